This design comes from an exercise in tuning for small area, a short achievable clock period and few clock cycles per item on the open sky130 flow, not from production work. Where RTL was checked, it was by simulation tests only, not by an equivalence proof against the original. Order is by start time. A run may have started before the one above it ended, and the first run may already hold edits. The series may have gaps, and a smaller design here may also do less where the tests do not look. The RTL of runs 2 and 3 was laid out without a check of its function.

`config.mk`:
```
export PLATFORM = sky130hd
export DESIGN_NAME = srn_place
export DESIGN_NICKNAME = srn_place
export VERILOG_FILES = /design/flow/design.v
export SDC_FILE = /design/flow/constraint.sdc
export NUM_CORES = 4
export LEC_CHECK = 0
export CAP_MARGIN = 20
export CORE_MARGIN = 2
export CORE_UTILIZATION = 40
export SLEW_MARGIN = 20
```
`constraint.sdc`:
```
create_clock -name core_clock -period 12.0 [get_ports {clk}]
set_input_delay 2.4000 -clock core_clock [delete_from_list [all_inputs] [get_ports {clk}]]
set_output_delay 2.4000 -clock core_clock [all_outputs]
set_load 0.01 [all_outputs]
```
`design.v`:
```
module srn_sipround (
    input  wire [63:0] v0_i,
    input  wire [63:0] v1_i,
    input  wire [63:0] v2_i,
    input  wire [63:0] v3_i,
    output wire [63:0] v0_o,
    output wire [63:0] v1_o,
    output wire [63:0] v2_o,
    output wire [63:0] v3_o
);
    wire [63:0] a0 = v0_i + v1_i;
    wire [63:0] a1 = {v1_i[50:0], v1_i[63:51]} ^ a0;       
    wire [63:0] a0r = {a0[31:0], a0[63:32]};                
    wire [63:0] a2 = v2_i + v3_i;
    wire [63:0] a3 = {v3_i[47:0], v3_i[63:48]} ^ a2;       
    wire [63:0] b0 = a0r + a3;
    wire [63:0] b3 = {a3[42:0], a3[63:43]} ^ b0;           
    wire [63:0] b2 = a2 + a1;
    wire [63:0] b1 = {a1[46:0], a1[63:47]} ^ b2;           
    assign v0_o = b0;
    assign v1_o = b1;
    assign v2_o = {b2[31:0], b2[63:32]};                    
    assign v3_o = b3;
endmodule
module srn_place (
    input  wire         clk,
    input  wire         rst,           
    input  wire         key_load,      
    input  wire [127:0] key,           
    input  wire         req_valid,
    output wire         req_ready,
    input  wire [15:0]  req_frame,
    input  wire [8:0]   req_block,
    input  wire [7:0]   req_tweak,
    input  wire [5:0]   req_line,
    output wire         resp_valid,
    input  wire         resp_ready,
    output wire [5:0]   resp_chan
);
    localparam [63:0] C0 = 64'h736f6d6570736575;
    localparam [63:0] C1 = 64'h646f72616e646f6d;
    localparam [63:0] C2 = 64'h6c7967656e657261;
    localparam [63:0] C3 = 64'h7465646279746573;
    localparam [63:0] M1 = 64'h0800000000000000;
    localparam [1:0] S_IDLE = 2'd0,
                     S_RUN  = 2'd1,
                     S_DONE = 2'd2;
    reg  [1:0]   state;
    reg  [2:0]   rnd;
    reg  [127:0] kb;
    reg  [63:0]  m0;
    reg  [5:0]   line_r;
    reg  [5:0]   chan_r;
    reg  [63:0]  v0, v1, v2, v3;
    wire [63:0] k0 = kb[63:0];
    wire [63:0] k1 = kb[127:64];
    wire [63:0] req_m0 = {24'd0, req_tweak, 7'd0, req_block, req_frame};
    wire [63:0] r0, r1, r2, r3;
    srn_sipround u_round (
        .v0_i(v0), .v1_i(v1), .v2_i(v2), .v3_i(v3),
        .v0_o(r0), .v1_o(r1), .v2_o(r2), .v3_o(r3)
    );
    wire [63:0] h = r0 ^ r1 ^ r2 ^ r3;
    localparam [23:0] SB = {3'd2, 3'd5, 3'd3, 3'd0, 3'd7, 3'd1, 3'd4, 3'd6};
    reg [2:0] fl, fr, ft;
    integer r;
    always @(*) begin
        fl = line_r[5:3];
        fr = line_r[2:0];
        for (r = 0; r < 6; r = r + 1) begin
            ft = fl ^ SB[3*(fr ^ h[3*r +: 3]) +: 3];
            fl = fr;
            fr = ft;
        end
    end
    assign req_ready  = (state == S_IDLE);
    assign resp_valid = (state == S_DONE);
    assign resp_chan  = chan_r;
    always @(posedge clk) begin
        if (key_load)
            kb <= key;
    end
    always @(posedge clk) begin
        if (rst) begin
            state <= S_IDLE;
            rnd   <= 3'd0;
        end else begin
            case (state)
                S_IDLE: begin
                    if (req_valid) begin
                        m0     <= req_m0;
                        line_r <= req_line;
                        v0     <= k0 ^ C0;
                        v1     <= k1 ^ C1;
                        v2     <= k0 ^ C2;
                        v3     <= k1 ^ C3 ^ req_m0;
                        rnd    <= 3'd0;
                        state  <= S_RUN;
                    end
                end
                S_RUN: begin
                    v1  <= r1;
                    rnd <= rnd + 3'd1;
                    case (rnd)
                        3'd1: begin            
                            v0 <= r0 ^ m0;
                            v2 <= r2;
                            v3 <= r3 ^ M1;
                        end
                        3'd3: begin            
                            v0 <= r0 ^ M1;
                            v2 <= r2 ^ 64'h00000000000000ff;
                            v3 <= r3;
                        end
                        default: begin
                            v0 <= r0;
                            v2 <= r2;
                            v3 <= r3;
                        end
                    endcase
                    if (rnd == 3'd7) begin
                        chan_r <= {fl, fr};
                        state  <= S_DONE;
                    end
                end
                S_DONE: begin
                    if (resp_ready)
                        state <= S_IDLE;
                end
                default: state <= S_IDLE;
            endcase
        end
    end
endmodule
```
`run.sh`:
```
#!/bin/bash
# synth_recipe.tcl (not shown) runs the flow's synth.tcl, then flattens the netlist and writes it again
# the make line also repeats each setting of config.mk as NAME=value (left out here)
make -C /OpenROAD-flow-scripts/flow DESIGN_CONFIG=/design/flow/config.mk WORK_HOME=/design/flow/orfs CLKGATE_MAP_FILE= SYNTH_SCRIPT=/design/flow/synth_recipe.tcl finish
```
==> qor.yml, run 1 <==
floorplan:
  floorplan.initialDensity: 0.402
  core.rowCount: 106
  num_io_pins: 180
  die_footprint_mm2: 0.0862
  core-area_mm2: 0.0834
  die_height_um: 294
  floorplan.die.width_um: 294
clock_network:
  insertion_delay_ns: 0.64
  cts_root_buf: "sky130_fd_sc_hd__clkbuf_16"
  cts_tree: "done"
  cts_inserted_buffers: 52
  ctsHtreeMaxLevel: 2
  cts_max_path_buffers: 3
  ctsHoldBuffers: 0
  path_clk_slew_ns: 0.06
  numClockSinks: 434
setup_path:
  critical_path.max_fanout: 6
  worst-setup-path-type: "reg -> reg"
  worst_r2r_path_depth: 45
  worstPathRequired_ns: 12.36
  crit_arrival_ns: 11.74
  start_kind: "flip-flop"
  cp-end-kind: "flip-flop"
  worst-r2r-setup-slack_ns: 0.62
  r2r-start: "v1[0]$_DFFE_PP_"
  cp_slowest_cell: "sky130_fd_sc_hd__o211ai_1"
  critical_path.max_stage_delay_ns: 0.51
  worst_r2r_endpoint: "chan_r[2]$_DFFE_PP_"
route:
  routed-via-count: 29400
  wl_per_cell_um: 35.4
  drt_first_iter_violations: 3852
  route.final.wire_length_um: 170000
  drcViolationCount: 0
  final_antenna_net_count: 0
  drt_first_pass_iters: 6
  viasPerCell: 6.12
yosys:
  syn_area_per_cell_um2: 9.85
  number_of_flops_mapped_to_enable_cells_by_yosys: 429
  yosys-mux-area-fraction: 0.00895
  synth_area_leaders: "sky130_fd_sc_hd__edfxtp_1 (38%), sky130_fd_sc_hd__ha_1 (9.8%), sky130_fd_sc_hd__xnor2_1 (8.2%), sky130_fd_sc_hd__xor2_1 (7.0%), sky130_fd_sc_hd__a21oi_1 (4.9%)"
  ys_dominant_reg_cell: "sky130_fd_sc_hd__edfxtp_1"
  synth_comb_area_leader: "compound AO/OA/AOI/OAI gates"
  post_synth_xor_area_fraction: 0.171
  yosys.cell_count.top_type: "sky130_fd_sc_hd__edfxtp_1"
  synth-adder-area-share: 0.101
  synth-seq-cells: 434
  synthesis.area_mm2: 0.0336
  synth_compound_gate_area_share: 0.193
  synth_top_cell_by_area: "sky130_fd_sc_hd__edfxtp_1"
  synth_cell_type_count: 102
  postSynth.asyncResetShare: 0
  ys_warn_count: 1
  syn_nets: 3848
  ys_seq_area_frac: 0.387
  yosysTopAreaCellShare: 0.384
  netlist_instances: 3408
  synth_simple_gate_area_frac: 0.116
  yosys-top-cells-count: "sky130_fd_sc_hd__edfxtp_1 (429), sky130_fd_sc_hd__a21oi_1 (327), sky130_fd_sc_hd__nand2_1 (324)"
sta:
  hold_viol: 0
  period_share: 0.948
  worst_slew_pin_slew_ns: 1.31
  fin_crit_ns: 11.38
  worst_clock_skew_ns: 0.0354
  timing.max_slew.rel_slack: 0.126
  number_of_pins_with_negative_max_slew_slack_in_the_final_report: 0
  fmax_mhz: 87.9
  report.final.setup_viol: 0
finish:
  drive_gt1_frac: 0.0859
  final_cell_area_mm2: 0.0392
  syn_to_final_growth_pct: 16.9
  final.fill_count: 8050
  final_nets: 4112
  finalNonFillerCells: 4796
place:
  postPlaceCellArea_mm2: 0.0374
  cell_count_after_placement: 4692
  gp_routability_congestion: 1.07
  place.detailed.hpwl_um: 145000
  numPortBuffers: 179
global_route:
  grt_start_max_net_pins: 135
  gr-usage-all-layers: 0.390
  grt-ovfl-total: 0
  number_of_antenna_violations_at_the_first_check_in_global_routing: 7
  grt_pass1_vias: 28200
  grt_pass1_wl_um: 229000
worst_hold_path:
  hold_removal_path_class: "reg -> reg"
  holdPathEnd: "rnd[1]$_SDFFE_PP0P_"
  holdCritStartpoint: "rnd[1]$_SDFFE_PP0P_"
  min_delay_path_depth: 2
flow_run:
  max_cap_viol_count: 0
outcome:
  run_status: "finished clean"
[per-layer routing]
layer / vias to the layer above / global-route usage / wire length, µm
li1: 13000 / - / -
met2: 1511 / 0.578 / 71200
met4: 2 / 0.244 / 13200
met1: 14500 / 0.522 / 70300
met5: - / 0 / 12
met3: 317 / 0.0748 / 15300
[worst max-delay path by stage]
stage	startpoint	end	slack (ns)	depth (start not counted)
4_1_cts	v1[0]$_DFFE_PP_	chan_r[0]$_DFFE_PP_	0.40	43
3_5_place_dp	v1[0]$_DFFE_PP_	chan_r[0]$_DFFE_PP_	0.51	43
2_1_floorplan	v3[2]$_DFFE_PP_	chan_r[0]$_DFFE_PP_	1.75	50
5_1_grt	v1[0]$_DFFE_PP_	chan_r[1]$_DFFE_PP_	-0.08	50
6_report	v1[0]$_DFFE_PP_	chan_r[2]$_DFFE_PP_	0.62	45
3_3_place_gp	v1[0]$_DFFE_PP_	chan_r[0]$_DFFE_PP_	0.65	48
[cells in the final DEF (no fill, tap or decap), types with 10 or more instances in the layout]
master and n:
sky130_fd_sc_hd__nand4_1 24, sky130_fd_sc_hd__xnor2_1 307, sky130_fd_sc_hd__a211oi_1 33, sky130_fd_sc_hd__and3_1 18
sky130_fd_sc_hd__mux2i_1 17, sky130_fd_sc_hd__and4_1 12, sky130_fd_sc_hd__a31oi_1 20, sky130_fd_sc_hd__a21oi_1 327
sky130_fd_sc_hd__o31ai_1 16, sky130_fd_sc_hd__nor2_1 191, sky130_fd_sc_hd__clkdlybuf4s50_1 178, sky130_fd_sc_hd__nand4b_1 15
sky130_fd_sc_hd__ha_1 263, sky130_fd_sc_hd__edfxtp_1 429, sky130_fd_sc_hd__a21o_1 112, sky130_fd_sc_hd__nand3_1 52
sky130_fd_sc_hd__clkbuf_16 53, sky130_fd_sc_hd__buf_4 137, sky130_fd_sc_hd__nor2b_1 27, sky130_fd_sc_hd__o21a_1 46
sky130_fd_sc_hd__o22ai_1 14, sky130_fd_sc_hd__nand2_1 324, sky130_fd_sc_hd__xnor2_2 13, sky130_fd_sc_hd__o211ai_1 24
sky130_fd_sc_hd__inv_1 96, sky130_fd_sc_hd__nor3_1 34, sky130_fd_sc_hd__nand2b_1 49, sky130_fd_sc_hd__o21ai_1 10
sky130_fd_sc_hd__xor2_1 265, sky130_fd_sc_hd__nor4_1 13, sky130_fd_sc_hd__o21ai_0 269, sky130_fd_sc_hd__a21boi_0 20
sky130_fd_sc_hd__and2_1 14, sky130_fd_sc_hd__o21bai_1 44
[repair_timing]
action | 4_1_cts | 5_1_grt
setup buffers | 0 | 6
endpoints found under the setup margin | 0 | 3
gates resized for setup | 0 | 18
[worst max-delay path, delay by kind of cell (launching register included)]
| family | cells | cell delay (ns) |
|---|---|---|
| xor gates and xnor gates | 14 | 3.57 |
| muxes | 2 | 0.49 |
| buffers and inverters | 3 | 0.27 |
| DFF | 1 | 0.38 |
| and+or+nand+nor | 8 | 1.71 |
| AOI/OAI and AO/OA | 12 | 2.85 |
| adders and majority gates | 6 | 1.86 |
[cell type report]
| type | instances | area [µm²] | area share |
|---|---|---|---|
| well taps | 1080 | 1350 | 0.0345 |
| flip-flops and latches | 434 | 13000 | 0.331 |
| repair buffers | 319 | 2880 | 0.0735 |
| clock inverters | 36 | 359 | 0.00916 |
| inverters | 98 | 368 | 0.00938 |
| multi-input cells | 2767 | 19900 | 0.508 |
| clock buffers | 61 | 1360 | 0.0346 |
| diodes | 1 | 2.50 | 0.0000638 |
[kinds of logic after synthesis]
kind of cell    after synthesis
xor+xnor                    613
simple gates                821
compound gates             1037
flops                       434
mux                          28
buf+inv                     207
fa+ha+maj                   268
[state kept, by name, indices dropped and copies added (netlist names)]
signal and cells:
kb 128, v0 64, v1 64, v2 64, v3 64, m0 33, chan_r 6, line_r 6
rnd 3, state 2
[through the flow]
step | utilization | hold slack [ns] | TNS, ns | setup WS [ns]
global route | 0.470 | 0.588 | -0.154 | -0.0799
finish | 0.470 | 0.518 | 0 | 0.624
CTS | 0.468 | 0.525 | 0 | 0.399
floorplan | - | 0.481 | 0 | 1.75
detailed placement | 0.448 | 0.511 | 0 | 0.507
global placement | 0.448 | 0.507 | 0 | 0.651
Testbench counts, summed over its fixed seeds: cycles 48,000, items 4,800.
Power of run 1 is not shown: default switching activity piles up to over one toggle a cycle in this logic, so the estimate is an artifact.
==> inputs of run 2 (changes only) <==
==> design.v (replaced) <==
module srn_sipround (
    input  wire        second,     
    input  wire [63:0] p_i,
    input  wire [63:0] q_i,
    input  wire [63:0] r_i,
    input  wire [63:0] s_i,
    output wire [63:0] p_o,
    output wire [63:0] q_o,
    output wire [63:0] r_o,
    output wire [63:0] s_o
);
    wire [63:0] x = p_i + q_i;
    wire [63:0] y = r_i + s_i;
    wire [63:0] qr = second ? {q_i[46:0], q_i[63:47]}       
                            : {q_i[50:0], q_i[63:51]};      
    wire [63:0] sr = second ? {s_i[42:0], s_i[63:43]}       
                            : {s_i[47:0], s_i[63:48]};      
    assign p_o = y;
    assign q_o = qr ^ x;
    assign r_o = {x[31:0], x[63:32]};                        
    assign s_o = sr ^ y;
endmodule
module srn_place (
    input  wire         clk,
    input  wire         rst,           
    input  wire         key_load,      
    input  wire [127:0] key,           
    input  wire         req_valid,
    output wire         req_ready,
    input  wire [15:0]  req_frame,
    input  wire [8:0]   req_block,
    input  wire [7:0]   req_tweak,
    input  wire [5:0]   req_line,
    output wire         resp_valid,
    input  wire         resp_ready,
    output wire [5:0]   resp_chan
);
    localparam [63:0] C0 = 64'h736f6d6570736575;
    localparam [63:0] C1 = 64'h646f72616e646f6d;
    localparam [63:0] C2 = 64'h6c7967656e657261;
    localparam [63:0] C3 = 64'h7465646279746573;
    localparam [63:0] M1 = 64'h0800000000000000;
    localparam [23:0] SB = {3'd2, 3'd5, 3'd3, 3'd0, 3'd7, 3'd1, 3'd4, 3'd6};
    reg  [127:0] kb;
    wire [63:0]  k0 = kb[63:0];
    wire [63:0]  k1 = kb[127:64];
    reg  [32:0]  tag;           
    reg          tag_ok;        
    reg          pending;       
    reg          rdy;
    reg  [6:0]   q_mem [0:15];  
    reg  [4:0]   q_wp, q_rp;
    wire [32:0]  req_tag = {req_tweak, req_block, req_frame};
    wire         accept  = req_valid & rdy & ~rst;
    wire         new_blk = ~tag_ok | (req_tag != tag);
    reg  [63:0]  p, q, r, s;
    reg  [3:0]   hc;            
    reg          hrun;
    reg  [17:0]  hn;            
    reg          hn_ok;
    reg  [17:0]  hc_key;        
    wire [63:0]  m0 = {24'd0, tag[32:25], 7'd0, tag[24:16], tag[15:0]};
    wire [63:0]  p_n, q_n, r_n, s_n;
    srn_sipround u_half (
        .second(hc[0]),
        .p_i(p), .q_i(q), .r_i(r), .s_i(s),
        .p_o(p_n), .q_o(q_n), .r_o(r_n), .s_o(s_n)
    );
    wire         last   = hrun & (hc == 4'd15);
    wire         finish = last & ~hn_ok;
    wire         start  = pending & (~hrun | finish);
    wire         adv    = hrun & ~(last & hn_ok);
    wire [63:0]  h_full = p_n ^ q_n ^ r_n ^ s_n;
    wire [6:0]   head   = q_mem[q_rp[3:0]];
    wire         q_any  = (q_wp != q_rp);
    wire         pop    = q_any & (~head[6] | hn_ok) & (~resp_valid_r | resp_ready);
    wire [17:0]  hk     = head[6] ? hn : hc_key;
    reg  [5:0]   chan_r;
    reg          resp_valid_r;
    reg [2:0] fl, fr, ft;
    integer i;
    always @(*) begin
        fl = head[5:3];
        fr = head[2:0];
        for (i = 0; i < 6; i = i + 1) begin
            ft = fl ^ SB[3*(fr ^ hk[3*i +: 3]) +: 3];
            fl = fr;
            fr = ft;
        end
    end
    assign req_ready  = rdy;
    assign resp_valid = resp_valid_r;
    assign resp_chan  = chan_r;
    wire [4:0]   q_wp_n  = q_wp + {4'd0, accept};
    wire [4:0]   q_rp_n  = q_rp + {4'd0, pop};
    wire [4:0]   q_cnt_n = q_wp_n - q_rp_n;
    wire         pend_n  = (pending & ~start) | (accept & new_blk);
    wire         run_n   = start | (hrun & ~finish);
    wire [3:0]   hc_n    = start ? 4'd0 : (adv ? hc + 4'd1 : hc);
    wire         m0_busy = run_n & (hc_n < 4'd4);
    always @(posedge clk) begin
        if (key_load)
            kb <= key;
    end
    always @(posedge clk) begin
        if (accept) begin
            tag <= req_tag;
            q_mem[q_wp[3:0]] <= {new_blk, req_line};
        end
        if (pop)
            chan_r <= {fl, fr};
    end
    always @(posedge clk) begin
        if (rst) begin
            q_wp         <= 5'd0;
            q_rp         <= 5'd0;
            pending      <= 1'b0;
            tag_ok       <= 1'b0;
            rdy          <= 1'b1;
            hrun         <= 1'b0;
            hn_ok        <= 1'b0;
            resp_valid_r <= 1'b0;
        end else begin
            q_wp    <= q_wp_n;
            q_rp    <= q_rp_n;
            pending <= pend_n;
            hrun    <= run_n;
            rdy     <= ~pend_n & ~m0_busy & ~q_cnt_n[4];
            if (key_load)
                tag_ok <= 1'b0;
            else if (accept)
                tag_ok <= 1'b1;
            if (finish)
                hn_ok <= 1'b1;
            else if (pop & head[6])
                hn_ok <= 1'b0;
            if (pop)
                resp_valid_r <= 1'b1;
            else if (resp_ready)
                resp_valid_r <= 1'b0;
        end
    end
    always @(posedge clk) begin
        if (start) begin
            p  <= k0 ^ C0;
            q  <= k1 ^ C1;
            r  <= k0 ^ C2;
            s  <= k1 ^ C3 ^ m0;
            hc <= 4'd0;
        end else if (adv) begin
            hc <= hc + 4'd1;
            q  <= q_n;
            case (hc)
                4'd3: begin            
                    p <= p_n ^ m0;
                    r <= r_n;
                    s <= s_n ^ M1;
                end
                4'd7: begin            
                    p <= p_n ^ M1;
                    r <= r_n ^ 64'h00000000000000ff;
                    s <= s_n;
                end
                default: begin
                    p <= p_n;
                    r <= r_n;
                    s <= s_n;
                end
            endcase
        end
        if (finish)
            hn <= h_full[17:0];
        if (pop & head[6])
            hc_key <= hn;
    end
endmodule
==> qor.yml, run 2 <==
clock_network:
  cts_tree: "done"
  ctsHoldBuffers: 0  # unchanged
  cts_max_path_buffers: 3  # unchanged
  numClockSinks: 591  # +36%
  cts_inserted_buffers: 70  # +35%
  ctsHtreeMaxLevel: 3  # +1
  cts_root_buf: "sky130_fd_sc_hd__clkbuf_16"
  cts-resized-gates: 0  # unchanged
  number_of_post_cts_setup_repair_buffers: 0  # unchanged
  path_clk_slew_ns: 0.06  # about the same
  insertion_delay_ns: 0.65  # about the same
sta:
  period_share: 0.727  # -0.221
  fmax_mhz: 115  # +30%
  timing.max_slew.rel_slack: 0.178  # +0.0514
  report.final.setup_viol: 0  # unchanged
  worst_clock_skew_ns: 0.0386  # +0.00316 ns
  number_of_pins_with_negative_max_slew_slack_in_the_final_report: 0  # unchanged
  worst_slew_pin_slew_ns: 1.22  # -0.0815 ns
  setup-tns-final_ns: 0  # unchanged
  fin_crit_ns: 8.73  # -2.65 ns
  rsz0062_at_grt: "false"
  hold_viol: 0  # unchanged
  layout_setup_ws_ns: 3.27  # +2.65 ns
yosys:
  synth_top_cell_by_area: "sky130_fd_sc_hd__edfxtp_1"
  post_synth_xor_area_fraction: 0.127  # -0.0435
  synth_simple_gate_area_frac: 0.0839  # -0.0319
  synthesis.area_mm2: 0.0336  # +0.16%
  yosys.cell_count.top_type: "sky130_fd_sc_hd__edfxtp_1"
  yosysTopAreaCellShare: 0.510  # +0.126
  synth_comb_area_leader: "XOR/XNOR gates"
  ys_warn_count: 1  # unchanged
  yosys-mux-area-fraction: 0.0841  # +0.0752
  yosys-top-cells-count: "sky130_fd_sc_hd__edfxtp_1 (571), sky130_fd_sc_hd__nand2_1 (266), sky130_fd_sc_hd__xnor2_1 (264)"
  synth_area_leaders: "sky130_fd_sc_hd__edfxtp_1 (51%), sky130_fd_sc_hd__xnor2_1 (6.9%), sky130_fd_sc_hd__mux2i_1 (6.0%), sky130_fd_sc_hd__ha_1 (5.2%), sky130_fd_sc_hd__xor2_1 (4.1%)"
  synth_cell_type_count: 80  # -22%
  synth-seq-cells: 591  # +36%
  postSynth.asyncResetShare: 0  # unchanged
  syn_area_per_cell_um2: 12.0  # +21%
  ys_seq_area_frac: 0.522  # +0.135
  ys_dominant_reg_cell: "sky130_fd_sc_hd__edfxtp_1"
  syn_nets: 3126  # -19%
  synth_compound_gate_area_share: 0.110  # -0.0821
  synth-adder-area-share: 0.0533  # -0.0475
  number_of_flops_mapped_to_enable_cells_by_yosys: 571  # +33%
  netlist_instances: 2812  # -17%
floorplan:
  die_height_um: 294  # about the same
  die_footprint_mm2: 0.0864  # +0.15%
  num_io_pins: 180  # unchanged
  core-area_mm2: 0.0834  # unchanged
  core.rowCount: 106  # unchanged
  floorplan.die.width_um: 294  # about the same
  floorplan.initialDensity: 0.403  # +0.000630
global_route:
  number_of_antenna_violations_at_the_first_check_in_global_routing: 7  # unchanged
  grt_pass1_vias: 23300  # -18%
  grt_pass1_wl_um: 163000  # -29%
  grt-ovfl-total: 0  # unchanged
  grt_start_max_net_pins: 81  # -40%
  gr-usage-all-layers: 0.265  # -0.124
finish:
  layout_common_cells: "sky130_fd_sc_hd__edfxtp_1 (571), sky130_fd_sc_hd__nand2_1 (264), sky130_fd_sc_hd__xnor2_1 (262)"
  commonest_non_fill_non_tap_cell_in_the_layout: "sky130_fd_sc_hd__edfxtp_1"
  largest_register_ff_count: 128  # unchanged
  final_nets: 3292  # -20%
  largest_register: "kb"
  final.fill_count: 7479  # -7.1%
  drive_gt1_frac: 0.0683  # -0.0176
  syn_to_final_growth_pct: 16.1
route:
  drt_first_iter_violations: 2826  # -27%
  final_antenna_net_count: 0  # unchanged
  drcViolationCount: 0  # unchanged
  viasPerCell: 5.75  # -6.1%
  routed-via-count: 23700  # -19%
  route.final.wire_length_um: 115000  # -32%
  wl_per_cell_um: 28.0  # -21%
  drt_first_pass_iters: 6  # unchanged
setup_path:
  cp_slowest_cell: "sky130_fd_sc_hd__dfxtp_1"
  cp-end-kind: "flip-flop"
  start_kind: "flip-flop"
  r2r-start: "q_rp[1]$_SDFF_PP0_"
  worst_path_dominant_cell_family: "XOR/XNOR gates"
  crit_arrival_ns: 9.10  # -2.64 ns
  critical_path.max_fanout: 14  # +8
  critical_path.max_stage_delay_ns: 0.84  # +0.33 ns
  worst-setup-path-type: "reg -> reg"
  worstPathRequired_ns: 12.37  # about the same
  worst_path_bufs_invs: 3  # unchanged
  timing.critical_path.from: "q_rp[1]$_SDFF_PP0_"
place:
  place_worst_setup_slack_ns: 3.36  # +2.85 ns
  numPortBuffers: 179  # unchanged
  place.detailed.hpwl_um: 90600  # -37%
  gp_routability_congestion: 1.03  # -3.3%
worst_hold_path:
  holdCritStartpoint: "hn[13]$_DFFE_PP_"
  hold_removal_path_class: "reg -> reg"
outcome:
  run_status: "finished clean"
flow_run:
  max_cap_viol_count: 0  # unchanged
-- run 2: cells by family (layout without fill, tap and decap cells) --
logic type | Yosys count | in the layout
simple gates | 613 | 613
compound gates | 609 | 609
flops | 591 | 591
xor+xnor | 448 | 448
mux | 241 | 241
buf+inv | 168 | 387
fa+ha+maj | 142 | 142
other cells | 0 | 2
-- run 2: routing by layer --
| layer | share of wire | global-route usage |
|---|---|---|
| met5 | 0.00027 | 0 |
| met1 | 0.40 | 0.342 |
| met3 | 0.075 | 0.0428 |
| met4 | 0.045 | 0.111 |
| met2 | 0.48 | 0.443 |
-- run 2: final timing paths --
kind / endpoint / cells past startpoint / slack [ns]
max: chan_r[0]$_DFFE_PP_ / 26 / 3.27
min: hc_key[13]$_DFFE_PP_ / 0 / 0.46
max reg2reg: chan_r[0]$_DFFE_PP_ / 26 / 3.27
min reg2reg: hc_key[13]$_DFFE_PP_ / 0 / 0.46
-- run 2: layout make-up --
type                            count  area [µm²]  area share
Clock buffer                       82        1870      0.0479
Multi-Input combinational cell   2053       15500       0.396
Inverter                           60         225     0.00577
Timing Repair Buffer              202        1970      0.0504
Antenna cell                        2        5.00    0.000128
Tap cell                         1080        1350      0.0346
Clock inverter                     43         589      0.0151
Sequential cell                   591       17600       0.450
-- run 2: worst reg2reg max path, delay by kind of cell (launching register included) --
family / cells / cell delay, ns
compound gates: 2 / 0.72
flops: 1 / 0.84
buf+inv: 3 / 0.53
mux: 6 / 1.86
xor+xnor: 6 / 2.05
simple gates: 6 / 1.57
fa+ha+maj: 3 / 0.90
-- run 2: stage by stage --
step | util | instances | instance area (µm²) | hold slack, ns
finish | 0.468 | 4113 | 39000 | 0.462
global route | 0.468 | 4111 | 39000 | 0.485
CTS | 0.468 | 4111 | 39000 | 0.471
detailed placement | 0.438 | 3986 | 36600 | 0.454
global placement | 0.438 | 3986 | 36500 | 0.449
floorplan | - | 2812 | 33600 | 0.420
Power of run 2 is not shown: the default activity estimate is doubtful for this run.
==> inputs of run 3 (changes only) <==
==> design.v (replaced) <==
module srn_sipround (
    input  wire        second,     
    input  wire [63:0] p_i,
    input  wire [63:0] q_i,
    input  wire [63:0] r_i,
    input  wire [63:0] s_i,
    output wire [63:0] x_o,
    output wire [63:0] y_o,
    output wire [63:0] qr_o,
    output wire [63:0] sr_o
);
    assign x_o  = p_i + q_i;
    assign y_o  = r_i + s_i;
    assign qr_o = second ? {q_i[46:0], q_i[63:47]}       
                         : {q_i[50:0], q_i[63:51]};      
    assign sr_o = second ? {s_i[42:0], s_i[63:43]}       
                         : {s_i[47:0], s_i[63:48]};      
endmodule
module srn_place (
    input  wire         clk,
    input  wire         rst,           
    input  wire         key_load,      
    input  wire [127:0] key,           
    input  wire         req_valid,
    output wire         req_ready,
    input  wire [15:0]  req_frame,
    input  wire [8:0]   req_block,
    input  wire [7:0]   req_tweak,
    input  wire [5:0]   req_line,
    output wire         resp_valid,
    input  wire         resp_ready,
    output wire [5:0]   resp_chan
);
    localparam [63:0] C0 = 64'h736f6d6570736575;
    localparam [63:0] C1 = 64'h646f72616e646f6d;
    localparam [63:0] C2 = 64'h6c7967656e657261;
    localparam [63:0] C3 = 64'h7465646279746573;
    localparam [63:0] M1 = 64'h0800000000000000;
    localparam [23:0] SB = {3'd2, 3'd5, 3'd3, 3'd0, 3'd7, 3'd1, 3'd4, 3'd6};
    reg  [127:0] kb;
    wire [63:0]  k0 = kb[63:0];
    wire [63:0]  k1 = kb[127:64];
    reg  [32:0]  tag;           
    reg          tag_ok;        
    reg          pending;       
    reg          rdy;
    reg  [6:0]   q_mem [0:15];  
    reg  [4:0]   q_wp, q_rp;
    wire [32:0]  req_tag = {req_tweak, req_block, req_frame};
    wire         accept  = req_valid & rdy & ~rst;
    wire         new_blk = ~tag_ok | (req_tag != tag);
    reg  [63:0]  p, q, r, s;
    reg  [3:0]   hc;            
    reg          hrun;
    reg  [32:0]  mt;            
    reg  [17:0]  h_cur, h_n1, h_n2;
    reg          ok1, ok2;
    wire [63:0]  m0_new = {24'd0, tag[32:25], 7'd0, tag[24:16], tag[15:0]};
    wire [63:0]  m0     = {24'd0, mt[32:25], 7'd0, mt[24:16], mt[15:0]};
    wire [63:0]  x, y, qr, sr;
    srn_sipround u_half (
        .second(hc[0]),
        .p_i(p), .q_i(q), .r_i(r), .s_i(s),
        .x_o(x), .y_o(y), .qr_o(qr), .sr_o(sr)
    );
    wire [63:0]  p_inj = (hc == 4'd3) ? m0 : (hc == 4'd7) ? M1 : 64'd0;
    wire [63:0]  r_inj = (hc == 4'd7) ? 64'h00000000000000ff : 64'd0;
    wire [63:0]  s_inj = (hc == 4'd3) ? M1 : 64'd0;
    wire [63:0]  p_n = y ^ p_inj;
    wire [63:0]  q_n = qr ^ x;
    wire [63:0]  r_n = {x[31:0], x[63:32]} ^ r_inj;
    wire [63:0]  s_n = (sr ^ s_inj) ^ y;
    wire         fin    = hrun & (hc == 4'd15);
    wire [17:0]  h_fin  = y[17:0] ^ q_n[17:0] ^ x[49:32] ^ s_n[17:0];
    wire         start  = pending & (~hrun | fin) & ~ok1;
    wire [6:0]   head   = q_mem[q_rp[3:0]];
    wire         q_any  = (q_wp != q_rp);
    reg          f1_v;
    reg  [5:0]   f1_lr;
    reg  [11:0]  f1_k;           
    reg  [5:0]   chan_r;
    reg          resp_valid_r;
    wire         out_free = ~resp_valid_r | resp_ready;
    wire         s1_free  = ~f1_v | out_free;
    wire         pop      = q_any & (~head[6] | ok1) & s1_free;
    wire         fpop     = pop & head[6];
    wire         s1_adv   = f1_v & out_free;
    wire [17:0]  hk       = head[6] ? h_n1 : h_cur;
    reg [2:0] fl, fr, ft, gl, gr, gt;
    integer i;
    always @(*) begin
        fl = head[5:3];
        fr = head[2:0];
        for (i = 0; i < 2; i = i + 1) begin
            ft = fl ^ SB[3*(fr ^ hk[3*i +: 3]) +: 3];
            fl = fr;
            fr = ft;
        end
        gl = f1_lr[5:3];
        gr = f1_lr[2:0];
        for (i = 0; i < 4; i = i + 1) begin
            gt = gl ^ SB[3*(gr ^ f1_k[3*i +: 3]) +: 3];
            gl = gr;
            gr = gt;
        end
    end
    assign req_ready  = rdy;
    assign resp_valid = resp_valid_r;
    assign resp_chan  = chan_r;
    wire [4:0]   q_wp_n  = q_wp + {4'd0, accept};
    wire [4:0]   q_rp_n  = q_rp + {4'd0, pop};
    wire [4:0]   q_cnt_n = q_wp_n - q_rp_n;
    wire         pend_n  = (pending & ~start) | (accept & new_blk);
    wire         run_n   = start | (hrun & ~fin);
    wire [3:0]   hc_n    = start ? 4'd0 : hc + 4'd1;
    always @(posedge clk) begin
        if (key_load)
            kb <= key;
    end
    always @(posedge clk) begin
        if (accept) begin
            tag <= req_tag;
            q_mem[q_wp[3:0]] <= {new_blk, req_line};
        end
        if (pop) begin
            f1_lr <= {fl, fr};
            f1_k  <= hk[17:6];
        end
        if (s1_adv)
            chan_r <= {gl, gr};
    end
    always @(posedge clk) begin
        if (rst) begin
            q_wp         <= 5'd0;
            q_rp         <= 5'd0;
            pending      <= 1'b0;
            tag_ok       <= 1'b0;
            rdy          <= 1'b1;
            hrun         <= 1'b0;
            ok1          <= 1'b0;
            ok2          <= 1'b0;
            f1_v         <= 1'b0;
            resp_valid_r <= 1'b0;
        end else begin
            q_wp    <= q_wp_n;
            q_rp    <= q_rp_n;
            pending <= pend_n;
            hrun    <= run_n;
            rdy     <= ~pend_n & ~q_cnt_n[4];
            if (key_load)
                tag_ok <= 1'b0;
            else if (accept)
                tag_ok <= 1'b1;
            ok1  <= (fpop ? ok2 : ok1) | fin;
            ok2  <= (~fpop & ok2) | (fin & (fpop ? ok2 : ok1));
            f1_v <= pop | (f1_v & ~out_free);
            resp_valid_r <= s1_adv | (resp_valid_r & ~resp_ready);
        end
    end
    always @(posedge clk) begin
        hc <= hc_n;
        if (start) begin
            p  <= k0 ^ C0;
            q  <= k1 ^ C1;
            r  <= k0 ^ C2;
            s  <= k1 ^ C3 ^ m0_new;
            mt <= tag;
        end else begin
            p <= p_n;
            q <= q_n;
            r <= r_n;
            s <= s_n;
        end
        if (fpop) begin
            h_cur <= h_n1;
            h_n1  <= h_n2;
        end
        if (fin & ~(fpop ? ok2 : ok1))
            h_n1 <= h_fin;
        if (fin & (fpop ? ok2 : ok1))
            h_n2 <= h_fin;
    end
endmodule
==> qor.yml, run 3 <==
yosys:
  ys_dominant_reg_cell: "sky130_fd_sc_hd__edfxtp_1"
  synth_cell_type_count: 83  # +3.8%
  synth-seq-cells: 662  # +12%
  yosysTopAreaCellShare: 0.343  # -0.167
  netlist_instances: 3021  # +7.4%
  postSynth.asyncResetShare: 0  # unchanged
  synth_area_leaders: "sky130_fd_sc_hd__edfxtp_1 (34%), sky130_fd_sc_hd__dfxtp_1 (17%), sky130_fd_sc_hd__xnor2_1 (6.6%), sky130_fd_sc_hd__ha_1 (5.3%), sky130_fd_sc_hd__mux2i_1 (5.2%)"
  yosys.cell_count.top_type: "sky130_fd_sc_hd__edfxtp_1"
  ys_seq_area_frac: 0.508  # -0.0138
  syn_nets: 3337  # +6.7%
  ys_warn_count: 1  # unchanged
  synthesis.area_mm2: 0.0336  # about the same
  syn_area_per_cell_um2: 11.1  # -6.8%
  yosys-top-cells-count: "sky130_fd_sc_hd__edfxtp_1 (384), sky130_fd_sc_hd__nand2_1 (305), sky130_fd_sc_hd__dfxtp_1 (278)"
  synth_top_cell_by_area: "sky130_fd_sc_hd__edfxtp_1"
  number_of_flops_mapped_to_enable_cells_by_yosys: 384  # -33%
setup_path:
  worst-r2r-setup-slack_ns: 7.18  # +3.91 ns
  cp-endpoint: "rdy$_SDFF_PP1_"
  critical_path.max_fanout: 36  # +22
  start_kind: "input pin"
  cp-end-kind: "flip-flop"
  worstPathCellList: "clkdlybuf4s50_1, or2_2, inv_1, buf_4, ha_1, ha_1, ha_1, a21o_1, a21o_1, a21oi_1, xnor2_1, a21o_1"
  crit_arrival_ns: 5.68  # -3.42 ns
  worst_r2r_path_depth: 13  # -50%
  critical_path.max_stage_delay_ns: 0.76  # -0.08 ns
  worst_r2r_endpoint: "q[55]$_DFF_P_"
  cp_slowest_cell: "sky130_fd_sc_hd__clkdlybuf4s50_1"
  r2r-start: "q[1]$_DFF_P_"
  worstPathRequired_ns: 12.56  # +0.19 ns
  worst-setup-path-type: "in -> reg"
  timing.critical_path.from: "rst"
global_route:
  number_of_antenna_violations_at_the_first_check_in_global_routing: 6  # -1
  grt_pass1_wl_um: 160000  # -2.0%
  grt_start_max_net_pins: 175  # +120%
  grt_pass1_vias: 23200  # -0.49%
  grt-ovfl-total: 0  # unchanged
  gr-usage-all-layers: 0.257  # -0.00860
place:
  gp_routability_congestion: 1.00  # -2.8%
  numPortBuffers: 179  # unchanged
  place.detailed.hpwl_um: 88600  # -2.1%
  cell_count_after_placement: 4179  # +4.8%
  postPlaceCellArea_mm2: 0.0365  # about the same
finish:
  layout_common_cells: "sky130_fd_sc_hd__edfxtp_1 (384), sky130_fd_sc_hd__nand2_1 (305), sky130_fd_sc_hd__dfxtp_1 (276)"
  syn_to_final_growth_pct: 16.3
  final_cell_area_mm2: 0.0391  # +0.26%
  final_nets: 3492  # +6.1%
  finalNonFillerCells: 4320  # +5.0%
  largest_register: "kb"
  drive_gt1_frac: 0.0806  # +0.0123
  largest_register_ff_count: 128  # unchanged
  commonest_non_fill_non_tap_cell_in_the_layout: "sky130_fd_sc_hd__edfxtp_1"
  final.fill_count: 7681  # +2.7%
clock_network:
  cts-resized-gates: 0  # unchanged
  cts_inserted_buffers: 75  # +7.1%
  cts_root_buf: "sky130_fd_sc_hd__clkbuf_16"
  number_of_post_cts_setup_repair_buffers: 0  # unchanged
  cts_tree: "done"
  insertion_delay_ns: 0.66  # about the same
  ctsHoldBuffers: 0  # unchanged
  numClockSinks: 662  # +12%
  cts_max_path_buffers: 3  # unchanged
  path_clk_slew_ns: 0.06  # about the same
  ctsHtreeMaxLevel: 3  # unchanged
worst_hold_path:
  hold_removal_path_class: "reg -> reg"
  holdCritStartpoint: "kb[34]$_DFFE_PP_"
route:
  drt_first_pass_iters: 7  # +1
  routed-via-count: 24000  # +1.2%
  drcViolationCount: 0  # unchanged
  drt_first_iter_violations: 2452  # -13%
  viasPerCell: 5.54  # -3.6%
  route.final.wire_length_um: 112000  # -3.0%
  final_antenna_net_count: 0  # unchanged
  wl_per_cell_um: 25.9  # -7.6%
floorplan:
  die_height_um: 294  # about the same
  floorplan.initialDensity: 0.403  # about the same
  core.rowCount: 106  # unchanged
  num_io_pins: 180  # unchanged
  core-area_mm2: 0.0834  # unchanged
  die_footprint_mm2: 0.0864  # about the same
  floorplan.die.width_um: 294  # about the same
sta:
  rsz0062_at_grt: "false"
  fin_crit_ns: 5.13  # -3.60 ns
  setup-tns-final_ns: 0  # unchanged
  fmax_mhz: 195  # +70%
  worst_slew_pin_slew_ns: 1.17  # -0.0586 ns
  number_of_pins_with_negative_max_slew_slack_in_the_final_report: 0  # unchanged
  hold_viol: 0  # unchanged
  timing.max_slew.rel_slack: 0.217  # +0.0394
  report.final.setup_viol: 0  # unchanged
  period_share: 0.427  # -0.300
  worst_clock_skew_ns: 0.0554  # +0.0169 ns
outcome:
  run_status: "finished clean"
flow_run:
  max_cap_viol_count: 0  # unchanged
run 3: cell count changes after synthesis, sizes merged, moves of 13 or more:
cell / previous run / this run
dfxtp: 20 / 278
edfxtp: 571 / 384
nand2: 267 / 305
xor2: 160 / 191
mux2: 7 / 36
mux2i: 205 / 176
a21oi: 161 / 187
nor2: 134 / 157
xnor3: 20 / 0
nor3: 24 / 39
clkbuf: 85 / 98
run 3: area by class of cell:
| cell class | count | area (µm²) | area share |
|---|---|---|---|
| multi-input combinational | 2175 | 15900 | 0.405 |
| clock inverter | 43 | 524 | 0.0134 |
| inverter | 55 | 211 | 0.00540 |
| sequential | 662 | 17100 | 0.437 |
| timing repair buffer | 207 | 2020 | 0.0515 |
| antenna | 2 | 5.00 | 0.000128 |
| clock buffer | 96 | 2060 | 0.0526 |
| tap | 1080 | 1350 | 0.0345 |
run 3: critical path: cells and delay by family:
family	cells	cell delay [ns]
compound gates	4	0.68
fa+ha+maj	3	0.78
simple gates	1	0.49
buf+inv	3	1.23
xor+xnor	1	0.08
run 3: how the worst min path moves through the flow:
stage	endpoint	slack, ns	cells past startpoint
CTS	p[34]$_DFF_P_	0.44	1
floorplan	r[6]$_DFF_P_	0.42	1
finish	p[34]$_DFF_P_	0.44	1
detailed placement	r[0]$_DFF_P_	0.44	1
global placement	r[35]$_DFF_P_	0.44	2
global route	p[34]$_DFF_P_	0.45	1
run 3: logic make-up (layout without fill, tap and decap cells):
group,Yosys count,after routing,synth area share
fa+ha+maj,144,144,0.0540
xor+xnor,453,453,0.121
flops,662,662,0.508
buf+inv,184,401,0.0209
mux,245,245,0.0867
compound gates,647,647,0.117
simple gates,686,686,0.0915
other cells,0,2,0
run 3: layer usage:
metal	GRT usage	routed length, µm
met4	0.118	5610
met2	0.394	49800
met5	0	43
met1	0.352	48200
met3	0.0464	8290
run 3: through the flow:
stage	setup WS, ns	util	hold WS, ns
after floorplan	6.75	-	0.419
after global placement	6.16	0.438	0.439
after detailed placement	6.17	0.438	0.440
after CTS	6.86	0.469	0.441
after global routing	6.58	0.469	0.455
final	6.87	0.469	0.442
Power of run 3 is left out: the tool's default activity adds up to more than one toggle a clock period on the data nets, which glitch-free logic cannot reach.
==> inputs of run 4 (changes only) <==
--- a/design.v
+++ b/design.v
@@ -47,14 +47,16 @@
     reg  [6:0]   q_mem [0:15];  
     reg  [4:0]   q_wp, q_rp;
     wire [32:0]  req_tag = {req_tweak, req_block, req_frame};
-    wire         accept  = req_valid & rdy & ~rst;
+    wire         accept  = req_valid & rdy;
     wire         new_blk = ~tag_ok | (req_tag != tag);
     reg  [63:0]  p, q, r, s;
     reg  [3:0]   hc;            
     reg          hrun;
     reg  [32:0]  mt;            
-    reg  [17:0]  h_cur, h_n1, h_n2;
-    reg          ok1, ok2;
+    reg  [17:0]  hs0, hs1, hs2;
+    reg  [2:0]   h_at, h_wr;
+    reg  [1:0]   nh;
+    wire         ok1 = (nh != 2'd0);
     wire [63:0]  m0_new = {24'd0, tag[32:25], 7'd0, tag[24:16], tag[15:0]};
     wire [63:0]  m0     = {24'd0, mt[32:25], 7'd0, mt[24:16], mt[15:0]};
     wire [63:0]  x, y, qr, sr;
@@ -85,7 +87,9 @@
     wire         pop      = q_any & (~head[6] | ok1) & s1_free;
     wire         fpop     = pop & head[6];
     wire         s1_adv   = f1_v & out_free;
-    wire [17:0]  hk       = head[6] ? h_n1 : h_cur;
+    wire [2:0]   h_sel    = head[6] ? {h_at[1:0], h_at[2]} : h_at;
+    wire [17:0]  hk       = ({18{h_sel[0]}} & hs0) | ({18{h_sel[1]}} & hs1) |
+                            ({18{h_sel[2]}} & hs2);
     reg [2:0] fl, fr, ft, gl, gr, gt;
     integer i;
     always @(*) begin
@@ -107,9 +111,8 @@
     assign req_ready  = rdy;
     assign resp_valid = resp_valid_r;
     assign resp_chan  = chan_r;
-    wire [4:0]   q_wp_n  = q_wp + {4'd0, accept};
-    wire [4:0]   q_rp_n  = q_rp + {4'd0, pop};
-    wire [4:0]   q_cnt_n = q_wp_n - q_rp_n;
+    reg          q_15, q_16;
+    wire         full_n  = (q_15 & accept & ~pop) | (q_16 & ~pop);
     wire         pend_n  = (pending & ~start) | (accept & new_blk);
     wire         run_n   = start | (hrun & ~fin);
     wire [3:0]   hc_n    = start ? 4'd0 : hc + 4'd1;
@@ -133,26 +136,39 @@
         if (rst) begin
             q_wp         <= 5'd0;
             q_rp         <= 5'd0;
+            q_15         <= 1'b0;
+            q_16         <= 1'b0;
+            h_at         <= 3'b001;
+            h_wr         <= 3'b010;
+            nh           <= 2'd0;
             pending      <= 1'b0;
             tag_ok       <= 1'b0;
             rdy          <= 1'b1;
             hrun         <= 1'b0;
-            ok1          <= 1'b0;
-            ok2          <= 1'b0;
             f1_v         <= 1'b0;
             resp_valid_r <= 1'b0;
         end else begin
-            q_wp    <= q_wp_n;
-            q_rp    <= q_rp_n;
+            q_wp    <= q_wp + {4'd0, accept};
+            q_rp    <= q_rp + {4'd0, pop};
+            if (accept != pop) begin
+                q_15 <= accept ? (q_wp - q_rp == 5'd14) : q_16;
+                q_16 <= accept & q_15;
+            end
             pending <= pend_n;
             hrun    <= run_n;
-            rdy     <= ~pend_n & ~q_cnt_n[4];
+            rdy     <= ~pend_n & ~full_n;
             if (key_load)
                 tag_ok <= 1'b0;
             else if (accept)
                 tag_ok <= 1'b1;
-            ok1  <= (fpop ? ok2 : ok1) | fin;
-            ok2  <= (~fpop & ok2) | (fin & (fpop ? ok2 : ok1));
+            if (fpop)
+                h_at <= {h_at[1:0], h_at[2]};
+            if (fin)
+                h_wr <= {h_wr[1:0], h_wr[2]};
+            if (fin & ~fpop)
+                nh <= nh + 2'd1;
+            else if (fpop & ~fin)
+                nh <= nh - 2'd1;
             f1_v <= pop | (f1_v & ~out_free);
             resp_valid_r <= s1_adv | (resp_valid_r & ~resp_ready);
         end
@@ -171,13 +187,11 @@
             r <= r_n;
             s <= s_n;
         end
-        if (fpop) begin
-            h_cur <= h_n1;
-            h_n1  <= h_n2;
-        end
-        if (fin & ~(fpop ? ok2 : ok1))
-            h_n1 <= h_fin;
-        if (fin & (fpop ? ok2 : ok1))
-            h_n2 <= h_fin;
+        if (fin & h_wr[0])
+            hs0 <= h_fin;
+        if (fin & h_wr[1])
+            hs1 <= h_fin;
+        if (fin & h_wr[2])
+            hs2 <= h_fin;
     end
 endmodule
==> qor.yml, run 4 <==
outcome:
  run_status: "finished clean"
finish:
  largest_register: "kb"
  commonest_non_fill_non_tap_cell_in_the_layout: "sky130_fd_sc_hd__edfxtp_1"
  sequential_cell_area_mm2: 0.0173  # +0.94%
  layout_common_cells: "sky130_fd_sc_hd__edfxtp_1 (384), sky130_fd_sc_hd__nand2_1 (320), sky130_fd_sc_hd__dfxtp_1 (284)"
  final_nets: 3491  # -0.029%
  drive_gt1_frac: 0.0594  # -0.0213
  syn_to_final_growth_pct: 16.1
  final.fill_count: 7678  # -0.039%
  largest_register_ff_count: 128  # unchanged
  footprint_of_the_multi_input_gates_mm2: 0.0158  # -0.45%
  final_util: 0.469  # about the same
yosys:
  netlist_instances: 3022  # +0.033%
  syn_area_per_cell_um2: 11.2  # +0.24%
  yosysTopAreaCellShare: 0.342  # -0.000941
  ys_seq_area_frac: 0.512  # +0.00335
  postSynth.asyncResetShare: 0  # unchanged
  number_of_flops_mapped_to_enable_cells_by_yosys: 384  # unchanged
  synth_top_cell_by_area: "sky130_fd_sc_hd__edfxtp_1"
  ys_warn_count: 1  # unchanged
  yosys.cell_count.top_type: "sky130_fd_sc_hd__edfxtp_1"
  yosys-top-cells-count: "sky130_fd_sc_hd__edfxtp_1 (384), sky130_fd_sc_hd__nand2_1 (320), sky130_fd_sc_hd__dfxtp_1 (286)"
  synth_cell_type_count: 71  # -14%
  ys_dominant_reg_cell: "sky130_fd_sc_hd__edfxtp_1"
  synth_area_leaders: "sky130_fd_sc_hd__edfxtp_1 (34%), sky130_fd_sc_hd__dfxtp_1 (17%), sky130_fd_sc_hd__xnor2_1 (6.5%), sky130_fd_sc_hd__ha_1 (5.3%), sky130_fd_sc_hd__mux2i_1 (5.1%)"
  syn_nets: 3338  # +0.030%
  synthesis.area_mm2: 0.0337  # +0.28%
  synth-seq-cells: 670  # +1.2%
route:
  drt_first_iter_violations: 2298  # -6.3%
  routed.top_layer: "met5"
  drcViolationCount: 0  # unchanged
  final_antenna_net_count: 0  # unchanged
  wire_length_on_met3_um: 8230  # -0.66%
  viasPerCell: 5.62  # +1.3%
  wl_per_cell_um: 26.6  # +2.6%
  drt_first_pass_iters: 7  # unchanged
  routed-via-count: 24200  # +1.2%
  route.final.wire_length_um: 115000  # +2.5%
  detailroute.wirelength.met2_um: 50600  # +1.4%
  wirelength_met1_um: 49600  # +3.0%
sta:
  hold_viol: 0  # unchanged
  timing.max_slew.rel_slack: 0.222  # +0.00502
  fin_crit_ns: 4.62  # -0.507 ns
  period_share: 0.385  # -0.0422
  report.final.setup_viol: 0  # unchanged
  setup-tns-final_ns: 0  # unchanged
  number_of_pins_with_negative_max_slew_slack_in_the_final_report: 0  # unchanged
  worst_slew_pin_slew_ns: 1.16  # -0.00748 ns
  fmax_mhz: 216  # +11%
  worst_clock_skew_ns: 0.0493  # -0.00610 ns
  rsz0062_at_grt: "false"
clock_network:
  ctsHtreeMaxLevel: 3  # unchanged
  insertion_delay_ns: 0.66  # about the same
  cts_tree: "done"
  ctsHoldBuffers: 0  # unchanged
  cts_root_buf: "sky130_fd_sc_hd__clkbuf_16"
  cts-resized-gates: 0  # unchanged
  path_clk_slew_ns: 0.07  # about the same
  numClockSinks: 670  # +1.2%
  cts_max_path_buffers: 3  # unchanged
  number_of_post_cts_setup_repair_buffers: 0  # unchanged
  cts_inserted_buffers: 74  # -1.3%
global_route:
  grt_start_max_net_pins: 105  # -40%
  number_of_antenna_violations_at_the_first_check_in_global_routing: 5  # -1
  grt_pass1_wl_um: 164000  # +2.4%
  grt_pass1_vias: 23700  # +2.5%
  grt-ovfl-total: 0  # unchanged
  gr-usage-all-layers: 0.263  # +0.00589
setup_path:
  start_kind: "flip-flop"
  cp-end-kind: "flip-flop"
  worst-setup-path-type: "reg -> reg"
  crit_arrival_ns: 5.11  # -0.57 ns
  worstPathRequired_ns: 12.49  # -0.07 ns
  critical_path.max_fanout: 5  # -86%
floorplan:
  floorplan.initialDensity: 0.404  # +0.000468
  floorplan.die.width_um: 294  # +0.14%
  num_io_pins: 180  # unchanged
  die_footprint_mm2: 0.0867  # +0.27%
  die_height_um: 294  # +0.14%
  core-area_mm2: 0.0836  # +0.16%
  core.rowCount: 106  # unchanged
place:
  gp_routability_congestion: 0.989  # -1.5%
  place.detailed.hpwl_um: 90700  # +2.3%
  numPortBuffers: 179  # unchanged
flow_run:
  max_cap_viol_count: 0  # unchanged
worst_hold_path:
  hold_removal_path_class: "reg -> reg"
run 4: path summary, 6_finish.rpt:
path                    start             to  slack (ns)  depth (start not counted)
max              q[1]$_DFF_P_  r[27]$_DFF_P_        7.38                         12
min          kb[61]$_DFFE_PP_  p[61]$_DFF_P_        0.46                          1
max reg2reg      q[1]$_DFF_P_  r[27]$_DFF_P_        7.38                         12
min reg2reg  kb[61]$_DFFE_PP_  p[61]$_DFF_P_        0.46                          1
run 4: metal layers:
layer	up-vias	global-route usage
met5	-	0
met4	4	0.132
met3	236	0.0458
met2	975	0.404
met1	11800	0.356
li1	11300	-
run 4: final cells by class:
cell class                      count  share of cell area
Sequential cell                   670               0.441
Clock buffer                      110              0.0567
Timing Repair Buffer              198              0.0497
Tap cell                         1080              0.0345
Antenna cell                        1           0.0000639
Clock inverter                     26             0.00898
Multi-Input combinational cell   2168               0.403
Inverter                           63             0.00616
run 4: critical path, stage by stage, from the launching register on:
cell	delay (ns)
sky130_fd_sc_hd__dfxtp_1	0.45
sky130_fd_sc_hd__ha_1	0.29
sky130_fd_sc_hd__a211oi_1	0.26
sky130_fd_sc_hd__nor2_1	0.12
sky130_fd_sc_hd__a31oi_1	0.43
sky130_fd_sc_hd__a211oi_1	0.25
sky130_fd_sc_hd__nor3_1	0.44
sky130_fd_sc_hd__o21ai_0	0.37
sky130_fd_sc_hd__a31oi_1	0.52
sky130_fd_sc_hd__o21bai_1	0.23
sky130_fd_sc_hd__a21boi_0	0.40
sky130_fd_sc_hd__xor2_1	0.53
sky130_fd_sc_hd__mux2i_1	0.15
run 4: logic make-up (layout without fill, tap and decap cells):
group,Yosys count,in the layout,synth area share
fa+ha+maj,144,144,0.0539
mux,216,216,0.0779
simple gates,682,682,0.0899
other cells,0,1,0
xor+xnor,453,453,0.121
flops,670,670,0.512
buf+inv,184,397,0.0208
compound gates,673,673,0.125
run 4: metrics by stage:
step	hold slack (ns)	instance area, µm²	instances	setup slack, ns
finish	0.458	39200	4316	7.38
CTS	0.465	39200	4315	7.41
global route	0.480	39200	4315	7.03
global placement	0.448	36600	4179	6.93
floorplan	0.419	33700	3022	7.18
detailed placement	0.451	36600	4179	6.92
Testbench counts for the RTL of run 4, summed over its fixed seeds: cycles 9,133, items 4,800.
Power of run 4 is left out for the same reason.
==> inputs of run 5 (changes only) <==
--- a/design.v
+++ b/design.v
@@ -73,39 +73,50 @@
     wire [63:0]  r_n = {x[31:0], x[63:32]} ^ r_inj;
     wire [63:0]  s_n = (sr ^ s_inj) ^ y;
     wire         fin    = hrun & (hc == 4'd15);
-    wire [17:0]  h_fin  = y[17:0] ^ q_n[17:0] ^ x[49:32] ^ s_n[17:0];
+    wire [17:0]  h_fin  = (qr[17:0] ^ sr[17:0]) ^ x[17:0] ^ x[49:32];
     wire         start  = pending & (~hrun | fin) & ~ok1;
     wire [6:0]   head   = q_mem[q_rp[3:0]];
     wire         q_any  = (q_wp != q_rp);
-    reg          f1_v;
-    reg  [5:0]   f1_lr;
-    reg  [11:0]  f1_k;           
+    reg          f1_v, f2_v;
+    reg  [5:0]   f1_lr, f2_lr;
+    reg  [5:0]   f2_k;           
     reg  [5:0]   chan_r;
     reg          resp_valid_r;
     wire         out_free = ~resp_valid_r | resp_ready;
-    wire         s1_free  = ~f1_v | out_free;
+    wire         s2_free  = ~f2_v | out_free;
+    wire         s1_free  = ~f1_v | s2_free;
     wire         pop      = q_any & (~head[6] | ok1) & s1_free;
     wire         fpop     = pop & head[6];
-    wire         s1_adv   = f1_v & out_free;
+    wire         s1_adv   = f1_v & s2_free;
+    wire         s2_adv   = f2_v & out_free;
     wire [2:0]   h_sel    = head[6] ? {h_at[1:0], h_at[2]} : h_at;
     wire [17:0]  hk       = ({18{h_sel[0]}} & hs0) | ({18{h_sel[1]}} & hs1) |
                             ({18{h_sel[2]}} & hs2);
-    reg [2:0] fl, fr, ft, gl, gr, gt;
+    wire [17:0]  f1_k     = ({18{h_at[0]}} & hs0) | ({18{h_at[1]}} & hs1) |
+                            ({18{h_at[2]}} & hs2);
+    reg [2:0] fl, fr, ft, gl, gr, gt, el, er, et;
     integer i;
     always @(*) begin
         fl = head[5:3];
         fr = head[2:0];
-        for (i = 0; i < 2; i = i + 1) begin
+        for (i = 0; i < 1; i = i + 1) begin
             ft = fl ^ SB[3*(fr ^ hk[3*i +: 3]) +: 3];
             fl = fr;
             fr = ft;
         end
         gl = f1_lr[5:3];
         gr = f1_lr[2:0];
-        for (i = 0; i < 4; i = i + 1) begin
-            gt = gl ^ SB[3*(gr ^ f1_k[3*i +: 3]) +: 3];
+        for (i = 0; i < 3; i = i + 1) begin
+            gt = gl ^ SB[3*(gr ^ f1_k[3*i+3 +: 3]) +: 3];
             gl = gr;
             gr = gt;
+        end
+        el = f2_lr[5:3];
+        er = f2_lr[2:0];
+        for (i = 0; i < 2; i = i + 1) begin
+            et = el ^ SB[3*(er ^ f2_k[3*i +: 3]) +: 3];
+            el = er;
+            er = et;
         end
     end
     assign req_ready  = rdy;
@@ -127,10 +138,13 @@
         end
         if (pop) begin
             f1_lr <= {fl, fr};
-            f1_k  <= hk[17:6];
-        end
-        if (s1_adv)
-            chan_r <= {gl, gr};
+        end
+        if (s1_adv) begin
+            f2_lr <= {gl, gr};
+            f2_k  <= f1_k[17:12];
+        end
+        if (s2_adv)
+            chan_r <= {el, er};
     end
     always @(posedge clk) begin
         if (rst) begin
@@ -146,6 +160,7 @@
             rdy          <= 1'b1;
             hrun         <= 1'b0;
             f1_v         <= 1'b0;
+            f2_v         <= 1'b0;
             resp_valid_r <= 1'b0;
         end else begin
             q_wp    <= q_wp + {4'd0, accept};
@@ -169,8 +184,9 @@
                 nh <= nh + 2'd1;
             else if (fpop & ~fin)
                 nh <= nh - 2'd1;
-            f1_v <= pop | (f1_v & ~out_free);
-            resp_valid_r <= s1_adv | (resp_valid_r & ~resp_ready);
+            f1_v <= pop | (f1_v & ~s2_free);
+            f2_v <= s1_adv | (f2_v & ~out_free);
+            resp_valid_r <= s2_adv | (resp_valid_r & ~resp_ready);
         end
     end
     always @(posedge clk) begin
==> flow/run.sh (new file) <==
#!/bin/bash
set -euo pipefail
SETUP_MARGIN=$(cat flow/setup_margin.txt)
bash standard.sh \
    "SETUP_SLACK_MARGIN=${SETUP_MARGIN}" \
    "BUFFER_PORTS_ARGS=-buffer_cell sky130_fd_sc_hd__buf_2" \
    finish > standard_flow.log 2>&1
test -s out/final.def
==> flow/setup_margin.txt (new file) <==
8.3
==> standard.sh (new file) <==
#!/bin/bash
# synth_recipe.tcl (not shown) runs the flow's synth.tcl, then flattens the netlist and writes it again
# the make line also repeats each setting of config.mk as NAME=value (left out here)
make -C /OpenROAD-flow-scripts/flow DESIGN_CONFIG=/design/flow/config.mk WORK_HOME=/design/flow/orfs CLKGATE_MAP_FILE= SYNTH_SCRIPT=/design/flow/synth_recipe.tcl "${@:-finish}"
--- a/config.mk
+++ b/config.mk
@@ -8,4 +8,6 @@
 export CAP_MARGIN = 20
 export CORE_MARGIN = 2
 export CORE_UTILIZATION = 40
+export CTS_CLUSTER_DIAMETER = 100
+export CTS_CLUSTER_SIZE = 20
 export SLEW_MARGIN = 20
removed: run.sh
==> qor.yml, run 5 <==
yosys:
  synth_top_cell_by_area: "sky130_fd_sc_hd__edfxtp_1"
  synthesis.area_mm2: 0.0337  # about the same
  synth_simple_gate_area_frac: 0.0908  # +0.000904
  netlist_instances: 3051  # +0.96%
  synth_compound_gate_area_share: 0.123  # -0.00211
  synth-adder-area-share: 0.0554  # +0.00154
  synth_cell_type_count: 75  # +5.6%
  postSynth.asyncResetShare: 0  # unchanged
  synth-seq-cells: 671  # +0.15%
  synth_comb_area_leader: "compound AO/OA/AOI/OAI gates"
  post_synth_xor_area_fraction: 0.121  # -0.000737
  synth_area_leaders: "sky130_fd_sc_hd__edfxtp_1 (34%), sky130_fd_sc_hd__dfxtp_1 (17%), sky130_fd_sc_hd__xnor2_1 (6.6%), sky130_fd_sc_hd__ha_1 (5.4%), sky130_fd_sc_hd__mux2i_1 (5.0%)"
  syn_nets: 3371  # +0.99%
  ys_warn_count: 1  # unchanged
  yosys-top-cells-count: "sky130_fd_sc_hd__edfxtp_1 (384), sky130_fd_sc_hd__nand2_1 (352), sky130_fd_sc_hd__dfxtp_1 (287)"
  yosys.cell_count.top_type: "sky130_fd_sc_hd__edfxtp_1"
  yosys-mux-area-fraction: 0.0768  # -0.00104
  yosysTopAreaCellShare: 0.342  # about the same
  ys_seq_area_frac: 0.513  # +0.00109
  ys_dominant_reg_cell: "sky130_fd_sc_hd__edfxtp_1"
  number_of_flops_mapped_to_enable_cells_by_yosys: 384  # unchanged
  syn_area_per_cell_um2: 11.0  # -1.0%
global_route:
  grt_start_max_net_pins: 163  # +55%
  grt_pass1_vias: 23300  # -2.0%
  grt_pass1_wl_um: 167000  # +1.9%
  gr-usage-all-layers: 0.271  # +0.00835
  number_of_antenna_violations_at_the_first_check_in_global_routing: 5  # unchanged
  grt-ovfl-total: 0  # unchanged
sta:
  number_of_pins_with_negative_max_slew_slack_in_the_final_report: 0  # unchanged
  hold_viol: 0  # unchanged
  setup-tns-final_ns: 0  # unchanged
  period_share: 0.309  # -0.0761
  worst_slew_pin_slew_ns: 1.24  # +0.0815 ns
  report.final.setup_viol: 0  # unchanged
  fin_crit_ns: 3.71  # -0.914 ns
  timing.max_slew.rel_slack: 0.150  # -0.0724
  layout_setup_ws_ns: 8.29  # +0.914 ns
  fmax_mhz: 270  # +25%
  worst_clock_skew_ns: 0.0438  # -0.00550 ns
  rsz0062_at_grt: "true"
floorplan:
  core-area_mm2: 0.0836  # unchanged
  floorplan.die.width_um: 294  # about the same
  die_height_um: 294  # about the same
  floorplan.initialDensity: 0.403  # about the same
  die_footprint_mm2: 0.0866  # about the same
  core.rowCount: 106  # unchanged
  num_io_pins: 180  # unchanged
finish:
  largest_register_ff_count: 128  # unchanged
  commonest_non_fill_non_tap_cell_in_the_layout: "sky130_fd_sc_hd__edfxtp_1"
  largest_register: "kb"
  final_util: 0.460  # -0.00908
  layout_common_cells: "sky130_fd_sc_hd__edfxtp_1 (384), sky130_fd_sc_hd__nand2_1 (350), sky130_fd_sc_hd__dfxtp_1 (280)"
  final_nets: 3542  # +1.5%
  drive_gt1_frac: 0.150  # +0.0903
  final.fill_count: 7747  # +0.90%
  final_cell_area_mm2: 0.0384  # -1.9%
  syn_to_final_growth_pct: 14.0
setup_path:
  start_kind: "flip-flop"
  critical_path.max_fanout: 162  # +157
  cp-end-kind: "flip-flop"
  crit_arrival_ns: 4.16  # -0.95 ns
  worst-setup-path-type: "reg -> reg"
  worstPathRequired_ns: 12.46  # -0.03 ns
clock_network:
  ctsHoldBuffers: 0  # unchanged
  cts_max_path_buffers: 3  # unchanged
  cts_tree: "done"
  insertion_delay_ns: 0.64  # -0.02 ns
  numClockSinks: 671  # +0.15%
  cts_inserted_buffers: 42  # -43%
  ctsHtreeMaxLevel: 2  # -1
  cts_root_buf: "sky130_fd_sc_hd__clkbuf_16"
  path_clk_slew_ns: 0.09  # +0.02 ns
outcome:
  run_status: "finished clean"
worst_hold_path:
  hold_removal_path_class: "reg -> reg"
route:
  drt_first_pass_iters: 5  # -2
  final_antenna_net_count: 0  # unchanged
  wl_per_cell_um: 27.8  # +4.8%
  drcViolationCount: 0  # unchanged
  routed-via-count: 24900  # +2.6%
  route.final.wire_length_um: 121000  # +5.3%
  viasPerCell: 5.74  # +2.1%
  drt_first_iter_violations: 2628  # +14%
place:
  numPortBuffers: 179  # unchanged
  postPlaceCellArea_mm2: 0.0357  # -2.5%
  place_worst_setup_slack_ns: 7.39  # +0.471 ns
  gp_routability_congestion: 1.05  # +6.3%
  place.detailed.hpwl_um: 94400  # +4.1%
flow_run:
  max_cap_viol_count: 0  # unchanged
[run 5: per-layer routing]
layer  GRT usage  vias to the layer above  part of all wire
li1            -                    11300                 -
met4       0.101                        4             0.042
met2       0.399                     1138              0.43
met1       0.394                    12200              0.44
met3      0.0519                      193             0.092
met5           0                        -           0.00018
[run 5: repair_timing]
item,4_1_cts,5_1_grt
endpoints found under the setup margin,212,158
gates resized for setup,79,75
pin swaps,24,37
setup buffers,18,41
gates cloned,2,3
[run 5: path summary, 6_finish.rpt]
path | startpoint | end | slack (ns) | depth (start not counted)
max | hc[0]$_SDFF_PP0_ | p[48]$_DFF_P_ | 8.29 | 7
min | kb[48]$_DFFE_PP_ | r[48]$_DFF_P_ | 0.46 | 1
max reg2reg | hc[0]$_SDFF_PP0_ | p[48]$_DFF_P_ | 8.29 | 7
min reg2reg | kb[48]$_DFFE_PP_ | r[48]$_DFF_P_ | 0.46 | 1
[run 5: critical path, cell delays in order (launching register included)]
cell and delay [ns]:
sky130_fd_sc_hd__dfxtp_4 0.65, sky130_fd_sc_hd__ha_1 0.32, sky130_fd_sc_hd__nand3_1 0.12, sky130_fd_sc_hd__nand2_1 0.37
sky130_fd_sc_hd__nand3_4 0.43, sky130_fd_sc_hd__buf_4 0.50, sky130_fd_sc_hd__buf_16 0.35, sky130_fd_sc_hd__o21ai_0 0.58
[run 5: final cells by class]
class	count	area, µm²	area share
Sequential cell	671	17300	0.450
Multi-Input combinational cell	2196	16600	0.431
Timing Repair Buffer	254	1660	0.0432
Tap cell	1080	1350	0.0352
Clock buffer	66	1140	0.0297
Inverter	56	231	0.00603
Clock inverter	11	160	0.00417
Timing Repair inverter	1	8.76	0.000228
Antenna cell	2	5.00	0.000130
[run 5: cell families after synthesis]
group / count (synthesis)
AOI/OAI and AO/OA: 686
xor gates and xnor gates: 452
adders and majority gates: 148
buffers and inverters: 186
DFF: 671
muxes: 212
and+or+nand+nor: 696
[run 5: through the flow]
| stage | hold WS (ns) | std cells |
|---|---|---|
| 2_1_floorplan | 0.419 | 3051 |
| 3_3_place_gp | 0.444 | 4194 |
| 3_5_place_dp | 0.447 | 4194 |
| 4_1_cts | 0.463 | 4291 |
| 5_1_grt | 0.486 | 4335 |
| 6_report | 0.463 | 4337 |
Testbench counts for the RTL of run 5, summed over its fixed seeds: cycles 9,141, items 4,800.
Power of run 5 is left out for the same reason.
==> inputs of run 6 (changes only) <==
==> flow/run.sh (replaced) <==
#!/bin/bash
set -euo pipefail
SETUP_MARGIN=$(cat flow/setup_margin.txt)
bash standard.sh \
    "SETUP_SLACK_MARGIN=${SETUP_MARGIN}" \
    "BUFFER_PORTS_ARGS=-buffer_cell sky130_fd_sc_hd__buf_1" \
    finish > standard_flow.log 2>&1
test -s out/final.def
==> qor.yml, run 6 <==
finish:
  layout_common_cells: "sky130_fd_sc_hd__edfxtp_1 (384), sky130_fd_sc_hd__nand2_1 (350), sky130_fd_sc_hd__dfxtp_1 (280)"
  drive_gt1_frac: 0.0961  # -0.0535
  final_nets: 3533  # -0.25%
  largest_register: "kb"
  syn_to_final_growth_pct: 13.3
  final.fill_count: 7768  # +0.27%
  commonest_non_fill_non_tap_cell_in_the_layout: "sky130_fd_sc_hd__edfxtp_1"
  largest_register_ff_count: 128  # unchanged
  final_cell_area_mm2: 0.0382  # -0.60%
sta:
  number_of_pins_with_negative_max_slew_slack_in_the_final_report: 0  # unchanged
  worst_clock_skew_ns: 0.0462  # +0.00239 ns
  timing.max_slew.rel_slack: 0.191  # +0.0410
  fmax_mhz: 269  # -0.30%
  worst_slew_pin_slew_ns: 1.18  # -0.0598 ns
  hold_viol: 0  # unchanged
  setup-tns-final_ns: 0  # unchanged
  fin_crit_ns: 3.72  # +0.0113 ns
  layout_setup_ws_ns: 8.28  # -0.0113 ns
  report.final.setup_viol: 0  # unchanged
  final.hold.worst_slack_ns: 0.450  # -0.0123 ns
  rsz0062_at_grt: "true"
  period_share: 0.310  # +0.000939
yosys:
  synth-adder-area-share: 0.0554  # unchanged
  synth_cell_type_count: 75  # unchanged
  ys_seq_area_frac: 0.513  # unchanged
  syn_area_per_cell_um2: 11.0  # unchanged
  ys_dominant_reg_cell: "sky130_fd_sc_hd__edfxtp_1"
  synth_compound_gate_area_share: 0.123  # unchanged
  synth_simple_gate_area_frac: 0.0908  # unchanged
  postSynth.asyncResetShare: 0  # unchanged
  synth_top_cell_by_area: "sky130_fd_sc_hd__edfxtp_1"
  netlist_instances: 3051  # unchanged
  synthesis.area_mm2: 0.0337  # unchanged
  synth_area_leaders: "sky130_fd_sc_hd__edfxtp_1 (34%), sky130_fd_sc_hd__dfxtp_1 (17%), sky130_fd_sc_hd__xnor2_1 (6.6%), sky130_fd_sc_hd__ha_1 (5.4%), sky130_fd_sc_hd__mux2i_1 (5.0%)"
  synth-seq-cells: 671  # unchanged
  syn_nets: 3371  # unchanged
  number_of_flops_mapped_to_enable_cells_by_yosys: 384  # unchanged
  yosys.cell_count.top_type: "sky130_fd_sc_hd__edfxtp_1"
  yosys-mux-area-fraction: 0.0768  # unchanged
  ys_warn_count: 1  # unchanged
  post_synth_xor_area_fraction: 0.121  # unchanged
  yosysTopAreaCellShare: 0.342  # unchanged
  synth_comb_area_leader: "compound AO/OA/AOI/OAI gates"
  yosys-top-cells-count: "sky130_fd_sc_hd__edfxtp_1 (384), sky130_fd_sc_hd__nand2_1 (352), sky130_fd_sc_hd__dfxtp_1 (287)"
floorplan:
  core.rowCount: 106  # unchanged
  num_io_pins: 180  # unchanged
  die_height_um: 294  # unchanged
  floorplan.initialDensity: 0.403  # unchanged
  floorplan.die.width_um: 294  # unchanged
  die_footprint_mm2: 0.0866  # unchanged
  core-area_mm2: 0.0836  # unchanged
clock_network:
  cts_tree: "done"
  cts_root_buf: "sky130_fd_sc_hd__clkbuf_16"
  insertion_delay_ns: 0.63  # about the same
  ctsHtreeMaxLevel: 2  # unchanged
  ctsHoldBuffers: 0  # unchanged
  path_clk_slew_ns: 0.09  # about the same
  cts_inserted_buffers: 43  # +2.4%
  numClockSinks: 671  # unchanged
  cts_max_path_buffers: 3  # unchanged
global_route:
  grt_pass1_wl_um: 169000  # +0.95%
  gr-usage-all-layers: 0.273  # +0.00199
  grt_start_max_net_pins: 93  # -43%
  grt-ovfl-total: 0  # unchanged
  grt_pass1_vias: 23400  # +0.59%
  number_of_antenna_violations_at_the_first_check_in_global_routing: 9  # +4
setup_path:
  worstPathCellList: "ha_1, nand2_1, nor4_1, nor2b_1, nor3_1, o32ai_2, buf_4, o21a_1, xor2_1, xnor2_1, a21o_1"
  worst_r2r_path_depth: 11  # +4
  worstPathRequired_ns: 12.51  # +0.05 ns
  cp-end-kind: "flip-flop"
  crit_arrival_ns: 4.23  # +0.07 ns
  critical_path.max_stage_delay_ns: 0.63  # -0.02 ns
  cp_slowest_cell: "sky130_fd_sc_hd__xor2_1"
  worst_path_dominant_cell_family: "simple AND/OR/NAND/NOR gates"
  cp_num_cells: 11  # +4
  worst_path_bufs_invs: 1  # -1
  critical_path.max_fanout: 8  # -95%
  worst-setup-path-type: "reg -> reg"
  start_kind: "flip-flop"
place:
  gp_routability_congestion: 1.06  # +0.62%
  postPlaceCellArea_mm2: 0.0355  # -0.67%
  place.detailed.hpwl_um: 95500  # +1.1%
  place_worst_setup_slack_ns: 7.37  # -0.0178 ns
  numPortBuffers: 179  # unchanged
route:
  drcViolationCount: 0  # unchanged
  route.final.wire_length_um: 121000  # -0.18%
  viasPerCell: 5.75  # +0.23%
  drt_first_pass_iters: 6  # +1
  drt_first_iter_violations: 2740  # +4.3%
  routed-via-count: 24900  # +0.12%
  wl_per_cell_um: 27.8  # about the same
  final_antenna_net_count: 0  # unchanged
outcome:
  run_status: "finished clean"
flow_run:
  max_cap_viol_count: 0  # unchanged
worst_hold_path:
  hold_removal_path_class: "reg -> reg"
  min_delay_path_depth: 2  # +1
run 6: cell type report:
| class | count | area [µm²] | share of cell area |
|---|---|---|---|
| Sequential cell | 671 | 17300 | 0.453 |
| Multi-Input combinational cell | 2196 | 16600 | 0.435 |
| Tap cell | 1080 | 1350 | 0.0354 |
| Timing Repair Buffer | 245 | 1330 | 0.0349 |
| Clock buffer | 68 | 1190 | 0.0312 |
| Inverter | 56 | 241 | 0.00632 |
| Clock inverter | 10 | 133 | 0.00347 |
| Antenna cell | 6 | 15.0 | 0.000393 |
run 6: repair_timing:
action | CTS | global route
gates resized for setup | 84 | 92
setup buffers | 18 | 33
pin swaps | 19 | 40
endpoints found under the setup margin | 331 | 285
cloned | 2 | 1
run 6: worst reg2reg max path: stages (launching register included):
cell                      delay [ns]
sky130_fd_sc_hd__dfxtp_1        0.62
sky130_fd_sc_hd__ha_1           0.44
sky130_fd_sc_hd__nand2_1        0.17
sky130_fd_sc_hd__nor4_1         0.47
sky130_fd_sc_hd__nor2b_1        0.19
sky130_fd_sc_hd__nor3_1         0.06
sky130_fd_sc_hd__o32ai_2        0.25
sky130_fd_sc_hd__buf_4          0.19
sky130_fd_sc_hd__o21a_1         0.23
sky130_fd_sc_hd__xor2_1         0.63
sky130_fd_sc_hd__xnor2_1        0.17
sky130_fd_sc_hd__a21o_1         0.20
run 6: stage by stage:
stage,utilization,std cells
after floorplan,-,3051
after CTS,0.448,4292
after detailed placement,0.424,4194
after global placement,0.424,4194
after global routing,0.457,4329
final,0.457,4332
run 6: kinds of logic after synthesis:
group           after synthesis
fa+ha+maj                   148
mux                         212
compound gates              686
simple gates                696
xor+xnor                    452
buf+inv                     186
flops                       671
run 6: worst paths after layout:
kind                                  startpoint            end  slack (ns)
worst max register to register     p[35]$_DFF_P_  q[51]$_DFF_P_        8.28
worst max-delay path               p[35]$_DFF_P_  q[51]$_DFF_P_        8.28
worst min-delay path            kb[39]$_DFFE_PP_  r[39]$_DFF_P_        0.45
worst min register to register  kb[39]$_DFFE_PP_  r[39]$_DFF_P_        0.45
run 6: routing by layer:
metal	share of wire	vias up	track usage
met5	0.000091	-	0
met4	0.047	2	0.109
met3	0.091	226	0.0558
met2	0.42	1119	0.396
met1	0.44	12200	0.397
li1	-	11300	-
Power of run 6 is left out for the same reason.
==> inputs of run 7 (changes only) <==
--- a/design.v
+++ b/design.v
@@ -9,12 +9,37 @@
     output wire [63:0] qr_o,
     output wire [63:0] sr_o
 );
-    assign x_o  = p_i + q_i;
-    assign y_o  = r_i + s_i;
+    srn_add64 u_x (.a(p_i), .b(q_i), .s(x_o));
+    srn_add64 u_y (.a(r_i), .b(s_i), .s(y_o));
     assign qr_o = second ? {q_i[46:0], q_i[63:47]}       
                          : {q_i[50:0], q_i[63:51]};      
     assign sr_o = second ? {s_i[42:0], s_i[63:43]}       
                          : {s_i[47:0], s_i[63:48]};      
+endmodule
+module srn_add64 (
+    input  wire [63:0] a,
+    input  wire [63:0] b,
+    output wire [63:0] s
+);
+    wire [447:0] g, p;
+    assign g[63:0] = a & b;
+    assign p[63:0] = a ^ b;
+    genvar l, i;
+    generate
+        for (l = 0; l < 6; l = l + 1) begin : lv
+            for (i = 0; i < 64; i = i + 1) begin : bt
+                if ((i >> l) & 1) begin : comb
+                    localparam integer J = ((i >> l) << l) - 1;
+                    assign g[64*(l+1) + i] = g[64*l + i] | (p[64*l + i] & g[64*l + J]);
+                    assign p[64*(l+1) + i] = p[64*l + i] & p[64*l + J];
+                end else begin : pass
+                    assign g[64*(l+1) + i] = g[64*l + i];
+                    assign p[64*(l+1) + i] = p[64*l + i];
+                end
+            end
+        end
+    endgenerate
+    assign s = p[63:0] ^ {g[64*6 +: 63], 1'b0};
 endmodule
 module srn_place (
     input  wire         clk,
@@ -79,7 +104,7 @@
     wire         q_any  = (q_wp != q_rp);
     reg          f1_v, f2_v;
     reg  [5:0]   f1_lr, f2_lr;
-    reg  [5:0]   f2_k;           
+    reg  [8:0]   f2_k;           
     reg  [5:0]   chan_r;
     reg          resp_valid_r;
     wire         out_free = ~resp_valid_r | resp_ready;
@@ -106,14 +131,14 @@
         end
         gl = f1_lr[5:3];
         gr = f1_lr[2:0];
-        for (i = 0; i < 3; i = i + 1) begin
+        for (i = 0; i < 2; i = i + 1) begin
             gt = gl ^ SB[3*(gr ^ f1_k[3*i+3 +: 3]) +: 3];
             gl = gr;
             gr = gt;
         end
         el = f2_lr[5:3];
         er = f2_lr[2:0];
-        for (i = 0; i < 2; i = i + 1) begin
+        for (i = 0; i < 3; i = i + 1) begin
             et = el ^ SB[3*(er ^ f2_k[3*i +: 3]) +: 3];
             el = er;
             er = et;
@@ -141,7 +166,7 @@
         end
         if (s1_adv) begin
             f2_lr <= {gl, gr};
-            f2_k  <= f1_k[17:12];
+            f2_k  <= f1_k[17:9];
         end
         if (s2_adv)
             chan_r <= {el, er};
==> qor.yml, run 7 <==
floorplan:
  die_height_um: 287  # -2.3%
  core.rowCount: 103  # -2.8%
  die_footprint_mm2: 0.0826  # -4.6%
  core-area_mm2: 0.0793  # -5.1%
  floorplan.initialDensity: 0.406  # +0.00217
  num_io_pins: 180  # unchanged
  floorplan.die.width_um: 287  # -2.3%
setup_path:
  timing.critical_path.from: "q[33]$_DFF_P_"
  worst_path_dominant_cell_family: "compound AO/OA/AOI/OAI gates"
  worst-setup-path-type: "reg -> reg"
  cp-end-kind: "flip-flop"
  cp_num_cells: 12  # +1
  crit_arrival_ns: 4.28  # +0.05 ns
  cp-endpoint: "q[56]$_DFF_P_"
  r2r-start: "q[33]$_DFF_P_"
  worstPathRequired_ns: 12.50  # about the same
  critical_path.max_fanout: 6  # -2
  worstPathCellList: "ha_2, a21oi_1, o21ai_0, nor2_1, nor2_1, a211oi_2, o21ai_0, nor2_1, nand2_1, xnor2_1, xnor2_1, o21ai_0"
  start_kind: "flip-flop"
  worst-r2r-setup-slack_ns: 8.22  # -0.06 ns
  worst_r2r_endpoint: "q[56]$_DFF_P_"
  cp_slowest_cell: "sky130_fd_sc_hd__xnor2_1"
  critical_path.max_stage_delay_ns: 0.77  # +0.14 ns
  worst_path_bufs_invs: 0  # -1
  worst_r2r_path_depth: 12  # +1
sta:
  worst_clock_skew_ns: 0.0470  # +0.000801 ns
  final.hold.worst_slack_ns: 0.456  # +0.00565 ns
  report.final.setup_viol: 0  # unchanged
  hold_viol: 0  # unchanged
  setup-tns-final_ns: 0  # unchanged
  worst_slew_pin_slew_ns: 1.10  # -0.0757 ns
  period_share: 0.315  # +0.00525
  timing.max_slew.rel_slack: 0.261  # +0.0702
  rsz0062_at_grt: "true"
  fmax_mhz: 265  # -1.7%
  fin_crit_ns: 3.78  # +0.0630 ns
  number_of_pins_with_negative_max_slew_slack_in_the_final_report: 0  # unchanged
yosys:
  number_of_flops_mapped_to_enable_cells_by_yosys: 387  # +0.78%
  yosys-top-cells-count: "sky130_fd_sc_hd__edfxtp_1 (387), sky130_fd_sc_hd__dfxtp_1 (287), sky130_fd_sc_hd__xnor2_1 (245)"
  yosys.cell_count.top_type: "sky130_fd_sc_hd__edfxtp_1"
  ys_dominant_reg_cell: "sky130_fd_sc_hd__edfxtp_1"
  synth_cell_type_count: 89  # +19%
  syn_area_per_cell_um2: 11.9  # +8.0%
  ys_seq_area_frac: 0.540  # +0.0277
  syn_nets: 3023  # -10%
  synthesis.area_mm2: 0.0321  # -4.6%
  synth-seq-cells: 674  # +0.45%
  ys_warn_count: 1  # unchanged
  yosysTopAreaCellShare: 0.362  # +0.0194
  postSynth.asyncResetShare: 0  # unchanged
  netlist_instances: 2693  # -12%
  synth_top_cell_by_area: "sky130_fd_sc_hd__edfxtp_1"
  synth_area_leaders: "sky130_fd_sc_hd__edfxtp_1 (36%), sky130_fd_sc_hd__dfxtp_1 (18%), sky130_fd_sc_hd__xnor2_1 (6.7%), sky130_fd_sc_hd__ha_1 (5.7%), sky130_fd_sc_hd__mux2i_1 (5.5%)"
clock_network:
  ctsHoldBuffers: 0  # unchanged
  ctsHtreeMaxLevel: 2  # unchanged
  cts_root_buf: "sky130_fd_sc_hd__clkbuf_16"
  path_clk_slew_ns: 0.09  # about the same
  cts_tree: "done"
  cts_inserted_buffers: 41  # -4.7%
  numClockSinks: 674  # +0.45%
  cts_max_path_buffers: 3  # unchanged
  insertion_delay_ns: 0.64  # about the same
global_route:
  grt_start_max_net_pins: 77  # -17%
  number_of_antenna_violations_at_the_first_check_in_global_routing: 7  # -2
  use_met1: 0.362  # -0.0353
  grtUsageMet3: 0.0422  # -0.0136
  global_route.usage.met2: 0.383  # -0.0127
  grt.busiest_layer: "met2"
  grt-ovfl-total: 0  # unchanged
  grt_pass1_vias: 21600  # -7.7%
  grt_pass1_wl_um: 149000  # -11%
  gr-usage-all-layers: 0.250  # -0.0233
place:
  place.detailed.hpwl_um: 80300  # -16%
  numPortBuffers: 179  # unchanged
  gp_routability_congestion: 0.997  # -5.7%
  postPlaceCellArea_mm2: 0.0340  # -4.1%
route:
  route.final.wire_length_um: 105000  # -13%
  routed-via-count: 22100  # -11%
  wl_per_cell_um: 26.5  # -4.9%
  drt_first_iter_violations: 2475  # -9.7%
  viasPerCell: 5.56  # -3.3%
  final_antenna_net_count: 0  # unchanged
  drt_first_pass_iters: 6  # unchanged
  drcViolationCount: 0  # unchanged
outcome:
  run_status: "finished clean"
finish:
  layout_common_cells: "sky130_fd_sc_hd__edfxtp_1 (387), sky130_fd_sc_hd__dfxtp_1 (269), sky130_fd_sc_hd__nand2_1 (235)"
  largest_register: "kb"
  final.fill_count: 7211  # -7.2%
  final_nets: 3224  # -8.7%
  commonest_non_fill_non_tap_cell_in_the_layout: "sky130_fd_sc_hd__edfxtp_1"
  largest_register_ff_count: 128  # unchanged
  drive_gt1_frac: 0.120  # +0.0235
  final_util: 0.462  # +0.00456
  syn_to_final_growth_pct: 13.8
  final_cell_area_mm2: 0.0366  # -4.2%
flow_run:
  max_cap_viol_count: 0  # unchanged
worst_hold_path:
  hold_removal_path_class: "reg -> reg"
-- run 7: cell count changes after synthesis, moves of 11 or more --
cell                       before  now
sky130_fd_sc_hd__nand2_1      352  236
sky130_fd_sc_hd__a21oi_1      206  130
sky130_fd_sc_hd__clkbuf_1     107   64
sky130_fd_sc_hd__a21o_1        68   28
sky130_fd_sc_hd__o21ai_0      217  183
sky130_fd_sc_hd__inv_1         54   75
sky130_fd_sc_hd__xor2_1       190  171
sky130_fd_sc_hd__o21ai_1       19    4
sky130_fd_sc_hd__o21bai_1      32   18
sky130_fd_sc_hd__mux2_2         5   17
sky130_fd_sc_hd__nand4_1       37   26
sky130_fd_sc_hd__nor2_1       147  136
-- run 7: cell type report --
cell class | instances | area [µm²] | share of cell area
tap | 1050 | 1310 | 0.0359
sequential | 674 | 17400 | 0.476
clock inverter | 8 | 120 | 0.00328
timing repair buffer | 248 | 1280 | 0.0350
inverter | 77 | 313 | 0.00855
clock buffer | 66 | 1120 | 0.0306
timing repair inverter | 1 | 8.76 | 0.000239
multi-input combinational | 1851 | 15000 | 0.411
antenna | 1 | 2.50 | 0.0000684
-- run 7: what timing repair did --
action,in CTS,in global routing
setup buffers,28,25
cloned,3,1
pin swaps,26,45
endpoints found under the setup margin,348,196
resized for setup,83,80
-- run 7: worst min-delay path by stage --
stage,cells after the start,startpoint,to,slack [ns]
after floorplan,2,kb[8]$_DFFE_PP_,r[8]$_DFF_P_,0.42
after global placement,1,kb[30]$_DFFE_PP_,r[30]$_DFF_P_,0.44
after detailed placement,1,kb[30]$_DFFE_PP_,r[30]$_DFF_P_,0.44
after CTS,1,kb[30]$_DFFE_PP_,r[30]$_DFF_P_,0.46
after global routing,1,kb[30]$_DFFE_PP_,r[30]$_DFF_P_,0.47
final,1,kb[115]$_DFFE_PP_,q[51]$_DFF_P_,0.46
-- run 7: kinds of logic after synthesis --
family | Yosys count | synth area share
DFF | 674 | 0.540
and+or+nand+nor | 568 | 0.0808
AOI/OAI and AO/OA | 473 | 0.0909
xor gates and xnor gates | 423 | 0.118
muxes | 227 | 0.0846
buffers and inverters | 170 | 0.0209
adders and majority gates | 158 | 0.0643
-- run 7: metal layers --
layer  vias up  part of all wire
met5         -           0.00022
met4         4             0.031
met3       149             0.075
met2       855              0.44
met1     11000              0.45
li1      10000                 -
-- run 7: metrics by stage --
| step | std cells | worst slack (ns) |
|---|---|---|
| after global placement | 3844 | 6.90 |
| after CTS | 3949 | 8.28 |
| after global routing | 3975 | 8.21 |
| after floorplan | 2693 | 8.02 |
| final | 3976 | 8.22 |
| after detailed placement | 3844 | 6.85 |
-- run 7: worst reg2reg max path, stage by stage, from the launching register on --
cell                       delay, ns
sky130_fd_sc_hd__dfxtp_1        0.50
sky130_fd_sc_hd__ha_2           0.42
sky130_fd_sc_hd__a21oi_1        0.16
sky130_fd_sc_hd__o21ai_0        0.22
sky130_fd_sc_hd__nor2_1         0.17
sky130_fd_sc_hd__nor2_1         0.06
sky130_fd_sc_hd__a211oi_2       0.40
sky130_fd_sc_hd__o21ai_0        0.33
sky130_fd_sc_hd__nor2_1         0.23
sky130_fd_sc_hd__nand2_1        0.14
sky130_fd_sc_hd__xnor2_1        0.77
sky130_fd_sc_hd__xnor2_1        0.18
sky130_fd_sc_hd__o21ai_0        0.09
Testbench counts for the RTL of run 7, summed over its fixed seeds: cycles 9,141, items 4,800.
Power of run 7 is left out for the same reason.
==> inputs of run 8 (changes only) <==
==> flow/setup_margin.txt (replaced) <==
8.4
==> qor.yml, run 8 <==
route:
  final_antenna_net_count: 0  # unchanged
  drt_first_pass_iters: 5  # -1
  routed-via-count: 22100  # +0.041%
  wirelength_met1_um: 49100  # +2.6%
  detailroute.wirelength.met2_um: 48300  # +4.4%
  viasPerCell: 5.55  # -0.26%
  drt_first_iter_violations: 2171  # -12%
  routed.top_layer: "met5"
  drcViolationCount: 0  # unchanged
  wl_per_cell_um: 27.1  # +2.4%
  wire_length_on_met3_um: 7830  # -0.86%
  route.final.wire_length_um: 108000  # +2.7%
clock_network:
  cts_root_buf: "sky130_fd_sc_hd__clkbuf_16"
  path_clk_slew_ns: 0.09  # about the same
  ctsHtreeMaxLevel: 2  # unchanged
  cts_tree: "done"
  cts_inserted_buffers: 41  # unchanged
  insertion_delay_ns: 0.62  # -0.02 ns
  cts_max_path_buffers: 3  # unchanged
  numClockSinks: 674  # unchanged
finish:
  insertedDiodeCount: 0  # -1
  largest_register: "kb"
  syn_to_final_growth_pct: 15.2
  final_nets: 3235  # +0.34%
  commonest_non_fill_non_tap_cell_in_the_layout: "sky130_fd_sc_hd__edfxtp_1"
  final_util: 0.467  # +0.00540
  final_cell_area_mm2: 0.0370  # +1.2%
  drive_gt1_frac: 0.133  # +0.0131
  layout_common_cells: "sky130_fd_sc_hd__edfxtp_1 (387), sky130_fd_sc_hd__dfxtp_1 (264), sky130_fd_sc_hd__nand2_1 (235)"
  largest_register_ff_count: 128  # unchanged
sta:
  number_of_pins_with_negative_max_slew_slack_in_the_final_report: 0  # unchanged
  rsz0062_at_grt: "true"
  fin_crit_ns: 3.65  # -0.131 ns
  timing.max_slew.rel_slack: 0.203  # -0.0576
  layout_setup_ws_ns: 8.35  # +0.131 ns
  fmax_mhz: 274  # +3.6%
  setup-tns-final_ns: 0  # unchanged
  worst_slew_pin_slew_ns: 1.19  # +0.0905 ns
  period_share: 0.304  # -0.0109
  report.final.setup_viol: 0  # unchanged
  worst_clock_skew_ns: 0.0535  # +0.00642 ns
  hold_viol: 0  # unchanged
global_route:
  grt-ovfl-total: 0  # unchanged
  number_of_antenna_violations_at_the_first_check_in_global_routing: 8  # +1
  grt_pass1_vias: 21700  # +0.32%
  gr-usage-all-layers: 0.255  # +0.00522
  grt_pass1_wl_um: 152000  # +1.6%
  grt_start_max_net_pins: 206  # +170%
floorplan:
  floorplan.die.width_um: 287  # unchanged
  die_height_um: 287  # unchanged
  die_footprint_mm2: 0.0826  # unchanged
  num_io_pins: 180  # unchanged
  floorplan.initialDensity: 0.406  # unchanged
  core.rowCount: 103  # unchanged
  core-area_mm2: 0.0793  # unchanged
setup_path:
  worstPathCellList: "buf_1, nand2_2, clkinv_4, nand3_1, nor3_4"
  worst-setup-path-type: "in -> reg"
  start_kind: "input pin"
  cp-end-kind: "flip-flop"
  cp_slowest_cell: "sky130_fd_sc_hd__nor3_4"
  critical_path.max_stage_delay_ns: 0.52  # -0.25 ns
  critical_path.max_fanout: 42  # +36
  crit_arrival_ns: 3.93  # -0.35 ns
  worstPathRequired_ns: 12.28  # -0.22 ns
yosys:
  yosys-top-cells-count: "sky130_fd_sc_hd__edfxtp_1 (387), sky130_fd_sc_hd__dfxtp_1 (287), sky130_fd_sc_hd__xnor2_1 (245)"
  synth-adder-area-share: 0.0643  # unchanged
  synth_comb_area_leader: "XOR/XNOR gates"
  synthesis.area_mm2: 0.0321  # unchanged
  synth_cell_type_count: 89  # unchanged
  synth_top_cell_by_area: "sky130_fd_sc_hd__edfxtp_1"
  yosys.cell_count.top_type: "sky130_fd_sc_hd__edfxtp_1"
  yosys-mux-area-fraction: 0.0846  # unchanged
  netlist_instances: 2693  # unchanged
  syn_area_per_cell_um2: 11.9  # unchanged
  synth_simple_gate_area_frac: 0.0808  # unchanged
  number_of_flops_mapped_to_enable_cells_by_yosys: 387  # unchanged
  postSynth.asyncResetShare: 0  # unchanged
  ys_seq_area_frac: 0.540  # unchanged
  synth_area_leaders: "sky130_fd_sc_hd__edfxtp_1 (36%), sky130_fd_sc_hd__dfxtp_1 (18%), sky130_fd_sc_hd__xnor2_1 (6.7%), sky130_fd_sc_hd__ha_1 (5.7%), sky130_fd_sc_hd__mux2i_1 (5.5%)"
  yosysTopAreaCellShare: 0.362  # unchanged
  ys_warn_count: 1  # unchanged
  ys_dominant_reg_cell: "sky130_fd_sc_hd__edfxtp_1"
  post_synth_xor_area_fraction: 0.118  # unchanged
  syn_nets: 3023  # unchanged
  synth-seq-cells: 674  # unchanged
  synth_compound_gate_area_share: 0.0909  # unchanged
outcome:
  run_status: "finished clean"
place:
  gp_routability_congestion: 0.986  # -1.1%
  place_worst_setup_slack_ns: 7.36  # +0.504 ns
  numPortBuffers: 179  # unchanged
  place.detailed.hpwl_um: 82600  # +2.9%
  postPlaceCellArea_mm2: 0.0341  # +0.14%
worst_hold_path:
  hold_removal_path_class: "reg -> reg"
flow_run:
  max_cap_viol_count: 0  # unchanged
==> run 8: cell types whose count changed in the layout (fill, tap and decap cells not counted), moves of 5 or more <==
cell	before	now
sky130_fd_sc_hd__buf_4	61	68
sky130_fd_sc_hd__a21oi_2	8	13
sky130_fd_sc_hd__dfxtp_4	5	10
sky130_fd_sc_hd__ha_1	141	134
sky130_fd_sc_hd__dfxtp_1	269	264
sky130_fd_sc_hd__xnor2_1	204	197
sky130_fd_sc_hd__nor2_1	132	127
sky130_fd_sc_hd__nor2_4	1	6
sky130_fd_sc_hd__ha_4	2	8
sky130_fd_sc_hd__xor2_1	150	159
sky130_fd_sc_hd__xor2_2	18	10
==> run 8: critical path, delay by kind of cell <==
kind          cells  cell delay [ns]
simple gates      3             1.12
buf+inv           2             0.40
==> run 8: path summary, 6_finish.rpt <==
path,startpoint,to,slack (ns),cells after the start
max,req_valid,q_mem[2][6]$_DFFE_PP_,8.35,5
min,kb[27]$_DFFE_PP_,r[27]$_DFF_P_,0.46,1
max reg2reg,s[23]$_DFF_P_,s[51]$_DFF_P_,8.42,12
min reg2reg,kb[27]$_DFFE_PP_,r[27]$_DFF_P_,0.46,1
==> run 8: cells by family after synthesis <==
| family | count (synthesis) |
|---|---|
| AOI/OAI and AO/OA | 473 |
| adders and majority gates | 158 |
| muxes | 227 |
| xor gates and xnor gates | 423 |
| DFF | 674 |
| buffers and inverters | 170 |
| and+or+nand+nor | 568 |
==> run 8: cell type report <==
cell class                 instances  area [µm²]
clock inverter                     7         123
multi-input combinational       1851       15300
tap                             1050        1310
fill                            7151       42200
inverter                          77         323
timing repair buffer             260        1440
sequential                       674       17400
clock buffer                      69        1130
==> run 8: repair_timing <==
item	in CTS	in global routing
pin swaps	37	35
resized for setup	110	100
setup endpoints to repair	337	301
hold buffers	0	0
setup buffers	33	33
gates cloned	0	3
==> run 8: metrics by stage <==
step	instances	hold WS [ns]
after floorplan	2693	0.421
after detailed placement	3843	0.451
final	3988	0.464
after global placement	3843	0.452
after CTS	3952	0.461
after global routing	3988	0.489
==> run 8: per-layer routing <==
metal | vias to the layer above | GRT usage
li1 | 10100 | -
met1 | 11100 | 0.373
met2 | 831 | 0.394
met3 | 141 | 0.0368
met4 | 4 | 0.0698
met5 | - | 0
Power of run 8 is left out for the same reason.

separate check: timing with driven ports:
Ports are ideal in the flow. The routed layouts listed here were re-timed in OpenROAD.
Step 1 assumes that a clkbuf_16 drives the clock port and a buf_2 every other input.
Step 2, shift: input delay + t, output delay - t, t = (earliest + latest rising clock arrival at the registers) / 2. This alone moves slack from input paths to output paths.
Three values: ideal, step 1, step 2; two values: the first two.
run | t (ns) | slack for setup (ns) | worst register clock-pin slew, ns | worst slew at a driven data input, ns
run 1 | 0.696 | 0.624 / 0.624 / 0.624 | 0.08 / 0.08 | 0.10
run 2 | 0.704 | 3.273 / 3.273 / 3.273 | 0.07 / 0.07 | 0.10
run 3 | 0.707 | 6.873 / 6.921 / 6.215 | 0.07 / 0.07 | 0.07
run 4 | 0.706 | 7.380 / 7.380 / 6.893 | 0.08 / 0.08 | 0.08
run 5 | 0.685 | 8.294 / 8.294 / 7.667 | 0.10 / 0.10 | 0.10
run 6 | 0.673 | 8.283 / 8.283 / 7.718 | 0.10 / 0.10 | 0.09
run 7 | 0.681 | 8.220 / 8.220 / 7.716 | 0.09 / 0.09 | 0.08
run 8 | 0.666 | 8.351 / 8.397 / 7.733 | 0.09 / 0.09 | 0.06
After both steps every run listed still meets setup and hold. For run 3, which loses most, drivers alone change the setup slack by +0.048 ns; drivers and shift together by -0.658 ns.
